Background: an optimization exercise with open tools, aiming at small area, a short achievable clock period and few clock cycles per item. Do not read the settings as production practice. Only simulation tests tie the RTL to the original design; equivalence was not proved. Order is by start time. A run may have started before the one above it ended, and the first run may already hold edits. The series may have gaps, and a smaller design here may also do less where the tests do not look. Power is estimated from default activity; no workload was simulated.

==> flow/design.v <==
module lzw_dec (
    input  wire       clk,
    input  wire       rst,
    input  wire       in_valid,
    output wire       in_ready,
    input  wire [7:0] in_data,
    input  wire       in_last,
    output wire       out_valid,
    input  wire       out_ready,
    output wire [7:0] out_data,
    output wire       done,
    output wire       err
);
    localparam MAXC    = 384;           
    localparam NBUILT  = MAXC - 258;    
    localparam DEPTH   = 128;           
    localparam S_FETCH = 3'd0;          
    localparam S_WALK  = 3'd1;          
    localparam S_POP   = 3'd2;          
    localparam S_EXTRA = 3'd3;          
    localparam S_DRAIN = 3'd4;          
    localparam S_DONE  = 3'd5;          
    reg [2:0]  state;
    reg [15:0] bitbuf;
    reg [4:0]  bitcnt;
    reg        seen_last;   
    reg        bad;         
    reg [8:0]  next;        
    reg [8:0]  prev;        
    reg        prev_ok;     
    reg [8:0]  cur;         
    reg        kwk;         
    reg [7:0]  first;       
    reg [8:0]  code_reg;    
    reg [8:0]  dict_prefix [0:NBUILT-1];
    reg [7:0]  dict_byte   [0:NBUILT-1];
    reg [7:0]  stack [0:DEPTH-1];
    reg [7:0]  sp;
    wire       have_code = (bitcnt >= 5'd9);
    wire [8:0] code      = bitbuf[8:0];
    wire       take_in   = in_valid && in_ready;
    assign in_ready  = ((state == S_FETCH) && !have_code && !seen_last) ||
                       ((state == S_DRAIN) && !seen_last);
    assign out_valid = (state == S_POP) || (state == S_EXTRA);
    assign out_data  = (state == S_EXTRA) ? first : stack[sp[6:0] - 7'd1];
    assign done      = (state == S_DONE);
    assign err       = (state == S_DONE) && bad;
    wire [8:0] cur_idx = cur - 9'd258;
    wire [8:0] new_idx = next - 9'd258;
    always @(posedge clk) begin
        if (rst) begin
            state     <= S_FETCH;
            bitbuf    <= 16'd0;
            bitcnt    <= 5'd0;
            seen_last <= 1'b0;
            bad       <= 1'b0;
            next      <= 9'd258;
            prev      <= 9'd0;
            prev_ok   <= 1'b0;
            cur       <= 9'd0;
            kwk       <= 1'b0;
            first     <= 8'd0;
            sp        <= 8'd0;
        end else begin
            case (state)
            S_FETCH: begin
                if (take_in) begin
                    bitbuf    <= bitbuf | ({8'd0, in_data} << bitcnt);
                    bitcnt    <= bitcnt + 5'd8;
                    seen_last <= in_last;
                end else if (have_code) begin
                    bitbuf <= bitbuf >> 9;
                    bitcnt <= bitcnt - 5'd9;
                    if (code == 9'd256) begin
                        next    <= 9'd258;
                        prev_ok <= 1'b0;
                    end else if (code == 9'd257) begin
                        state <= S_DRAIN;
                    end else if (code < 9'd256 || code < next) begin
                        cur      <= code;
                        code_reg <= code;
                        kwk      <= 1'b0;
                        state <= S_WALK;
                    end else if (code == next && prev_ok && next < MAXC) begin
                        cur      <= prev;
                        code_reg <= code;
                        kwk      <= 1'b1;
                        state <= S_WALK;
                    end else begin
                        bad   <= 1'b1;
                        state <= S_DRAIN;
                    end
                end else if (seen_last) begin
                    bad   <= 1'b1;
                    state <= S_DONE;
                end
            end
            S_WALK: begin
                if (cur < 9'd256) begin
                    stack[sp[6:0]] <= cur[7:0];
                    sp        <= sp + 8'd1;
                    first     <= cur[7:0];
                    if (prev_ok && next < MAXC) begin
                        dict_prefix[new_idx[6:0]] <= prev;
                        dict_byte[new_idx[6:0]]   <= cur[7:0];
                        next <= next + 9'd1;
                    end
                    prev    <= code_reg;
                    prev_ok <= 1'b1;
                    state   <= S_POP;
                end else begin
                    stack[sp[6:0]] <= dict_byte[cur_idx[6:0]];
                    sp        <= sp + 8'd1;
                    cur       <= dict_prefix[cur_idx[6:0]];
                end
            end
            S_POP: begin
                if (out_ready) begin
                    sp <= sp - 8'd1;
                    if (sp == 8'd1)
                        state <= kwk ? S_EXTRA : S_FETCH;
                end
            end
            S_EXTRA: begin
                if (out_ready)
                    state <= S_FETCH;
            end
            S_DRAIN: begin
                if (seen_last)
                    state <= S_DONE;
                else if (take_in)
                    seen_last <= in_last;
            end
            S_DONE: begin
                state     <= S_FETCH;
                bitbuf    <= 16'd0;
                bitcnt    <= 5'd0;
                seen_last <= 1'b0;
                bad       <= 1'b0;
                next      <= 9'd258;
                prev_ok   <= 1'b0;
            end
            default: state <= S_FETCH;
            endcase
        end
    end
endmodule
==> flow/run.sh <==
#!/bin/bash
# synth_recipe.tcl (not shown) runs the flow's synth.tcl, then flattens the netlist and writes it again
# the make line also repeats each setting of config.mk as NAME=value (left out here)
make -C /OpenROAD-flow-scripts/flow DESIGN_CONFIG=/design/flow/config.mk WORK_HOME=/design/flow/orfs CLKGATE_MAP_FILE= SYNTH_SCRIPT=/design/flow/synth_recipe.tcl finish
==> flow/config.mk <==
export PLATFORM = sky130hd
export DESIGN_NAME = lzw_dec
export DESIGN_NICKNAME = lzw_dec
export VERILOG_FILES = /design/flow/design.v
export SDC_FILE = /design/flow/constraint.sdc
export NUM_CORES = 4
export LEC_CHECK = 0
export CAP_MARGIN = 20
export CORE_MARGIN = 2
export CORE_UTILIZATION = 40
export SLEW_MARGIN = 20
==> flow/constraint.sdc <==
create_clock -name core_clock -period 10.0 [get_ports {clk}]
set_input_delay 2.0000 -clock core_clock [delete_from_list [all_inputs] [get_ports {clk}]]
set_output_delay 2.0000 -clock core_clock [all_outputs]
set_load 0.01 [all_outputs]
==> run notes, run 1 <==
CP required=8000 ps; Hold Buf Count CTS=0; Yosys top cell by area=edfxtp_1; Final Critical Period=roughly 8300 ps; period utilization=83.48%; Post-CTS Setup Inserts=0; share of post-route cells with drive strength above 1=27.65%; hold slack=approximately 460 ps; first-pass GRT wire length=446.9 mm; max-slew violations=0; slew at the pin closest to its max-slew limit=1248 ps; largest family of logic cells by synthesized area=multiplexers; antenna-violating nets left=0; GRT Residual Overflow=0; DR WL/cell=29.67 um; I/O Pins=25; adder-cell share of the synthesized area=0.1685%; TritonRoute pass-1 iters=6; largest net degree at the start of global routing=roughly 150; starting density of the core=40.15%; critical path launch point type=register; peak fanout along the critical path=50; Buf/Inv on CP=3; Post-CTS Resized=0; Num CTS Buffers=333; Fin. Hold Viols=0; CTS max path bufs=4; setup TNS=0 ps; outcome=no timing/DRC/antenna violations; Slew HR=14.41%; Fillers=26010; die area=0.3201 mm^2; unrepaired setup endpoints after global routing=false; GRT Resource Usage Total=between 10% and 20%; Final Skew=approximately 120 ps; vias in the first global route=61060; Peak VDD IR=0.0002699 V; syn_nets=5863; Area contributors post-synth=edfxtp_1 (76%), mux4_2 (16%), dfxtp_1 (1.1%); Ys Warns=1; max reg flops=1134; via/cell ratio=5.813; IO Port Bufs=24; number of synthesized flops with an enable pin=3175; Core Util, Final=45.52%; critical-path cell list=inv_1 -> ha_4 -> buf_4 -> mux4_2 -> mux4_2 -> a22oi_1 -> a21oi_1 -> nor2_1 -> a21oi_1 -> clkdlybuf4s50_1; CTS sink cnt=about 3200; Leak=43.46 nW; post-synthesis compound-gate area fraction=2.046%; clock root buffer=clkbuf_16; CP delay by family, top=buffers and inverters; Critical Path End Type=primary output; Hold WC Path Type=register to register; category of the most critical setup path=register to primary output; Post-synth ARST share=0%; HPWL after DPL=around 180 mm; hold_sp=first[7]; RR Startpoint=cur[1]; Synth top area share=between 70% and 80%; Yosys reg bits=approximately 3200; most numerous cell in the Yosys netlist=edfxtp_1; gpl congestion=about 0.87; Critical Path Max Stage Delay=900 ps; clock transition at the registers of the reported paths=60 ps; PD cells=279.0 mW/mm^2; Max Cap Violations=0; DR iter-0 viols=7924; die width=roughly 570 um; nets=6105; synth cell count leaders=edfxtp_1 (3175), mux4_2 (899), nor2_1 (368); worst skew pair latency=900 ps; Syn Inst Count=between 5000 and 6000; initial antenna violation count=9; Die Ht=565.8 um; Critical Path Start=sp[0]; Critical Path AT=6350 ps; Remaining DRCs=0; share of synthesized cell area in and, or, nand and nor gates=2.645%; Avg Cell Area, Syn=21.64 um^2; TritonCTS clock tree=built; post-synthesis cell area=0.1262 mm^2; CTS H-tree lvls=5; Syn-to-layout area delta=13.38%; final wirelength=311.5 mm; library cells used by synthesis=70; post-synthesis mux area share=17.12%; slowest library cell on the worst path=dfxtp_4; dominant synthesized flop cell=edfxtp_1; core area=0.3145 mm^2; Std-Cell Rows=slightly above 200; via count=61020; Seq/Total Area, Yosys=approximately 77%; fmax=around 0.12 GHz; xor/xnor share of the synthesized area=less than 1%; final setup violation count=0
## per-stage QoR
stage | cell area, um^2 | total power (W) | instances | worst slack, ps
after floorplan | 126200 | 0.02376 | 5833 | 1446
after global placement | 132400 | 0.02801 | 9893 | 2550
after detailed placement | 132600 | 0.02816 | 9898 | 2466
after CTS | 143000 | 0.04011 | 10490 | 1540
after global routing | 143100 | 0.04129 | 10490 | 1367
final | 143100 | 0.03994 | 10500 | 1652
## cell families after synthesis
kind of cell / count (synthesis)
compound gates: 387
simple gates: 786
xor+xnor: 21
flops: 3246
buf+inv: 343
fa+ha+maj: 17
mux: 1033
## cells in the final DEF, fill, tap and decap left out, drive strengths merged, types with 8 or more instances in the layout
cell type | synthesis | final
edfxtp | 3175 | 3175
mux4 | 899 | 899
clkbuf | 156 | 410
nor2 | 368 | 368
nand2 | 231 | 231
buf | 163 | 203
clkinv | 3 | 134
a21oi | 115 | 115
mux2i | 112 | 112
dfxtp | 71 | 71
o21ai | 54 | 54
nand3 | 51 | 51
a22oi | 41 | 41
nor3 | 38 | 38
inv | 21 | 36
a211oi | 30 | 30
and3 | 28 | 28
o22ai | 27 | 27
bufinv | 0 | 25
clkdlybuf4s50 | 0 | 23
mux2 | 22 | 22
o221ai | 22 | 22
a311oi | 20 | 20
ha | 17 | 17
xnor2 | 15 | 15
or3 | 14 | 14
nor2b | 13 | 13
a31oi | 12 | 12
nand4 | 10 | 10
nand2b | 9 | 9
clkinvlp | 0 | 9
a211o | 9 | 9
a32o | 8 | 8
## routing by layer
layer  wire [um]  track usage (%)
met5          21                0
met4        8436            5.078
met3       23860            3.550
met2      147900            30.47
met1      131300            27.69
## report_power, final
part | switching [W] | internal, W
clock network | 0.00515 | 0.00684
logic | 0.00699 | 0.00460
registers | 0.000467 | 0.0159
## cell type report
type                            count  area, um^2  area share (%)
Clock inverter                    180        1719           1.201
Timing Repair Buffer              226        1964           1.372
Tap cell                         4160        5205           3.636
Inverter                           24       90.09         0.06294
Antenna cell                        6       15.01         0.01049
Sequential cell                  3246       96830           67.65
Clock buffer                      410        8686           6.068
Multi-Input combinational cell   2244       28620           20.00
## final timing paths
path | to | slack (ps) | depth (start not counted)
max reg2reg | stack[36][2] | 3840 | 10
min reg2reg | first[7] | 460 | 2
max | out_data[4] | 1650 | 10
min | first[7] | 460 | 2
## tightest hold or removal path, cell delays in order, from the launching register on
cell and delay [ps]:
dfxtp_1 310, nand2_1 50, a21oi_1 50
Testbench counts, summed over its fixed seeds: cycles 278,427, items 85,491.
==> run 2, diff against run 1 <==
==> flow/design.v (replaced) <==
module lzw_dec (
    input  wire       clk,
    input  wire       rst,
    input  wire       in_valid,
    output wire       in_ready,
    input  wire [7:0] in_data,
    input  wire       in_last,
    output wire       out_valid,
    input  wire       out_ready,
    output wire [7:0] out_data,
    output wire       done,
    output wire       err
);
    localparam LN = 4;                  
    localparam N  = 1 << LN;
    localparam W_CODE = 3'd0;           
    localparam W_WALK = 3'd1;           
    localparam W_WAIT = 3'd2;           
    localparam W_REW  = 3'd3;           
    localparam W_END  = 3'd4;           
    localparam W_FIN  = 3'd5;           
    localparam W_DONE = 3'd6;           
    reg        ib_v;
    reg  [7:0] ib_d;
    reg        got_last;    
    reg [23:0] bb;
    reg  [4:0] cnt;
    reg  [2:0] wst;
    wire       mv      = ib_v && ((cnt <= 5'd16) || (wst == W_END));
    assign in_ready    = !got_last && (!ib_v || mv);
    wire       take_in = in_valid && in_ready;
    reg  [8:0] cur;         
    reg  [8:0] wstart;      
    reg  [8:0] wcode;       
    reg        wkwk;        
    reg  [7:0] wroot;       
    reg  [6:0] ecnt;        
    reg  [6:0] rem;         
    reg  [8:0] prev;
    reg        prev_ok;
    reg  [7:0] nidx;        
    reg        bad;
    reg [16:0] dict [2:127];
    reg        wr_v;
    reg  [6:0] wr_idx;
    reg [16:0] wr_data;
    reg  [7:0] sbuf [0:N-1];
    reg [LN:0] wp;
    reg [LN:0] wbase;
    reg        tok_v;
    reg  [7:0] tok_root;
    reg [LN:0] tok_top;
    reg [LN:0] tok_base;
    reg        tok_kwk;
    reg        tok_noroot;
    reg [LN:0] rd_n;
    reg [LN-1:0] rp;
    reg [LN:0] rd_base;
    reg  [7:0] rd_root;
    reg        rd_kwk;
    reg        ov0, ov1;
    reg  [7:0] od0, od1;
    assign out_valid = ov0;
    assign out_data  = od0;
    assign done      = (wst == W_DONE);
    assign err       = (wst == W_DONE) && bad;
    wire       room     = !ov1;
    wire       rd_buf   = (rd_n != 0);
    wire       tok_take = room && !rd_buf && !rd_kwk && tok_v;
    wire       tokfree  = !tok_v || tok_take;
    reg        produce;
    reg  [7:0] pbyte;
    always @(*) begin
        produce = 1'b0;
        pbyte   = sbuf[rp];
        if (room) begin
            if (rd_buf) begin
                produce = 1'b1;
                pbyte   = sbuf[rp];
            end else if (rd_kwk) begin
                produce = 1'b1;
                pbyte   = rd_root;
            end else if (tok_v && !tok_noroot) begin
                produce = 1'b1;
                pbyte   = tok_root;
            end
        end
    end
    wire       have    = (cnt >= 5'd9);
    wire [8:0] code    = bb[8:0];
    wire       c_lit   = !code[8];
    wire       c_clr   = (code == 9'd256);
    wire       c_end   = (code == 9'd257);
    wire       c_rng   = code[8] && !code[7] && (code[6:1] != 6'd0);
    wire       c_old   = c_rng && ({1'b0, code[6:0]} < nidx);
    wire       c_kwk   = c_rng && ({1'b0, code[6:0]} == nidx) && prev_ok;
    wire       room_d  = !nidx[7];      
    wire       in_done = got_last && !ib_v;
    wire       c_dir   = c_lit || (c_kwk && !prev[8]);
    wire [7:0] d_root  = c_lit ? code[7:0] : prev[7:0];
    wire [16:0] dent   = dict[cur[6:0]];
    wire [8:0]  p      = dent[16:8];
    wire [7:0]  b      = dent[7:0];
    wire        p_last = !p[8];
    wire [LN:0] tail   = rd_buf ? rd_base : (tok_v ? tok_base : wbase);
    wire        full   = (wp[LN-1:0] == tail[LN-1:0]) && (wp[LN] != tail[LN]);
    wire        only   = !rd_buf && !tok_v;
    wire        canpush = !full || only;
    wire        lit_go  = (wst == W_CODE) && have && c_dir && tokfree;
    wire        consume = (wst == W_CODE) && have && (!c_dir || tokfree);
    wire        w_adv   = (wst == W_WALK) && canpush && (!p_last || tokfree);
    wire        w_fin   = w_adv && p_last;
    wire        r_adv   = (wst == W_REW);
    wire        push    = w_adv || r_adv;
    wire [6:0]  e_tot   = ecnt + 7'd1;
    always @(posedge clk) begin
        if (push)
            sbuf[wp[LN-1:0]] <= b;
        if (wr_v)
            dict[wr_idx] <= wr_data;
    end
    wire [23:0] bb_s  = consume ? {9'd0, bb[23:9]} : bb;
    wire [4:0]  cnt_s = consume ? (cnt - 5'd9) : cnt;
    wire [23:0] bb_in = {16'd0, ib_d} << cnt_s;
    always @(posedge clk) begin
        if (rst) begin
            ib_v     <= 1'b0;
            got_last <= 1'b0;
            bb       <= 24'd0;
            cnt      <= 5'd0;
            wst      <= W_CODE;
            prev_ok  <= 1'b0;
            nidx     <= 8'd2;
            bad      <= 1'b0;
            wr_v     <= 1'b0;
            wp       <= {(LN+1){1'b0}};
            wbase    <= {(LN+1){1'b0}};
            tok_v    <= 1'b0;
            rd_n     <= {(LN+1){1'b0}};
            rd_kwk   <= 1'b0;
            ov0      <= 1'b0;
            ov1      <= 1'b0;
        end else begin
            if (take_in) begin
                ib_d     <= in_data;
                got_last <= in_last;
            end
            if (take_in)
                ib_v <= 1'b1;
            else if (mv)
                ib_v <= 1'b0;
            if (wst != W_END) begin
                if (mv) begin
                    bb  <= bb_s | bb_in;
                    cnt <= cnt_s + 5'd8;
                end else begin
                    bb  <= bb_s;
                    cnt <= cnt_s;
                end
            end
            wr_v <= 1'b0;
            case (wst)
            W_CODE: begin
                if (have) begin
                    if (c_clr) begin
                        nidx    <= 8'd2;
                        prev_ok <= 1'b0;
                    end else if (c_end) begin
                        wst <= W_END;
                    end else if (c_dir) begin
                        if (tokfree) begin
                            if (prev_ok && room_d) begin
                                wr_v    <= 1'b1;
                                wr_idx  <= nidx[6:0];
                                wr_data <= {prev, d_root};
                                nidx    <= nidx + 8'd1;
                            end
                            prev    <= code;
                            prev_ok <= 1'b1;
                        end
                    end else if (c_old || c_kwk) begin
                        cur    <= c_kwk ? prev : code;
                        wstart <= c_kwk ? prev : code;
                        wcode  <= code;
                        wkwk   <= c_kwk;
                        wbase  <= wp;
                        ecnt   <= 7'd0;
                        wst    <= W_WALK;
                    end else begin
                        bad <= 1'b1;
                        wst <= W_END;
                    end
                end else if (in_done) begin
                    bad      <= 1'b1;
                    bb       <= 24'd0;
                    cnt      <= 5'd0;
                    got_last <= 1'b0;
                    wst      <= W_FIN;
                end
            end
            W_WALK: begin
                if (w_adv) begin
                    cur  <= p;
                    wp   <= wp + 1'b1;
                    ecnt <= e_tot;
                    if (full)
                        wbase <= wbase + 1'b1;
                    if (p_last) begin
                        wroot <= p[7:0];
                        if (prev_ok && room_d) begin
                            wr_v    <= 1'b1;
                            wr_idx  <= nidx[6:0];
                            wr_data <= {prev, p[7:0]};
                            nidx    <= nidx + 8'd1;
                        end
                        prev    <= wcode;
                        prev_ok <= 1'b1;
                        if (e_tot > N) begin
                            rem <= e_tot - N;
                            wst <= W_WAIT;
                        end else begin
                            wst <= W_CODE;
                        end
                    end
                end
            end
            W_WAIT: begin
                if (only) begin
                    cur   <= wstart;
                    wbase <= wp;
                    ecnt  <= rem;      
                    wst   <= W_REW;
                end
            end
            W_REW: begin
                cur  <= p;
                wp   <= wp + 1'b1;
                ecnt <= ecnt - 7'd1;
                if (full)
                    wbase <= wbase + 1'b1;
                if (ecnt == 7'd1) begin
                    if (rem > N) begin
                        rem <= rem - N;
                        wst <= W_WAIT;
                    end else begin
                        wst <= W_CODE;
                    end
                end
            end
            W_END: begin
                if (in_done) begin
                    bb       <= 24'd0;
                    cnt      <= 5'd0;
                    got_last <= 1'b0;
                    wst      <= W_FIN;
                end
            end
            W_FIN: begin
                if (!tok_v && !rd_buf && !rd_kwk && !ov1 && (!ov0 || out_ready))
                    wst <= W_DONE;
            end
            W_DONE: begin
                nidx    <= 8'd2;
                prev_ok <= 1'b0;
                bad     <= 1'b0;
                wst     <= W_CODE;
            end
            default: wst <= W_CODE;
            endcase
            if (lit_go) begin
                tok_v      <= 1'b1;
                tok_root   <= d_root;
                tok_top    <= wp;
                tok_base   <= wp;
                tok_kwk    <= !c_lit;
                tok_noroot <= 1'b0;
            end else if (w_fin) begin
                tok_v      <= 1'b1;
                tok_root   <= p[7:0];
                tok_top    <= wp + 1'b1;
                tok_base   <= full ? wbase + 1'b1 : wbase;
                tok_kwk    <= wkwk && (e_tot <= N);
                tok_noroot <= 1'b0;
            end else if ((wst == W_REW) && (ecnt == 7'd1)) begin
                tok_v      <= 1'b1;
                tok_root   <= wroot;
                tok_top    <= wp + 1'b1;
                tok_base   <= full ? wbase + 1'b1 : wbase;
                tok_kwk    <= wkwk && (rem <= N);
                tok_noroot <= 1'b1;
            end else if (tok_take) begin
                tok_v <= 1'b0;
            end
            if (room) begin
                if (rd_buf) begin
                    rp   <= rp - 1'b1;
                    rd_n <= rd_n - 1'b1;
                end else if (rd_kwk) begin
                    rd_kwk <= 1'b0;
                end else if (tok_v) begin
                    rd_root <= tok_root;
                    rd_kwk  <= tok_kwk;
                    rd_base <= tok_base;
                    rd_n    <= tok_top - tok_base;
                    rp      <= tok_top[LN-1:0] - 1'b1;
                end
            end
            if (ov0 && out_ready) begin
                if (ov1) begin
                    od0 <= od1;
                    ov1 <= 1'b0;
                    if (produce) begin
                        od1 <= pbyte;
                        ov1 <= 1'b1;
                    end
                end else begin
                    ov0 <= produce;
                    od0 <= pbyte;
                end
            end else begin
                if (!ov0) begin
                    ov0 <= produce;
                    od0 <= pbyte;
                end else if (produce) begin
                    od1 <= pbyte;
                    ov1 <= 1'b1;
                end
            end
        end
    end
endmodule
==> run 2 against run 1 <==
- area after synthesis is 21% lower
- still clean on timing, DRC and antenna
- cell area is 21% lower
- largest power group unchanged
- sequential power is 26% lower
- power is 29% lower
- utilization is 0.22 points higher
- highest routed layer is now met4
- flip-flop and latch count is 761 lower
- largest cell class unchanged
- synthesized cell count is 18% lower
==> run notes, run 2 <==
outcome=no timing/DRC/antenna violations (unchanged); CTS max path bufs=4 (unchanged); most frequent cells in the layout=edfxtp_1 (2410), mux4_2 (588), clkbuf_16 (281) (was edfxtp_1 (3175), mux4_2 (899), clkbuf_16 (336)); most numerous cell in the Yosys netlist=edfxtp_1 (unchanged); Yosys reg bits=2485 (was 3246); Critical R2R Capture=rem[2] (was stack[36][2]); IO Port Bufs=24 (unchanged); Leak=35.51 nW (was 43.46 nW); hold_sp=bb[22] (was first[7]); HPWL after DPL=148.1 mm (was 180.8 mm); PnR worst setup slack=4065 ps (was 1652 ps); Area contributors post-synth=edfxtp_1 (73%), mux4_2 (13%), mux4_1 (2.0%) (was edfxtp_1 (76%), mux4_2 (16%), dfxtp_1 (1.1%)); Fillers=20540 (was 26010); via count=49650 (was 61020); via/cell ratio=5.789 (was 5.813); R2R depth=7 (was 10); first-pass GRT wire length=361.1 mm (was 446.9 mm); PD cells=249.9 mW/mm^2 (was 279.0 mW/mm^2); starting density of the core=40.34% (was 40.15%); hold slack=465.9 ps (was 458.2 ps); critical path launch point type=register (unchanged); Syn Inst Count=4809 (was 5833); max-slew violations=0 (unchanged); initial antenna violation count=5 (was 9); clock root buffer=clkbuf_16 (unchanged); die area=0.2525 mm^2 (was 0.3201 mm^2); peak fanout along the critical path=126 (was 50); Yosys top cell by area=edfxtp_1 (unchanged); period utilization=59.35% (was 83.48%); fmax=0.1685 GHz (was 0.1198 GHz); category of the most critical setup path=register to register (was register to primary output); nets=5118 (was 6105); GRT Residual Overflow=0 (unchanged); placed cell count=8108 (was 9898); share of post-route cells with drive strength above 1=26.21% (was 27.65%); TritonRoute pass-1 iters=5 (was 6); Slew HR=18.00% (was 14.41%); antenna-violating nets left=0 (unchanged); Post-synth ARST share=0% (unchanged); CTS H-tree lvls=5 (unchanged); Num CTS Buffers=275 (was 333); CTS sink cnt=2485 (was 3246); critical path's most frequent cell=mux4_2; worst skew pair latency=920 ps (was 900 ps); unrepaired setup endpoints after global routing=false (unchanged); Syn-to-layout area delta=13.40% (was 13.38%); final wirelength=251.3 mm (was 311.5 mm); CP delay by family, top=simple AND/OR/NAND/NOR gates (was buffers and inverters); Peak VDD IR=0.0001703 V (was 0.0002699 V); slowest library cell on the worst path=nor4_1 (was dfxtp_4); TritonCTS clock tree=built (unchanged); number of synthesized flops with an enable pin=2410 (was 3175); Die Ht=502.5 um (was 565.8 um); Critical Path Max Stage Delay=1000 ps (was 900 ps); leading cell type in the layout, fill and taps excluded=edfxtp_1 (unchanged); Finished Layout Cells=8577 (was 10500); Hold Buf Count CTS=0 (unchanged); setup TNS=0 ps (unchanged); Std-Cell Rows=182 (was 206); Placement Setup Slack=4081 ps (was 2466 ps); Hold EP=bb[22] (was first[7]); Critical Path AT=6480 ps (was 6350 ps); Buf/Inv on CP=1 (was 3); Ys Warns=1 (unchanged); Core Util, Final=45.74% (was 45.52%); clock transition at the registers of the reported paths=60 ps (about the same); Post-CTS Resized=0 (unchanged); FF/Latch Area=0.07389 mm^2 (was 0.09683 mm^2); critical-path cell list=buf_12 -> mux4_2 -> mux4_2 -> o31a_1 -> a2bb2oi_1 -> nand3_1 -> nor4_1 (was inv_1 -> ha_4 -> buf_4 -> mux4_2 -> mux4_2 -> a22oi_1 -> a21oi_1 -> nor2_1 -> a21oi_1 -> clkdlybuf4s50_1); Final Skew=76.85 ps (was 121.3 ps); Critical Path End Type=register (was primary output); Reg2Reg Setup Slack=4060 ps (was 3840 ps); multi-input logic area=0.02410 mm^2 (was 0.02862 mm^2); dominant synthesized flop cell=edfxtp_1 (unchanged); gpl congestion=0.8483 (was 0.8696); hold path depth=2 (unchanged); I/O Pins=25 (unchanged); Max Cap Violations=0 (unchanged); syn_nets=4853 (was 5863); Hold WC Path Type=register to register (unchanged); vias in the first global route=49330 (was 61060); die width=502.5 um (was 565.8 um); synth cell count leaders=edfxtp_1 (2410), mux4_2 (588), nor2_1 (279) (was edfxtp_1 (3175), mux4_2 (899), nor2_1 (368)); Final Critical Period=5935 ps (was 8348 ps); Fin. Hold Viols=0 (unchanged); CP required=10550 ps (was 8000 ps); library cells used by synthesis=92 (was 70); slew at the pin closest to its max-slew limit=1217 ps (was 1248 ps); DR iter-0 viols=5851 (was 7924); Remaining DRCs=0 (unchanged); Post-CTS Setup Inserts=0 (unchanged); Avg Cell Area, Syn=20.67 um^2 (was 21.64 um^2); largest net degree at the start of global routing=127 (was 147); max reg flops=2142 (was 1134); DR WL/cell=29.30 um (was 29.67 um); Synth top area share=72.81% (was 75.52%); post-synthesis cell area=0.09939 mm^2 (was 0.1262 mm^2); final setup violation count=0 (unchanged); GRT Resource Usage Total=19.81% (was 19.29%); Seq/Total Area, Yosys=74.32% (was 76.65%); core area=0.2464 mm^2 (was 0.3145 mm^2)
==> run 2: changes by cell type in the layout (fill, tap and decap cells not counted), moves of 18 or more <==
cell / before / now
nand2_1: 230 / 177
nor2_1: 244 / 188
mux4_2: 899 / 588
clkinv_1: 68 / 44
edfxtp_1: 3175 / 2410
o21ai_0: 52 / 79
inv_1: 20 / 49
buf_4: 180 / 215
and3_1: 28 / 10
mux4_1: 0 / 76
a21oi_1: 114 / 77
clkbuf_16: 336 / 281
nor2_4: 25 / 3
mux2_2: 22 / 65
==> run 2: where the power goes <==
part	internal, W	switching, W	leakage (nW)
combinational	0.00277	0.00383	9.15
clock	0.00558	0.00395	4.07
sequential	0.0117	0.000307	22.3
total	0.0201	0.00808	35.5
==> run 2: final cells by class <==
| type | instances | share of cell area, % |
|---|---|---|
| multi-input combinational | 2011 | 21.38 |
| antenna | 3 | 0.006661 |
| tap | 3312 | 3.677 |
| inverter | 53 | 0.1810 |
| clock inverter | 119 | 0.9026 |
| sequential | 2485 | 65.56 |
| timing repair buffer | 248 | 1.796 |
| clock buffer | 346 | 6.491 |
==> run 2: worst reg2reg max path, delay by kind of cell (launching register included) <==
family,cells,cell delay (ps)
DFF,1,880
buffers and inverters,1,750
AOI/OAI and AO/OA,2,880
and+or+nand+nor,2,1910
muxes,2,1170
==> run 2: logic make-up after synthesis <==
logic type | share of synthesized area (%)
AOI/OAI and AO/OA | 2.671
xor gates and xnor gates | 0.3613
adders and majority gates | 0.3978
buffers and inverters | 1.773
DFF | 74.32
muxes | 17.33
and+or+nand+nor | 3.143
==> run 2: layer usage <==
layer  vias up  track usage (%)  routed length [um]
met5         -                0                   0
met3       377            3.472               18960
met1     26670            28.04              104900
met2      2022            31.53              120200
li1      20580                -                   -
met4         0            5.876                7254
==> run 2: how the worst max path moves through the flow <==
stage | start | end | slack [ps] | cells past startpoint
after CTS | register | rem[2] | 4100 | 9
after detailed placement | register | rem[2] | 4080 | 9
after floorplan | rst | wcode[0] | 5930 | 3
final | register | rem[2] | 4060 | 7
after global routing | register | rem[2] | 3670 | 9
after global placement | register | wr_idx[0] | 4220 | 10
==> run 2: stage by stage <==
step	area [um^2]	power, W
after floorplan	99390	0.01671
after global placement	104300	0.01883
after detailed placement	104300	0.01886
after CTS	112700	0.02836
after global routing	112700	0.02914
final	112700	0.02817
Testbench counts for the RTL of run 2, summed over its fixed seeds: cycles 97,043, items 85,491.
==> run 3, diff against run 2 <==
--- a/flow/design.v
+++ b/flow/design.v
@@ -15,2 +15,3 @@
     localparam N  = 1 << LN;
+    localparam BW = 32;   
     localparam W_CODE = 3'd0;           
@@ -25,6 +26,6 @@
     reg        got_last;    
-    reg [23:0] bb;
-    reg  [4:0] cnt;
+    reg [BW-1:0] bb;
+    reg  [5:0] cnt;
     reg  [2:0] wst;
-    wire       mv      = ib_v && ((cnt <= 5'd16) || (wst == W_END));
+    wire       mv      = ib_v && ((cnt <= BW-8) || (wst == W_END));
     assign in_ready    = !got_last && (!ib_v || mv);
@@ -43,3 +44,3 @@
     reg [16:0] dict [2:127];
-    reg        wr_v;
+    reg        wr_v;        
     reg  [6:0] wr_idx;
@@ -53,3 +54,3 @@
     reg [LN:0] tok_base;
-    reg        tok_kwk;
+    reg  [6:0] tok_nx;      
     reg        tok_noroot;
@@ -59,3 +60,9 @@
     reg  [7:0] rd_root;
-    reg        rd_kwk;
+    reg  [6:0] rd_nx;
+    wire       rd_kwk = (rd_nx != 7'd0);
+    reg        last_ok;
+    reg [LN:0] last_top;
+    reg [LN:0] last_base;
+    reg  [7:0] last_root;
+    reg  [6:0] last_nx;
     reg        ov0, ov1;
@@ -88,3 +95,3 @@
     end
-    wire       have    = (cnt >= 5'd9);
+    wire       have    = (cnt >= 6'd9);
     wire [8:0] code    = bb[8:0];
@@ -98,5 +105,6 @@
     wire       in_done = got_last && !ib_v;
-    wire       c_dir   = c_lit || (c_kwk && !prev[8]);
-    wire [7:0] d_root  = c_lit ? code[7:0] : prev[7:0];
-    wire [16:0] dent   = dict[cur[6:0]];
+    wire       c_dir   = c_lit || (c_kwk && last_ok);
+    wire [7:0] d_root  = c_lit ? code[7:0] : last_root;
+    wire [6:0]  addr   = (wst == W_CODE) ? code[6:0] : cur[6:0];
+    wire [16:0] dent   = dict[addr];
     wire [8:0]  p      = dent[16:8];
@@ -109,4 +117,7 @@
     wire        lit_go  = (wst == W_CODE) && have && c_dir && tokfree;
-    wire        consume = (wst == W_CODE) && have && (!c_dir || tokfree);
-    wire        w_adv   = (wst == W_WALK) && canpush && (!p_last || tokfree);
+    wire        c_hit   = wr_v && (code[6:0] == wr_idx);
+    wire        rd_go   = ((wst == W_CODE) && have && c_old && !c_hit) || (wst == W_WALK);
+    wire        w_adv   = rd_go && canpush && (!p_last || tokfree);
+    wire        consume = (wst == W_CODE) && have &&
+                          (c_dir ? tokfree : ((c_old && !c_hit) ? w_adv : 1'b1));
     wire        w_fin   = w_adv && p_last;
@@ -121,5 +132,5 @@
     end
-    wire [23:0] bb_s  = consume ? {9'd0, bb[23:9]} : bb;
-    wire [4:0]  cnt_s = consume ? (cnt - 5'd9) : cnt;
-    wire [23:0] bb_in = {16'd0, ib_d} << cnt_s;
+    wire [BW-1:0] bb_s  = consume ? (bb >> 9) : bb;
+    wire [5:0]  cnt_s = consume ? (cnt - 6'd9) : cnt;
+    wire [BW-1:0] bb_in = {{(BW-8){1'b0}}, ib_d} << cnt_s;
     always @(posedge clk) begin
@@ -128,4 +139,4 @@
             got_last <= 1'b0;
-            bb       <= 24'd0;
-            cnt      <= 5'd0;
+            bb       <= {BW{1'b0}};
+            cnt      <= 7'd0;
             wst      <= W_CODE;
@@ -134,2 +145,3 @@
             bad      <= 1'b0;
+            ecnt     <= 7'd0;
             wr_v     <= 1'b0;
@@ -139,3 +151,4 @@
             rd_n     <= {(LN+1){1'b0}};
-            rd_kwk   <= 1'b0;
+            rd_nx    <= 7'd0;
+            last_ok  <= 1'b0;
             ov0      <= 1'b0;
@@ -154,3 +167,3 @@
                     bb  <= bb_s | bb_in;
-                    cnt <= cnt_s + 5'd8;
+                    cnt <= cnt_s + 6'd8;
                 end else begin
@@ -180,10 +193,17 @@
                         end
-                    end else if (c_old || c_kwk) begin
-                        cur    <= c_kwk ? prev : code;
-                        wstart <= c_kwk ? prev : code;
+                    end else if (c_kwk) begin
+                        cur    <= prev;
+                        wstart <= prev;
                         wcode  <= code;
-                        wkwk   <= c_kwk;
-                        wbase  <= wp;
-                        ecnt   <= 7'd0;
+                        wkwk   <= 1'b1;
                         wst    <= W_WALK;
+                    end else if (c_old) begin
+                        wstart <= code;
+                        wcode  <= code;
+                        wkwk   <= 1'b0;
+                        if (c_hit) begin
+                            cur <= code;
+                            wst <= W_WALK;
+                        end else if (w_adv && !p_last)
+                            wst <= W_WALK;
                     end else begin
@@ -194,4 +214,4 @@
                     bad      <= 1'b1;
-                    bb       <= 24'd0;
-                    cnt      <= 5'd0;
+                    bb       <= {BW{1'b0}};
+                    cnt      <= 7'd0;
                     got_last <= 1'b0;
@@ -201,24 +221,8 @@
             W_WALK: begin
-                if (w_adv) begin
-                    cur  <= p;
-                    wp   <= wp + 1'b1;
-                    ecnt <= e_tot;
-                    if (full)
-                        wbase <= wbase + 1'b1;
-                    if (p_last) begin
-                        wroot <= p[7:0];
-                        if (prev_ok && room_d) begin
-                            wr_v    <= 1'b1;
-                            wr_idx  <= nidx[6:0];
-                            wr_data <= {prev, p[7:0]};
-                            nidx    <= nidx + 8'd1;
-                        end
-                        prev    <= wcode;
-                        prev_ok <= 1'b1;
-                        if (e_tot > N) begin
-                            rem <= e_tot - N;
-                            wst <= W_WAIT;
-                        end else begin
-                            wst <= W_CODE;
-                        end
+                if (w_fin) begin
+                    if (e_tot > N) begin
+                        rem <= e_tot - N;
+                        wst <= W_WAIT;
+                    end else begin
+                        wst <= W_CODE;
                     end
@@ -241,2 +245,3 @@
                 if (ecnt == 7'd1) begin
+                    wbase <= wp + 1'b1;
                     if (rem > N) begin
@@ -251,4 +256,4 @@
                 if (in_done) begin
-                    bb       <= 24'd0;
-                    cnt      <= 5'd0;
+                    bb       <= {BW{1'b0}};
+                    cnt      <= 7'd0;
                     got_last <= 1'b0;
@@ -269,2 +274,40 @@
             endcase
+            if (w_adv) begin
+                cur  <= p;
+                wp   <= wp + 1'b1;
+                ecnt <= e_tot;
+                if (full)
+                    wbase <= wbase + 1'b1;
+                if (p_last) begin
+                    wroot <= p[7:0];
+                    if (prev_ok && room_d) begin
+                        wr_v    <= 1'b1;
+                        wr_idx  <= nidx[6:0];
+                        wr_data <= {prev, p[7:0]};
+                        nidx    <= nidx + 8'd1;
+                    end
+                    prev    <= (wst == W_CODE) ? code : wcode;
+                    prev_ok <= 1'b1;
+                    wbase   <= wp + 1'b1;
+                    if (e_tot <= N)
+                        ecnt <= 7'd0;
+                end
+            end
+            if (lit_go) begin
+                last_ok   <= 1'b1;
+                last_root <= d_root;
+                if (c_lit) begin
+                    last_top  <= wp;
+                    last_base <= wp;
+                    last_nx   <= 7'd0;
+                end else begin
+                    last_nx   <= last_nx + 7'd1;
+                end
+            end else if (w_fin) begin
+                last_ok   <= (e_tot <= N);
+                last_root <= p[7:0];
+                last_top  <= wp + 1'b1;
+                last_base <= wbase;
+                last_nx   <= {6'd0, (wst == W_WALK) && wkwk};
+            end
             if (lit_go) begin
@@ -272,5 +315,5 @@
                 tok_root   <= d_root;
-                tok_top    <= wp;
-                tok_base   <= wp;
-                tok_kwk    <= !c_lit;
+                tok_top    <= c_lit ? wp : last_top;
+                tok_base   <= c_lit ? wp : last_base;
+                tok_nx     <= c_lit ? 7'd0 : last_nx + 7'd1;
                 tok_noroot <= 1'b0;
@@ -281,3 +324,3 @@
                 tok_base   <= full ? wbase + 1'b1 : wbase;
-                tok_kwk    <= wkwk && (e_tot <= N);
+                tok_nx     <= {6'd0, (wst == W_WALK) && wkwk && (e_tot <= N)};
                 tok_noroot <= 1'b0;
@@ -288,3 +331,3 @@
                 tok_base   <= full ? wbase + 1'b1 : wbase;
-                tok_kwk    <= wkwk && (rem <= N);
+                tok_nx     <= {6'd0, wkwk && (rem <= N)};
                 tok_noroot <= 1'b1;
@@ -298,6 +341,6 @@
                 end else if (rd_kwk) begin
-                    rd_kwk <= 1'b0;
+                    rd_nx <= rd_nx - 7'd1;
                 end else if (tok_v) begin
                     rd_root <= tok_root;
-                    rd_kwk  <= tok_kwk;
+                    rd_nx   <= tok_nx;
                     rd_base <= tok_base;
==> run 3 against run 2 <==
- clock skew rose by 1.6 ps
- non-clock buffer count increased by 35
- flip-flop and latch count up 40
- cell area up 5.1%
- global-route usage up 2.2 points
- first-iteration DRC count is 47% higher
- cell count up 40%
==> run notes, run 3 <==
TritonRoute pass-1 iters=7 (was 5); Peak VDD IR=0.0002454 V (was 0.0001703 V); critical path launch point type=register (unchanged); CP required=10840 ps (was 10550 ps); Final Critical Period=6828 ps (was 5935 ps); antenna-violating nets left=0 (unchanged); Post-synth ARST share=0% (unchanged); Critical Path Max Stage Delay=910 ps (was 1000 ps); Placement Setup Slack=2728 ps (was 4081 ps); post-synthesis cell area=0.1054 mm^2 (was 0.09939 mm^2); I/O Pins=25 (unchanged); CP delay by family, top=compound AO/OA/AOI/OAI gates (was simple AND/OR/NAND/NOR gates); library cells used by synthesis=97 (was 92); die width=517.3 um (was 502.5 um); via/cell ratio=5.811 (was 5.789); sequential share of power=38.6% (was 42.8%); Synth top area share=69.36% (was 72.81%); hold path depth=1 (was 2); largest net degree at the start of global routing=189 (was 127); share of post-route cells with drive strength above 1=9.699% (was 26.21%); setup TNS=0 ps (unchanged); fmax=0.1464 GHz (was 0.1685 GHz); HPWL after DPL=170.7 mm (was 148.1 mm); Remaining DRCs=0 (unchanged); PnR worst setup slack=3172 ps (was 4065 ps); DR WL/cell=25.06 um (was 29.30 um); nets=8353 (was 5118); number of synthesized flops with an enable pin=2434 (was 2410); synth cell count leaders=edfxtp_1 (2434), nand2_1 (2226), nand3_1 (882) (was edfxtp_1 (2410), mux4_2 (588), nor2_1 (279)); Post-CTS Setup Inserts=0 (unchanged); worst skew pair latency=950 ps (was 920 ps); Hold EP=nidx[6] (was bb[22]); Fin. Hold Viols=0 (unchanged); via count=69740 (was 49650); CTS sink cnt=2525 (was 2485); TritonCTS clock tree=built (unchanged); Critical R2R Capture=bb[25] (was rem[2]); Leak=39.50 nW (was 35.51 nW); Seq/Total Area, Yosys=71.09% (was 74.32%); adder-cell share of the synthesized area=0.4108% (was 0.3978%); Avg Cell Area, Syn=12.64 um^2 (was 20.67 um^2); slew at the pin closest to its max-slew limit=1254 ps (was 1217 ps); Area contributors post-synth=edfxtp_1 (69%), nand2_1 (7.9%), nand3_1 (4.2%) (was edfxtp_1 (73%), mux4_2 (13%), mux4_1 (2.0%)); syn_nets=8382 (was 4853); RR Startpoint=wst[0]; max-slew violations=0 (unchanged); Ys Warns=1 (unchanged); outcome=no timing/DRC/antenna violations (unchanged); IO Port Bufs=24 (unchanged); unrepaired setup endpoints after global routing=false (unchanged); largest family of logic cells by synthesized area=simple AND/OR/NAND/NOR gates (was multiplexers); initial antenna violation count=7 (was 5); core area=0.2623 mm^2 (was 0.2464 mm^2); Comb pwr share=32.4% (was 23.4%); category of the most critical setup path=register to register (unchanged); most frequent cells in the layout=edfxtp_1 (2434), nand2_1 (2226), nand3_1 (881) (was edfxtp_1 (2410), mux4_2 (588), clkbuf_16 (281)); clock root buffer=clkbuf_16 (unchanged); Syn Inst Count=8335 (was 4809); CTS max path bufs=4 (unchanged); peak fanout along the critical path=151 (was 126); PD cells=281.9 mW/mm^2 (was 249.9 mW/mm^2); cell internal pwr=0.02122 W (was 0.02008 W); Die Ht=517.3 um (was 502.5 um); final wirelength=300.7 mm (was 251.3 mm); starting density of the core=40.18% (was 40.34%); Buf/Inv on CP=3 (was 1); first-pass GRT wire length=443.7 mm (was 361.1 mm); Net Switching=0.01219 W (was 0.008083 W); clock transition at the registers of the reported paths=60 ps (about the same); GRT Resource Usage Total=22.01% (was 19.81%); critical-path cell list=or3_2 -> a21o_4 -> buf_12 -> a2111oi_0 -> a2111oi_1 -> nor4_1 -> a311oi_1 -> buf_4 -> nand3_2 -> nand2_2 -> buf_4 -> mux4_2 -> mux2i_1 -> nand2_1 -> a311oi_1 (was buf_12 -> mux4_2 -> mux4_2 -> o31a_1 -> a2bb2oi_1 -> nand3_1 -> nor4_1); GRT Residual Overflow=0 (unchanged); DR iter-0 viols=8629 (was 5851); Std-Cell Rows=188 (was 182); dominant synthesized flop cell=edfxtp_1 (unchanged); R2R depth=15 (was 7); Yosys top cell by area=edfxtp_1 (unchanged); max reg flops=2142 (unchanged); Critical Path AT=7670 ps (was 6480 ps); post-synthesis mux area share=2.676% (was 17.33%); Sw Share=36.48% (was 28.70%); Final Skew=78.46 ps (was 76.85 ps); slowest library cell on the worst path=or3_2 (was nor4_1); post-synthesis compound-gate area fraction=6.906% (was 2.671%); Max Cap Violations=0 (unchanged); Yosys reg bits=2525 (was 2485); period utilization=68.28% (was 59.35%); Clk pwr share=28.9% (was 33.8%); Post-CTS Resized=0 (unchanged); Slew HR=15.06% (was 18.00%); Num CTS Buffers=281 (was 275); Reg2Reg Setup Slack=3170 ps (was 4060 ps); CP Depth=15 (was 7); hold_sp=nidx[6] (was bb[22]); final setup violation count=0 (unchanged); die area=0.2676 mm^2 (was 0.2525 mm^2); most numerous cell in the Yosys netlist=edfxtp_1 (unchanged); Hold WC Path Type=register to register (unchanged); CTS H-tree lvls=5 (unchanged); vias in the first global route=66320 (was 49330); xor/xnor share of the synthesized area=0.3989% (was 0.3613%); leading cell type in the layout, fill and taps excluded=edfxtp_1 (unchanged); gpl congestion=0.9061 (was 0.8483); Syn-to-layout area delta=12.46% (was 13.40%); share of synthesized cell area in and, or, nand and nor gates=16.09% (was 3.143%); Hold Buf Count CTS=0 (unchanged); Critical Path End Type=register (unchanged)
## run 3: cell count changes after synthesis, moves of 103 or more
cell,previous run,this run
nand3_1,50,882
nand2_1,177,2226
clkbuf_1,120,440
mux4_2,588,64
a311oi_1,5,396
and3_1,10,195
nor3_1,47,150
## run 3: cells by family (layout without fill, tap and decap cells)
group,count (synthesis),count (layout)
xor gates and xnor gates,48,48
other,0,1
buffers and inverters,642,792
AOI/OAI and AO/OA,975,975
muxes,195,195
and+or+nand+nor,3916,3916
adders and majority gates,34,34
DFF,2525,2525
## run 3: worst register-to-register path, cell delays in order, from the launching register on
cell	delay [ps]
dfxtp_2	730
or3_2	930
a21o_4	660
buf_12	680
a2111oi_0	230
a2111oi_1	420
nor4_1	120
a311oi_1	790
buf_4	280
nand3_2	180
nand2_2	240
buf_4	390
mux4_2	420
mux2i_1	220
nand2_1	130
a311oi_1	300
## run 3: worst max path at each step
stage / slack (ps) / from / endpoint
after floorplan: 4980 / wst[0] / tok_base[0]
after global placement: 2900 / wst[0] / wp[4]
after detailed placement: 2730 / wst[0] / sbuf[3][1]
after CTS: 2740 / wst[0] / sbuf[3][1]
after global routing: 2810 / wst[0] / bb[25]
final: 3170 / wst[0] / bb[25]
## run 3: layout make-up
type,count,area (um^2)
inverter,47,176.4
sequential,2525,74920
clock inverter,118,977.2
fill,23120,143800
antenna,1,2.502
multi-input combinational,5168,28260
tap,3515,4398
timing repair buffer,283,2386
clock buffer,344,7395
## run 3: power by group through the flow
stage,Clock [W],Sequential [W],Combinational (W)
after floorplan,0,0.0132,0.00640
after global placement,0,0.0131,0.0105
after detailed placement,0,0.0131,0.0106
after CTS,0.00981,0.0129,0.0107
after global routing,0.0102,0.0129,0.0116
final,0.00967,0.0129,0.0108
## run 3: layer usage
| layer | wire length, um | part of all wire, % | vias up | GRT usage [%] |
|---|---|---|---|---|
| li1 | - | - | 31000 | - |
| met1 | 128000 | 43 | 35180 | 31.35 |
| met2 | 138300 | 46 | 3049 | 34.24 |
| met3 | 25170 | 8.4 | 511 | 3.785 |
| met4 | 9228 | 3.1 | 2 | 7.151 |
| met5 | 13 | 0.0043 | - | 0 |
## run 3: through the flow
step / std cells / hold slack [ps] / utilization (%) / power (W) / instance area, um^2
2_1_floorplan: 8335 / 406.4 / - / 0.01963 / 105400
3_3_place_gp: 11540 / 443.2 / 41.95 / 0.02360 / 110000
3_5_place_dp: 11540 / 448.7 / 41.98 / 0.02376 / 110100
4_1_cts: 12000 / 456.2 / 45.17 / 0.03339 / 118500
5_1_grt: 12000 / 469.5 / 45.18 / 0.03475 / 118500
6_report: 12000 / 466.8 / 45.18 / 0.03341 / 118500
Testbench counts for the RTL of run 3, summed over its fixed seeds: cycles 90,458, items 85,491.
==> run 4, diff against run 3 <==
--- a/flow/config.mk
+++ b/flow/config.mk
@@ -10,2 +10,3 @@
 export CORE_UTILIZATION = 40
+export SETUP_SLACK_MARGIN = 5
 export SLEW_MARGIN = 20
==> run 4 against run 3 <==
- sequential share of layout area down 1.1 points
- cell count rose by 0.77%
- flip-flop and latch count unchanged
- non-clock buffer count grew 77
- fmax grew 37%
- combinational power increased by 7%
- largest cell class unchanged
- largest power group unchanged
- highest routed layer unchanged
==> run notes, run 4 <==
Slew HR=22.48% (was 15.06%); post-synthesis compound-gate area fraction=6.906% (unchanged); Die Ht=517.3 um (unchanged); adder-cell share of the synthesized area=0.4108% (unchanged); Remaining DRCs=0 (unchanged); largest net degree at the start of global routing=168 (was 189); starting density of the core=40.18% (unchanged); Peak VDD IR=0.0002635 V (was 0.0002454 V); Post-synth ARST share=0% (unchanged); unrepaired setup endpoints after global routing=true (was false); final wirelength=311.8 mm (was 300.7 mm); Area contributors post-synth=edfxtp_1 (69%), nand2_1 (7.9%), nand3_1 (4.2%) (unchanged); CP required=10840 ps (about the same); Avg Cell Area, Syn=12.64 um^2 (unchanged); Seq/Total Area, Yosys=71.09% (unchanged); first-pass GRT wire length=452.3 mm (was 443.7 mm); core area=0.2623 mm^2 (unchanged); hold_sp=nidx[6] (unchanged); HPWL after DPL=171.6 mm (was 170.7 mm); category of the most critical setup path=register to register (unchanged); leading cell type in the layout, fill and taps excluded=edfxtp_1 (unchanged); period utilization=49.80% (was 68.28%); CP delay by family, top=simple AND/OR/NAND/NOR gates (was compound AO/OA/AOI/OAI gates); IO Port Bufs=24 (unchanged); Syn-to-layout area delta=14.42% (was 12.46%); Max Cap Violations=0 (unchanged); die width=517.3 um (unchanged); critical path launch point type=register (unchanged); post-synthesis mux area share=2.676% (unchanged); library cells used by synthesis=97 (unchanged); Ys Warns=1 (unchanged); max reg flops=2142 (unchanged); M3 GR Usage=3.706% (was 3.785%); Buf/Inv on CP=5 (was 3); worst skew pair latency=940 ps (was 950 ps); I/O Pins=25 (unchanged); Num CTS Buffers=277 (was 281); GRT Residual Overflow=0 (unchanged); Critical Path Start=wst[0] (unchanged); via/cell ratio=5.866 (was 5.811); slowest library cell on the worst path=or4_1 (was or3_2); Fillers=23020 (was 23120); syn_nets=8382 (unchanged); RR Startpoint=wst[0] (unchanged); Critical Path Max Stage Delay=530 ps (was 910 ps); Synth top area share=69.36% (unchanged); fmax=0.2008 GHz (was 0.1464 GHz); clock transition at the registers of the reported paths=60 ps (about the same); setup TNS=0 ps (unchanged); final setup violation count=0 (unchanged); hold path depth=1 (unchanged); nets=8435 (was 8353); via count=70930 (was 69740); GRT Resource Usage Total=22.60% (was 22.01%); number of synthesized flops with an enable pin=2434 (unchanged); gpl congestion=0.8951 (was 0.9061); Comb pwr share=33.9% (was 32.4%); Hold WC Path Type=register to register (unchanged); Sw Share=36.56% (was 36.48%); Final Skew=50.23 ps (was 78.46 ps); clock root buffer=clkbuf_16 (unchanged); outcome=no timing/DRC/antenna violations (unchanged); met2 usage=35.58% (was 34.24%); CTS H-tree lvls=5 (unchanged); CTS sink cnt=2525 (unchanged); share of synthesized cell area in and, or, nand and nor gates=16.09% (unchanged); most frequent cells in the layout=edfxtp_1 (2434), nand2_1 (2218), nand3_1 (882) (was edfxtp_1 (2434), nand2_1 (2226), nand3_1 (881)); Fin. Hold Viols=0 (unchanged); Critical Path AT=5820 ps (was 7670 ps); largest family of logic cells by synthesized area=simple AND/OR/NAND/NOR gates (unchanged); Finished Layout Cells=12090 (was 12000); DR WL/cell=25.79 um (was 25.06 um); placed cell count=11560 (was 11540); share of post-route cells with drive strength above 1=11.77% (was 9.699%); GR peak layer=met2 (unchanged); xor/xnor share of the synthesized area=0.3989% (unchanged); Critical R2R Capture=bb[22] (was bb[25]); Final Critical Period=4980 ps (was 6828 ps); Clk pwr share=28.4% (was 28.9%); die area=0.2676 mm^2 (unchanged); Reg2Reg Setup Slack=5020 ps (was 3170 ps); DR iter-0 viols=8535 (was 8629); max-slew violations=0 (unchanged); Leak=40.26 nW (was 39.50 nW); met1 global-route usage=31.76% (was 31.35%); Yosys top cell by area=edfxtp_1 (unchanged); R2R depth=17 (was 15); Net Switching=0.01254 W (was 0.01219 W); post-synthesis cell area=0.1054 mm^2 (unchanged); most numerous cell in the Yosys netlist=edfxtp_1 (unchanged); peak fanout along the critical path=62 (was 151); Critical Path End Type=register (unchanged); Hold EP=nidx[6] (unchanged); Yosys reg bits=2525 (unchanged); antenna-violating nets left=0 (unchanged); vias in the first global route=66500 (was 66320); sequential share of power=37.7% (was 38.6%); Syn Inst Count=8335 (unchanged); CTS max path bufs=4 (unchanged); PD cells=284.5 mW/mm^2 (was 281.9 mW/mm^2); dominant synthesized flop cell=edfxtp_1 (unchanged); TritonRoute pass-1 iters=8 (was 7); Std-Cell Rows=188 (unchanged); cell internal pwr=0.02177 W (was 0.02122 W); synth cell count leaders=edfxtp_1 (2434), nand2_1 (2226), nand3_1 (882) (unchanged); critical-path cell list=buf_8 -> or3_4 -> buf_16 -> a21oi_4 -> buf_8 -> o311ai_1 -> nor4_1 -> or4_4 -> o211ai_4 -> buf_4 -> nor3_4 -> buf_4 -> a2111oi_2 -> nor3_2 -> a31oi_2 -> or4_1 -> a31oi_1 (was or3_2 -> a21o_4 -> buf_12 -> a2111oi_0 -> a2111oi_1 -> nor4_1 -> a311oi_1 -> buf_4 -> nand3_2 -> nand2_2 -> buf_4 -> mux4_2 -> mux2i_1 -> nand2_1 -> a311oi_1); TritonCTS clock tree=built (unchanged); initial antenna violation count=5 (was 7); slew at the pin closest to its max-slew limit=1163 ps (was 1254 ps)
==> run 4: changes by cell type in the layout (fill, tap and decap cells not counted), moves of 8 or more <==
cell / change
a311oi_1: -17
a311oi_2: +13
buf_16: +12
buf_4: +29
buf_6: +12
buf_8: +11
nand2_1: -8
nor2_1: -19
nor2_2: +11
nor2_4: +8
nor3_1: -18
nor3_2: +16
==> run 4: layout make-up <==
cell class                 count  area, um^2  share of cell area (%)
antenna                        2       5.005                0.004151
clock buffer                 346        7360                   6.104
clock inverter               121        1084                  0.8987
inverter                      47       183.9                  0.1525
multi-input combinational   5177       29080                   24.12
sequential                  2525       74920                   62.14
tap                         3515        4398                   3.648
timing repair buffer         360        3546                   2.941
==> run 4: layer usage <==
metal  vias up  part of all wire [%]
met5         -                0.0042
met1     35810                    41
met2      3414                    47
met4         2                   3.5
met3       555                   8.8
li1      31150                     -
==> run 4: cell families after synthesis <==
family	Yosys count
buffers and inverters	642
AOI/OAI and AO/OA	975
xor gates and xnor gates	48
muxes	195
adders and majority gates	34
DFF	2525
and+or+nand+nor	3916
==> run 4: worst max-delay path by stage <==
stage | end | slack (ps) | cells past startpoint
2_1_floorplan | last_base[0] | 5210 | 15
3_3_place_gp | bb[11] | 3510 | 15
3_5_place_dp | bb[11] | 3530 | 15
4_1_cts | in_ready | 4950 | 6
5_1_grt | bb[11] | 4770 | 14
6_report | bb[22] | 5020 | 17
==> run 4: metrics by stage <==
| step | util, % | area, um^2 | power [W] | worst slack [ps] | hold WS, ps |
|---|---|---|---|---|---|
| after floorplan | - | 105400 | 0.01963 | 5208 | 406.4 |
| after global placement | 42.01 | 110200 | 0.02366 | 3508 | 436.2 |
| after detailed placement | 42.03 | 110200 | 0.02383 | 3532 | 436.8 |
| after CTS | 45.64 | 119700 | 0.03395 | 4953 | 448.0 |
| after global routing | 45.97 | 120600 | 0.03562 | 4770 | 463.2 |
| final | 45.97 | 120600 | 0.03431 | 5020 | 451.0 |
==> run 4: timing repair <==
action | in CTS | in global routing
endpoints found under the setup margin | 465 | 408
pin swaps | 8 | 13
resized for setup | 157 | 83
gates cloned | 10 | 10
hold buffers | 0 | 0
setup buffers | 17 | 26
==> run 4: power by group through the flow <==
stage / registers [W] / logic [W] / clock network (W)
floorplan: 0.0132 / 0.00640 / 0
global placement: 0.0131 / 0.0105 / 0
detailed placement: 0.0131 / 0.0107 / 0
CTS: 0.0129 / 0.0111 / 0.00988
global route: 0.0130 / 0.0124 / 0.0103
finish: 0.0129 / 0.0116 / 0.00973
==> run 5, diff against run 4 <==
--- a/flow/design.v
+++ b/flow/design.v
@@ -13,3 +13,3 @@
 );
-    localparam LN = 4;                  
+    localparam LN = 3;                  
     localparam N  = 1 << LN;
@@ -30,4 +30,5 @@
     wire       mv      = ib_v && ((cnt <= BW-8) || (wst == W_END));
-    assign in_ready    = !got_last && (!ib_v || mv);
-    wire       take_in = in_valid && in_ready;
+    reg        in_rdy;      
+    assign in_ready    = in_rdy;
+    wire       take_in = in_valid && in_rdy;
     reg  [8:0] cur;         
@@ -71,4 +72,5 @@
     assign out_data  = od0;
-    assign done      = (wst == W_DONE);
-    assign err       = (wst == W_DONE) && bad;
+    reg        done_r, err_r;
+    assign done      = done_r;
+    assign err       = err_r;
     wire       room     = !ov1;
@@ -118,10 +120,16 @@
     wire        c_hit   = wr_v && (code[6:0] == wr_idx);
-    wire        rd_go   = ((wst == W_CODE) && have && c_old && !c_hit) || (wst == W_WALK);
-    wire        w_adv   = rd_go && canpush && (!p_last || tokfree);
+    wire        pend    = (wst == W_WALK) && !cur[8];
+    wire        rd_go   = ((wst == W_CODE) && have && c_old && !c_hit) ||
+                          ((wst == W_WALK) && cur[8]);
+    wire        w_push  = rd_go && canpush;
+    wire        w_fin   = tokfree && ((w_push && p_last) || pend);
     wire        consume = (wst == W_CODE) && have &&
-                          (c_dir ? tokfree : ((c_old && !c_hit) ? w_adv : 1'b1));
-    wire        w_fin   = w_adv && p_last;
+                          (c_dir ? tokfree : ((c_old && !c_hit) ? w_push : 1'b1));
     wire        r_adv   = (wst == W_REW);
-    wire        push    = w_adv || r_adv;
+    wire        push    = w_push || r_adv;
     wire [6:0]  e_tot   = ecnt + 7'd1;
+    wire [7:0]  f_root  = pend ? cur[7:0] : p[7:0];
+    wire [6:0]  f_etot  = pend ? ecnt : e_tot;
+    wire [LN:0] f_top   = pend ? wp : wp + 1'b1;
+    wire [LN:0] f_base  = (!pend && full) ? wbase + 1'b1 : wbase;
     always @(posedge clk) begin
@@ -135,2 +143,10 @@
     wire [BW-1:0] bb_in = {{(BW-8){1'b0}}, ib_d} << cnt_s;
+    wire        clr_in  = in_done && (((wst == W_CODE) && !have) || (wst == W_END));
+    wire        gl_nx   = clr_in ? 1'b0 : (take_in ? in_last : got_last);
+    wire        ibv_nx  = take_in || (ib_v && !mv);
+    wire        bb_clr  = clr_in || (wst == W_END);
+    wire [5:0]  cnt_nx  = bb_clr ? 6'd0 : (mv ? cnt_s + 6'd8 : cnt_s);
+    wire [BW-1:0] bb_nx = bb_clr ? {BW{1'b0}} : (mv ? (bb_s | bb_in) : bb_s);
+    wire        fin_go  = (wst == W_FIN) && !tok_v && !rd_buf && !rd_kwk && !ov1 &&
+                          (!ov0 || out_ready);
     always @(posedge clk) begin
@@ -155,20 +171,15 @@
             ov1      <= 1'b0;
+            in_rdy   <= 1'b1;
+            done_r   <= 1'b0;
+            err_r    <= 1'b0;
         end else begin
-            if (take_in) begin
-                ib_d     <= in_data;
-                got_last <= in_last;
-            end
             if (take_in)
-                ib_v <= 1'b1;
-            else if (mv)
-                ib_v <= 1'b0;
-            if (wst != W_END) begin
-                if (mv) begin
-                    bb  <= bb_s | bb_in;
-                    cnt <= cnt_s + 6'd8;
-                end else begin
-                    bb  <= bb_s;
-                    cnt <= cnt_s;
-                end
-            end
+                ib_d <= in_data;
+            got_last <= gl_nx;
+            ib_v     <= ibv_nx;
+            bb       <= bb_nx;
+            cnt      <= cnt_nx;
+            in_rdy   <= !gl_nx && (!ibv_nx || (cnt_nx <= BW-8));
+            done_r   <= fin_go;
+            err_r    <= fin_go && bad;
             wr_v <= 1'b0;
@@ -206,3 +217,3 @@
                             wst <= W_WALK;
-                        end else if (w_adv && !p_last)
+                        end else if (w_push && !w_fin)
                             wst <= W_WALK;
@@ -214,5 +225,2 @@
                     bad      <= 1'b1;
-                    bb       <= {BW{1'b0}};
-                    cnt      <= 7'd0;
-                    got_last <= 1'b0;
                     wst      <= W_FIN;
@@ -222,4 +230,4 @@
                 if (w_fin) begin
-                    if (e_tot > N) begin
-                        rem <= e_tot - N;
+                    if (f_etot > N) begin
+                        rem <= f_etot - N;
                         wst <= W_WAIT;
@@ -255,11 +263,7 @@
             W_END: begin
-                if (in_done) begin
-                    bb       <= {BW{1'b0}};
-                    cnt      <= 7'd0;
-                    got_last <= 1'b0;
-                    wst      <= W_FIN;
-                end
+                if (in_done)
+                    wst <= W_FIN;
             end
             W_FIN: begin
-                if (!tok_v && !rd_buf && !rd_kwk && !ov1 && (!ov0 || out_ready))
+                if (fin_go)
                     wst <= W_DONE;
@@ -274,3 +278,3 @@
             endcase
-            if (w_adv) begin
+            if (w_push) begin
                 cur  <= p;
@@ -280,16 +284,18 @@
                     wbase <= wbase + 1'b1;
-                if (p_last) begin
-                    wroot <= p[7:0];
-                    if (prev_ok && room_d) begin
-                        wr_v    <= 1'b1;
-                        wr_idx  <= nidx[6:0];
-                        wr_data <= {prev, p[7:0]};
-                        nidx    <= nidx + 8'd1;
-                    end
-                    prev    <= (wst == W_CODE) ? code : wcode;
-                    prev_ok <= 1'b1;
-                    wbase   <= wp + 1'b1;
-                    if (e_tot <= N)
-                        ecnt <= 7'd0;
+            end
+            if (w_push || pend) begin
+                wroot   <= f_root;
+                wr_idx  <= nidx[6:0];
+                wr_data <= {prev, f_root};
+            end
+            if (w_fin) begin
+                if (prev_ok && room_d) begin
+                    wr_v <= 1'b1;
+                    nidx <= nidx + 8'd1;
                 end
+                prev    <= (wst == W_CODE) ? code : wcode;
+                prev_ok <= 1'b1;
+                wbase   <= f_top;
+                if (f_etot <= N)
+                    ecnt <= 7'd0;
             end
@@ -306,5 +312,5 @@
             end else if (w_fin) begin
-                last_ok   <= (e_tot <= N);
-                last_root <= p[7:0];
-                last_top  <= wp + 1'b1;
+                last_ok   <= (f_etot <= N);
+                last_root <= f_root;
+                last_top  <= f_top;
                 last_base <= wbase;
@@ -319,8 +325,8 @@
                 tok_noroot <= 1'b0;
-            end else if (w_fin) begin
-                tok_v      <= 1'b1;
-                tok_root   <= p[7:0];
-                tok_top    <= wp + 1'b1;
-                tok_base   <= full ? wbase + 1'b1 : wbase;
-                tok_nx     <= {6'd0, (wst == W_WALK) && wkwk && (e_tot <= N)};
+            end else if ((w_push || pend) && tokfree) begin
+                tok_v      <= w_fin || (tok_v && !tok_take);
+                tok_root   <= f_root;
+                tok_top    <= f_top;
+                tok_base   <= f_base;
+                tok_nx     <= {6'd0, (wst == W_WALK) && wkwk && (f_etot <= N)};
                 tok_noroot <= 1'b0;
==> run 5 against run 4 <==
- clock power down 7.3%
- utilization down 0.26 points
- sequential power down 5%
- clock-buffer cell count down 64
- highest routed layer unchanged
- first-iteration DRC count down 15%
- clock skew down 6.0 ps
- largest cell class unchanged
- via count down 22%
- area after synthesis down 5.3%
- cell count down 23%
- critical endpoint is now sbuf[2][7]
==> run notes, run 5 <==
outcome=no timing/DRC/antenna violations (unchanged); clock transition at the registers of the reported paths=70 ps (was 60 ps); Yosys reg bits=2458 (was 2525); unrepaired setup endpoints after global routing=false (was true); Placement Setup Slack=4028 ps (was 3532 ps); Critical Path AT=5570 ps (was 5820 ps); synth cell count leaders=edfxtp_1 (2368), nand2_1 (623), mux4_2 (541) (was edfxtp_1 (2434), nand2_1 (2226), nand3_1 (882)); vias in the first global route=54480 (was 66500); critical-path cell list=buf_4 -> nor3_4 -> buf_4 -> a21oi_4 -> buf_12 -> buf_8 -> buf_16 -> mux4_2 -> nand2_1 -> and3_1 -> a311oi_2 -> a311o_1 -> nand3_1 -> o31ai_1 -> buf_4 (was buf_8 -> or3_4 -> buf_16 -> a21oi_4 -> buf_8 -> o311ai_1 -> nor4_1 -> or4_4 -> o211ai_4 -> buf_4 -> nor3_4 -> buf_4 -> a2111oi_2 -> nor3_2 -> a31oi_2 -> or4_1 -> a31oi_1); Avg Cell Area, Syn=17.69 um^2 (was 12.64 um^2); Ys Warns=1 (unchanged); antenna-violating nets left=0 (unchanged); adder-cell share of the synthesized area=0.3337% (was 0.4108%); multi-input logic area=0.02571 mm^2 (was 0.02908 mm^2); Finished Layout Cells=9362 (was 12090); CTS max path bufs=3 (was 4); Slew HR=26.44% (was 22.48%); Critical Path Max Stage Delay=550 ps (was 530 ps); peak fanout along the critical path=39 (was 62); worst skew pair latency=890 ps (was 940 ps); Synth top area share=71.29% (was 69.36%); GRT Resource Usage Total=21.41% (was 22.60%); max-slew violations=0 (unchanged); post-synthesis cell area=0.09974 mm^2 (was 0.1054 mm^2); Buf/Inv on CP=6 (was 5); FF/Latch Area=0.07292 mm^2 (was 0.07492 mm^2); Core Util, Final=45.71% (was 45.97%); leading cell type in the layout, fill and taps excluded=edfxtp_1 (unchanged); Std-Cell Rows=183 (was 188); CTS sink cnt=2458 (was 2525); Critical Path End Type=register (unchanged); Yosys top cell by area=edfxtp_1 (unchanged); IO Port Bufs=24 (unchanged); DR iter-0 viols=7286 (was 8535); xor/xnor share of the synthesized area=0.4566% (was 0.3989%); share of synthesized cell area in and, or, nand and nor gates=6.184% (was 16.09%); I/O Pins=25 (unchanged); critical path's most frequent cell=buf_4; library cells used by synthesis=89 (was 97); CP required=10610 ps (was 10840 ps); Num CTS Buffers=238 (was 277); post-synthesis compound-gate area fraction=4.298% (was 6.906%); share of post-route cells with drive strength above 1=21.77% (was 11.77%); Hold WC Path Type=register to register (unchanged); number of synthesized flops with an enable pin=2368 (was 2434); die width=503.4 um (was 517.3 um); Remaining DRCs=0 (unchanged); core area=0.2482 mm^2 (was 0.2623 mm^2); Peak VDD IR=0.0002366 V (was 0.0002635 V); CP delay by family, top=buffers and inverters (was simple AND/OR/NAND/NOR gates); Reg2Reg Setup Slack=5040 ps (was 5020 ps); slew at the pin closest to its max-slew limit=1103 ps (was 1163 ps); most numerous cell in the Yosys netlist=edfxtp_1 (unchanged); Post-synth ARST share=0% (unchanged); largest family of logic cells by synthesized area=multiplexers (was simple AND/OR/NAND/NOR gates); Area contributors post-synth=edfxtp_1 (71%), mux4_2 (12%), nand2_1 (2.3%) (was edfxtp_1 (69%), nand2_1 (7.9%), nand3_1 (4.2%)); placed cell count=8896 (was 11560); Leak=35.92 nW (was 40.26 nW); post-synthesis mux area share=13.91% (was 2.676%); nets=5869 (was 8435); Syn-to-layout area delta=13.74% (was 14.42%); critical path launch point type=register (unchanged); largest net degree at the start of global routing=126 (was 168); most frequent cells in the layout=edfxtp_1 (2368), nand2_1 (620), mux4_2 (541) (was edfxtp_1 (2434), nand2_1 (2218), nand3_1 (882)); Seq/Total Area, Yosys=73.10% (was 71.09%); final wirelength=273.5 mm (was 311.8 mm); syn_nets=5678 (was 8382); starting density of the core=40.19% (was 40.18%); first-pass GRT wire length=393.4 mm (was 452.3 mm); initial antenna violation count=6 (was 5); PnR worst setup slack=5040 ps (was 5020 ps); slowest library cell on the worst path=mux4_2 (was or4_1); GRT Residual Overflow=0 (unchanged); setup TNS=0 ps (unchanged); period utilization=49.60% (was 49.80%); dominant synthesized flop cell=edfxtp_1 (unchanged); clock root buffer=clkbuf_16 (unchanged); via count=55310 (was 70930); CTS H-tree lvls=4 (was 5); category of the most critical setup path=register to register (unchanged); Die Ht=503.4 um (was 517.3 um); via/cell ratio=5.908 (was 5.866); Hold Buf Count CTS=0 (unchanged); die area=0.2534 mm^2 (was 0.2676 mm^2); HPWL after DPL=156.1 mm (was 171.6 mm); Final Critical Period=4960 ps (was 4980 ps); Fin. Hold Viols=0 (unchanged); fmax=0.2016 GHz (was 0.2008 GHz); max reg flops=2142 (unchanged); Max Cap Violations=0 (unchanged); Fillers=21060 (was 23020); TritonCTS clock tree=built (unchanged); PD cells=271.5 mW/mm^2 (was 284.5 mW/mm^2); final setup violation count=0 (unchanged); DR WL/cell=29.21 um (was 25.79 um); TritonRoute pass-1 iters=6 (was 8); Final Skew=44.23 ps (was 50.23 ps); Syn Inst Count=5639 (was 8335); Pwr Total=0.03080 W (was 0.03431 W); gpl congestion=0.9129 (was 0.8951)
==> run 5: cell types whose count changed after synthesis, sizes merged, moves of 124 or more <==
cell | before | now
mux4 | 64 | 541
nand3 | 883 | 136
a311oi | 397 | 56
nand2 | 2229 | 624
clkbuf | 441 | 175
and3 | 195 | 71
==> run 5: area by class of cell <==
type	count	area share (%)
Inverter	46	0.1522
Antenna cell	1	0.002206
Sequential cell	2458	64.27
Clock inverter	159	1.467
Multi-Input combinational cell	2804	22.67
Timing Repair Buffer	282	2.371
Tap cell	3330	3.673
Clock buffer	282	5.395
==> run 5: per-layer routing <==
layer	GRT usage, %	share of wire (%)	vias up
li1	-	-	23080
met1	30.19	41	29310
met2	33.68	47	2494
met3	3.733	8.3	429
met4	7.368	3.4	2
met5	0	0.0069	-
==> run 5: cells by family after synthesis <==
kind of cell / count (synthesis)
xor gates and xnor gates: 52
AOI/OAI and AO/OA: 624
buffers and inverters: 384
adders and majority gates: 26
DFF: 2458
muxes: 704
and+or+nand+nor: 1391
==> run 5: repair_timing <==
item,CTS,global route
gates cloned,13,2
pin swaps,6,5
gates resized for setup,55,36
setup buffers,3,3
setup endpoints to repair,207,208
==> run 5: worst reg2reg max path, cell delays in order, from the launching register on <==
cell	delay, ps
dfxtp_2	470
buf_4	340
nor3_4	80
buf_4	300
a21oi_4	220
buf_12	210
buf_8	360
buf_16	370
mux4_2	650
nand2_1	80
and3_1	210
a311oi_2	90
a311o_1	430
nand3_1	460
o31ai_1	170
buf_4	210
==> run 5: per-stage QoR <==
step                cell area [um^2]  hold slack [ps]
floorplan                      99750            406.4
global placement              104700            446.7
detailed placement            104700            442.7
CTS                           113200            457.2
global route                  113400            460.2
finish                        113400            456.3
==> run 5: power breakdown <==
group / switching (W) / internal, W
combinational: 0.00604 / 0.00342
clock: 0.00391 / 0.00511
sequential: 0.000264 / 0.0121
==> run 5: final timing paths <==
kind,from,to,cells after the start
setup / recovery,wst[2],sbuf[2][7],15
hold / removal,prev[1],wr_data[9],0
setup reg to reg,wst[2],sbuf[2][7],15
hold reg to reg,prev[1],wr_data[9],0
Testbench counts for the RTL of run 5, summed over its fixed seeds: cycles 90,843, items 85,491.
==> run 6, diff against run 5 <==
--- a/flow/design.v
+++ b/flow/design.v
@@ -109,4 +109,4 @@
     wire [7:0] d_root  = c_lit ? code[7:0] : last_root;
-    wire [6:0]  addr   = (wst == W_CODE) ? code[6:0] : cur[6:0];
-    wire [16:0] dent   = dict[addr];
+    reg  [6:0]  ra;
+    wire [16:0] dent   = dict[ra];
     wire [8:0]  p      = dent[16:8];
@@ -184,2 +184,23 @@
             err_r    <= fin_go && bad;
+            case (wst)
+            W_CODE: begin
+                if (have && c_old && c_hit)
+                    ra <= code[6:0];
+                else if (have && c_kwk && !c_dir)
+                    ra <= prev[6:0];
+                else if (w_push && p[8])
+                    ra <= p[6:0];
+                else
+                    ra <= bb_nx[6:0];
+            end
+            W_WALK: begin
+                if (w_push)
+                    ra <= p[8] ? p[6:0] : bb_nx[6:0];
+                else if (pend)
+                    ra <= bb_nx[6:0];
+            end
+            W_WAIT:  ra <= wstart[6:0];
+            W_REW:   ra <= (ecnt == 7'd1) ? bb_nx[6:0] : p[6:0];
+            default: ra <= bb_nx[6:0];
+            endcase
             wr_v <= 1'b0;
==> run 6 against run 5 <==
- worst hold slack worse by 2.2 ps
- synthesized cell count down 10%
- cell area about the same
- utilization grew 0.36 points
- register-to-register slack improved by 190 ps
- flip-flop and latch count is 14 higher
- area after synthesis shrank 0.70%
- via count shrank 6.4%
- fmax up 4.0%
- clock-buffer cell count rose by 58
- largest power group unchanged
- highest routed layer is now met4
==> run notes, run 6 <==
Slew HR=22.42% (was 26.44%); Critical Path End Type=register (unchanged); PD cells=260.1 mW/mm^2 (was 271.5 mW/mm^2); final wirelength=259.4 mm (was 273.5 mm); outcome=no timing/DRC/antenna violations (unchanged); first-pass GRT wire length=371.9 mm (was 393.4 mm); Buf/Inv on CP=1 (was 6); dpl cell area=0.1042 mm^2 (was 0.1047 mm^2); max-slew violations=0 (unchanged); Final Skew=84.27 ps (was 44.23 ps); starting density of the core=40.24% (was 40.19%); CTS sink cnt=2472 (was 2458); critical path launch point type=register (unchanged); share of synthesized cell area in and, or, nand and nor gates=3.964% (was 6.184%); worst skew pair latency=940 ps (was 890 ps); initial antenna violation count=4 (was 6); via count=51750 (was 55310); adder-cell share of the synthesized area=0.3613% (was 0.3337%); CP Depth=11 (was 15); Avg Cell Area, Syn=19.59 um^2 (was 17.69 um^2); core area=0.2462 mm^2 (was 0.2482 mm^2); CP required=10820 ps (was 10610 ps); I/O Pins=25 (unchanged); largest family of logic cells by synthesized area=multiplexers (unchanged); multi-input logic area=0.02484 mm^2 (was 0.02571 mm^2); critical path's most frequent cell=nand3_1 (was buf_4); DR WL/cell=29.42 um (was 29.21 um); Die Ht=501.6 um (was 503.4 um); Syn-to-layout area delta=14.50% (was 13.74%); Critical Path AT=5590 ps (was 5570 ps); TritonCTS clock tree=built (unchanged); final setup violation count=0 (unchanged); leading cell type in the layout, fill and taps excluded=edfxtp_1 (unchanged); hold slack=454.1 ps (was 456.3 ps); Hold WC Path Type=register to register (unchanged); setup TNS=0 ps (unchanged); peak fanout along the critical path=43 (was 39); antenna-violating nets left=0 (unchanged); syn_nets=5097 (was 5678); Fin. Hold Viols=0 (unchanged); Critical Path Max Stage Delay=750 ps (was 550 ps); number of synthesized flops with an enable pin=2375 (was 2368); TritonRoute pass-1 iters=6 (unchanged); Fillers=20430 (was 21060); max reg flops=2142 (unchanged); clock transition at the registers of the reported paths=60 ps (was 70 ps); cell area after layout=0.1134 mm^2 (about the same); Area contributors post-synth=edfxtp_1 (72%), mux4_2 (15%), dfxtp_1 (2.0%) (was edfxtp_1 (71%), mux4_2 (12%), nand2_1 (2.3%)); via/cell ratio=5.869 (was 5.908); most numerous cell in the Yosys netlist=edfxtp_1 (unchanged); Synth top area share=72.01% (was 71.29%); HPWL after DPL=148.5 mm (was 156.1 mm); CTS max path bufs=4 (was 3); Core Util, Final=46.07% (was 45.71%); critical-path cell list=buf_6 -> nor2b_2 -> a22oi_1 -> nand3_1 -> o21ai_0 -> a22oi_2 -> nand3_1 -> o211a_1 -> and2_1 -> a311o_1 -> mux2_2 (was buf_4 -> nor3_4 -> buf_4 -> a21oi_4 -> buf_12 -> buf_8 -> buf_16 -> mux4_2 -> nand2_1 -> and3_1 -> a311oi_2 -> a311o_1 -> nand3_1 -> o31ai_1 -> buf_4); Max Cap Violations=0 (unchanged); Num CTS Buffers=280 (was 238); R2R depth=11 (was 15); IO Port Bufs=24 (unchanged); Yosys top cell by area=edfxtp_1 (unchanged); Ys Warns=1 (unchanged); Std-Cell Rows=182 (was 183); most frequent cells in the layout=edfxtp_1 (2375), mux4_2 (652), nor2_1 (301) (was edfxtp_1 (2368), nand2_1 (620), mux4_2 (541)); clock root buffer=clkbuf_16 (unchanged); share of post-route cells with drive strength above 1=26.27% (was 21.77%); synth cell count leaders=edfxtp_1 (2375), mux4_2 (652), nor2_1 (365) (was edfxtp_1 (2368), nand2_1 (623), mux4_2 (541)); FF/Latch Area=0.07328 mm^2 (was 0.07292 mm^2); Post-synth ARST share=0% (unchanged); Yosys reg bits=2472 (was 2458); GRT Residual Overflow=0 (unchanged); slowest library cell on the worst path=dfxtp_4 (was mux4_2); post-synthesis mux area share=16.36% (was 13.91%); unrepaired setup endpoints after global routing=false (unchanged); slew at the pin closest to its max-slew limit=1164 ps (was 1103 ps); library cells used by synthesis=93 (was 89); fmax=0.2096 GHz (was 0.2016 GHz); post-synthesis compound-gate area fraction=3.444% (was 4.298%); CP delay by family, top=compound AO/OA/AOI/OAI gates (was buffers and inverters); period utilization=47.71% (was 49.60%); vias in the first global route=51370 (was 54480); Remaining DRCs=0 (unchanged); category of the most critical setup path=register to register (unchanged); largest net degree at the start of global routing=127 (was 126); Syn Inst Count=5056 (was 5639); xor/xnor share of the synthesized area=0.4939% (was 0.4566%); Final Critical Period=4771 ps (was 4960 ps); Peak VDD IR=0.0001875 V (was 0.0002366 V); dominant synthesized flop cell=edfxtp_1 (unchanged); nets=5357 (was 5869); CTS H-tree lvls=5 (was 4); Reg2Reg Setup Slack=5230 ps (was 5040 ps); DR iter-0 viols=6802 (was 7286); Leak=35.10 nW (was 35.92 nW); GRT Resource Usage Total=20.46% (was 21.41%); gpl congestion=0.8507 (was 0.9129); Seq/Total Area, Yosys=73.97% (was 73.10%); die area=0.2516 mm^2 (was 0.2534 mm^2); post-synthesis cell area=0.09904 mm^2 (was 0.09974 mm^2); die width=501.6 um (was 503.4 um)
==> run 6: cell count changes after synthesis, sizes merged, moves of 43 or more <==
| cell | change |
|---|---|
| a311oi | -48 |
| buf | -51 |
| mux4 | +111 |
| nand2 | -416 |
| nand3 | -81 |
| nor2 | +43 |
==> run 6: power breakdown <==
part | leakage [nW] | internal, W | total (W) | switching (W)
clock | 4.19 | 0.00579 | 0.00977 | 0.00397
sequential | 22.2 | 0.0118 | 0.0121 | 0.000323
combinational | 8.74 | 0.00310 | 0.00762 | 0.00452
==> run 6: kinds of logic after synthesis <==
kind of cell / Yosys count
flops: 2472
simple gates: 861
compound gates: 507
buf+inv: 337
mux: 796
fa+ha+maj: 28
xor+xnor: 55
==> run 6: worst min path at each step <==
| stage | from | to | slack [ps] | depth (start not counted) |
|---|---|---|---|---|
| after floorplan | nidx[3] | wr_idx[3] | 410 | 0 |
| after global placement | bad | err_r | 440 | 1 |
| after detailed placement | bad | err_r | 450 | 1 |
| after CTS | bad | err_r | 460 | 1 |
| after global routing | ra[1] | register | 480 | 1 |
| final | bad | err_r | 450 | 1 |
==> run 6: repair_timing <==
| action | CTS | global route |
|---|---|---|
| endpoints found under the setup margin | 223 | 92 |
| setup buffers | 6 | 12 |
| hold buffers | 0 | 0 |
| gates cloned | 2 | 1 |
| pin swaps | 1 | 5 |
| gates resized for setup | 33 | 22 |
==> run 6: metal layers <==
| layer | wire, um | share of wire [%] | global-route usage, % |
|---|---|---|---|
| met1 | 107900 | 42 | 29.36 |
| met2 | 121100 | 47 | 31.87 |
| met3 | 22110 | 8.5 | 3.618 |
| met4 | 8323 | 3.2 | 6.472 |
| met5 | 0 | 0 | 0 |
==> run 6: through the flow <==
step | power [W] | cells | worst slack (ps)
6_report | 0.02949 | 8818 | 5229
5_1_grt | 0.03054 | 8817 | 5019
4_1_cts | 0.02959 | 8799 | 4969
3_5_place_dp | 0.01971 | 8320 | 3916
3_3_place_gp | 0.01966 | 8319 | 3979
2_1_floorplan | 0.01711 | 5056 | 5232
==> run 6: cell type report <==
class / instances / share of cell area, %
multi-input cells: 2248 / 21.90
repair buffers: 260 / 2.073
clock buffers: 340 / 6.517
diodes: 1 / 0.002207
inverters: 54 / 0.1853
flip-flops and latches: 2472 / 64.61
clock inverters: 131 / 1.055
well taps: 3312 / 3.654
Testbench counts for the RTL of run 6, summed over its fixed seeds: cycles 90,843, items 85,491.
==> run 7, diff against run 6 <==
--- a/flow/config.mk
+++ b/flow/config.mk
@@ -9,3 +9,4 @@
 export CORE_MARGIN = 2
-export CORE_UTILIZATION = 40
+export CORE_UTILIZATION = 60
+export PLACE_DENSITY = 0.7
 export SETUP_SLACK_MARGIN = 5
==> run 7 against run 6 <==
- fmax shrank 5.0%
- largest power group unchanged
- utilization grew 22 points
- highest routed layer unchanged
- clock-buffer cell count decreased by 79
- largest cell class unchanged
==> run notes, run 7 <==
Peak VDD IR=0.0002835 V (was 0.0001875 V); peak fanout along the critical path=138 (was 43); IO Port Bufs=24 (unchanged); category of the most critical setup path=register to register (unchanged); Hold WC Path Type=register to register (unchanged); hold_sp=nidx[4] (was bad); cell internal pwr=0.02000 W (was 0.02067 W); final wirelength=251.2 mm (was 259.4 mm); Yosys reg bits=2472 (unchanged); TritonRoute pass-1 iters=6 (unchanged); Fin. Hold Viols=0 (unchanged); Syn Inst Count=5056 (unchanged); Avg Cell Area, Syn=19.59 um^2 (unchanged); Core Util, Final=67.59% (was 46.07%); via count=51990 (was 51750); DR iter-0 viols=7383 (was 6802); Net Switching=0.008770 W (was 0.008818 W); Comb pwr share=26.5% (was 25.8%); library cells used by synthesis=93 (unchanged); Max Cap Violations=0 (unchanged); I/O Pins=25 (unchanged); syn_nets=5097 (unchanged); synth cell count leaders=edfxtp_1 (2375), mux4_2 (652), nor2_1 (365) (unchanged); Remaining DRCs=0 (unchanged); critical path launch point type=register (unchanged); PD cells=258.9 mW/mm^2 (was 260.1 mW/mm^2); GRT Resource Usage Total=30.09% (was 20.46%); DR WL/cell=32.78 um (was 29.42 um); cell area after layout=0.1111 mm^2 (was 0.1134 mm^2); clock root buffer=clkbuf_16 (unchanged); Die Ht=410.3 um (was 501.6 um); nets=5308 (was 5357); Fillers=10490 (was 20430); HPWL after DPL=145.0 mm (was 148.5 mm); gpl congestion=0.8991 (was 0.8507); starting density of the core=60.24% (was 40.24%); setup TNS=0 ps (unchanged); Seq/Total Area, Yosys=73.97% (unchanged); clock transition at the registers of the reported paths=60 ps (about the same); Post-synth ARST share=0% (unchanged); Syn-to-layout area delta=12.21% (was 14.50%); die area=0.1683 mm^2 (was 0.2516 mm^2); leading cell type in the layout, fill and taps excluded=edfxtp_1 (unchanged); CP required=10590 ps (was 10820 ps); sequential share of power=42.1% (was 41.0%); Hold Buf Count CTS=0 (unchanged); Ys Warns=1 (unchanged); Synth top area share=72.01% (unchanged); CTS sink cnt=2472 (unchanged); Final Critical Period=5020 ps (was 4771 ps); CTS max path bufs=3 (was 4); dominant synthesized flop cell=edfxtp_1 (unchanged); Yosys top cell by area=edfxtp_1 (unchanged); slew at the pin closest to its max-slew limit=1206 ps (was 1164 ps); period utilization=50.20% (was 47.71%); TritonCTS clock tree=built (unchanged); vias in the first global route=50820 (was 51370); critical-path cell list=buf_16 -> buf_8 -> mux4_2 -> mux4_2 -> a22oi_1 -> o2bb2ai_1 -> a211oi_1 -> nand2_1 -> o21a_1 -> mux2i_1 -> a21oi_1 (was buf_6 -> nor2b_2 -> a22oi_1 -> nand3_1 -> o21ai_0 -> a22oi_2 -> nand3_1 -> o211a_1 -> and2_1 -> a311o_1 -> mux2_2); Buf/Inv on CP=2 (was 1); number of synthesized flops with an enable pin=2375 (unchanged); Std-Cell Rows=149 (was 182); CTS H-tree lvls=4 (was 5); via/cell ratio=6.784 (was 5.869); worst skew pair latency=890 ps (was 940 ps); unrepaired setup endpoints after global routing=true (was false); Sw Share=30.48% (was 29.90%); core area=0.1644 mm^2 (was 0.2462 mm^2); first-pass GRT wire length=361.4 mm (was 371.9 mm); share of post-route cells with drive strength above 1=25.80% (was 26.27%); die width=410.3 um (was 501.6 um); Area contributors post-synth=edfxtp_1 (72%), mux4_2 (15%), dfxtp_1 (2.0%) (unchanged); Num CTS Buffers=235 (was 280); Final Skew=69.77 ps (was 84.27 ps); post-synthesis cell area=0.09904 mm^2 (unchanged); Leak=34.69 nW (was 35.10 nW); most numerous cell in the Yosys netlist=edfxtp_1 (unchanged); Slew HR=19.28% (was 22.42%); fmax=0.1992 GHz (was 0.2096 GHz); Critical Path End Type=register (unchanged); max-slew violations=0 (unchanged); initial antenna violation count=6 (was 4); most frequent cells in the layout=edfxtp_1 (2375), mux4_2 (652), nor2_1 (328) (was edfxtp_1 (2375), mux4_2 (652), nor2_1 (301)); Clk pwr share=31.4% (was 33.1%); final setup violation count=0 (unchanged); GRT Residual Overflow=0 (unchanged); max reg flops=2142 (unchanged); Critical Path AT=5610 ps (was 5590 ps); CP delay by family, top=compound AO/OA/AOI/OAI gates (unchanged); dpl cell area=0.1028 mm^2 (was 0.1042 mm^2); outcome=no timing/DRC/antenna violations (unchanged); Critical Path Max Stage Delay=790 ps (was 750 ps); largest net degree at the start of global routing=139 (was 127); antenna-violating nets left=0 (unchanged); critical path's most frequent cell=mux4_2 (was nand3_1); slowest library cell on the worst path=dfxtp_4 (unchanged)
==> run 7: layout make-up <==
type | instances | area [um^2] | share of cell area (%)
Clock inverter | 182 | 1937 | 1.743
Antenna cell | 2 | 5.005 | 0.004503
Sequential cell | 2472 | 73280 | 65.94
Clock buffer | 261 | 5978 | 5.379
Inverter | 54 | 210.2 | 0.1891
Timing Repair Buffer | 255 | 2268 | 2.041
Tap cell | 2189 | 2739 | 2.464
Multi-Input combinational cell | 2249 | 24720 | 22.24
==> run 7: stage by stage <==
step / cells / setup WS [ps] / total power, W / hold WS [ps]
after detailed placement: 7194 / 4174 / 0.01965 / 444.8
after global placement: 7192 / 4169 / 0.01956 / 446.9
after global routing: 7662 / 4908 / 0.02966 / 445.4
after CTS: 7653 / 4919 / 0.02877 / 434.1
after floorplan: 5056 / 5232 / 0.01711 / 406.4
final: 7664 / 4980 / 0.02877 / 429.8
==> run 7: power by group through the flow <==
stage / Combinational [W] / Sequential, W / Clock [W]
final: 0.00764 / 0.0121 / 0.00903
after CTS: 0.00752 / 0.0121 / 0.00913
after global routing: 0.00802 / 0.0121 / 0.00951
after global placement: 0.00722 / 0.0123 / 0
after floorplan: 0.00495 / 0.0122 / 0
after detailed placement: 0.00731 / 0.0123 / 0
==> run 7: per-layer routing <==
metal	global-route usage [%]	wire length, um	vias up
li1	-	-	21250
met1	43.70	96180	27160
met2	46.53	119300	3084
met3	5.284	25420	503
met4	11.35	10290	0
met5	0	0	-
==> run 7: path summary, 6_finish.rpt <==
| kind | slack, ps | cells after the start | endpoint |
|---|---|---|---|
| max | 4980 | 11 | tok_root[2] |
| min | 430 | 0 | wr_idx[4] |
| max reg2reg | 4980 | 11 | tok_root[2] |
| min reg2reg | 430 | 0 | wr_idx[4] |
==> run 7: cell families after synthesis <==
logic type               synth area share [%]
flip-flops                              73.97
AND/OR/NAND/NOR                         3.964
multiplexers                            16.36
AO/OA/AOI/OAI                           3.444
buffers and inverters                   1.409
XOR/XNOR                               0.4939
adder cells (fa/ha/maj)                0.3613
==> run 7: what timing repair did <==
action / in CTS / in global routing
gates cloned: 5 / 0
endpoints found under the setup margin: 200 / 51
pin swaps: 5 / 5
gates resized for setup: 14 / 11
setup buffers: 11 / 8
==> run 8, diff against run 7 <==
--- a/flow/design.v
+++ b/flow/design.v
@@ -44,3 +44,4 @@
     reg        bad;
-    reg [16:0] dict [2:127];
+    reg  [8:0] dict_p [2:127];    
+    reg  [7:0] dict_b [2:127];    
     reg        wr_v;        
@@ -110,5 +111,7 @@
     reg  [6:0]  ra;
-    wire [16:0] dent   = dict[ra];
-    wire [8:0]  p      = dent[16:8];
-    wire [7:0]  b      = dent[7:0];
+    wire [8:0]  p      = dict_p[ra];
+    reg  [6:0]  ra_d;
+    reg         pw_v;
+    reg [LN-1:0] pw_a;
+    wire [7:0]  b      = dict_b[ra_d];
     wire        p_last = !p[8];
@@ -135,6 +138,10 @@
     always @(posedge clk) begin
-        if (push)
-            sbuf[wp[LN-1:0]] <= b;
-        if (wr_v)
-            dict[wr_idx] <= wr_data;
+        if (pw_v)
+            sbuf[pw_a] <= b;
+        ra_d <= ra;
+        pw_a <= wp[LN-1:0];
+        if (wr_v) begin
+            dict_p[wr_idx] <= wr_data[16:8];
+            dict_b[wr_idx] <= wr_data[7:0];
+        end
     end
@@ -172,2 +179,3 @@
             in_rdy   <= 1'b1;
+            pw_v     <= 1'b0;
             done_r   <= 1'b0;
@@ -184,2 +192,3 @@
             err_r    <= fin_go && bad;
+            pw_v     <= push;
             case (wst)
--- a/flow/config.mk
+++ b/flow/config.mk
@@ -9,4 +9,3 @@
 export CORE_MARGIN = 2
-export CORE_UTILIZATION = 60
-export PLACE_DENSITY = 0.7
+export CORE_UTILIZATION = 40
 export SETUP_SLACK_MARGIN = 5
==> run 8 against run 7 <==
- still clean on timing, DRC and antenna
- worst hold slack got worse by 60 ps
- largest cell class unchanged
- sequential power is essentially flat
- area after synthesis is 0.67% higher
- first-iteration DRC count down 15%
- register-to-register slack improved by 150 ps
- critical path depth rose by 1
- non-clock buffer count fell by 23
- flip-flop and latch count rose by 11
==> run notes, run 8 <==
largest family of logic cells by synthesized area=multiplexers (unchanged); DR WL/cell=29.28 um (was 32.78 um); initial antenna violation count=3 (was 6); library cells used by synthesis=103 (was 93); Critical Path End Type=register (unchanged); peak fanout along the critical path=49 (was 138); most numerous cell in the Yosys netlist=edfxtp_1 (unchanged); share of synthesized cell area in and, or, nand and nor gates=3.709% (was 3.964%); slew at the pin closest to its max-slew limit=1150 ps (was 1206 ps); Avg Cell Area, Syn=19.80 um^2 (was 19.59 um^2); synth cell count leaders=edfxtp_1 (2375), mux4_2 (668), nor2_1 (308) (was edfxtp_1 (2375), mux4_2 (652), nor2_1 (365)); PD cells=234.5 mW/mm^2 (was 258.9 mW/mm^2); dpl cell area=0.1048 mm^2 (was 0.1028 mm^2); post-synthesis mux area share=16.56% (was 16.36%); xor/xnor share of the synthesized area=0.4731% (was 0.4939%); CTS max path bufs=4 (was 3); via count=51290 (was 51990); most frequent cells in the layout=edfxtp_1 (2375), mux4_2 (668), clkbuf_16 (281) (was edfxtp_1 (2375), mux4_2 (652), nor2_1 (328)); cell area after layout=0.1131 mm^2 (was 0.1111 mm^2); IO Port Bufs=24 (unchanged); largest net degree at the start of global routing=129 (was 139); max reg flops=1134 (was 2142); gpl congestion=0.8574 (was 0.8991); period utilization=48.69% (was 50.20%); Final Skew=72.91 ps (was 69.77 ps); Yosys reg bits=2483 (was 2472); Syn-to-layout area delta=13.47% (was 12.21%); nets=5307 (was 5308); Seq/Total Area, Yosys=73.70% (was 73.97%); critical path launch point type=register (unchanged); TritonRoute pass-1 iters=6 (unchanged); CP required=10620 ps (was 10590 ps); DR iter-0 viols=6310 (was 7383); Num CTS Buffers=275 (was 235); vias in the first global route=51650 (was 50820); Die Ht=503.3 um (was 410.3 um); Yosys top cell by area=edfxtp_1 (unchanged); starting density of the core=40.17% (was 60.24%); adder-cell share of the synthesized area=0.3589% (was 0.3613%); clock transition at the registers of the reported paths=60 ps (about the same); dominant synthesized flop cell=edfxtp_1 (unchanged); worst skew pair latency=930 ps (was 890 ps); CTS H-tree lvls=5 (was 4); hold slack=370.1 ps (was 429.8 ps); antenna-violating nets left=0 (unchanged); Hold WC Path Type=register to register (unchanged); number of synthesized flops with an enable pin=2375 (unchanged); via/cell ratio=5.839 (was 6.784); core area=0.2482 mm^2 (was 0.1644 mm^2); unrepaired setup endpoints after global routing=false (was true); post-synthesis compound-gate area fraction=3.629% (was 3.444%); Post-synth ARST share=0% (unchanged); HPWL after DPL=149.7 mm (was 145.0 mm); fmax=0.2054 GHz (was 0.1992 GHz); Max Cap Violations=0 (unchanged); clock root buffer=clkbuf_16 (unchanged); Std-Cell Rows=183 (was 149); Ys Warns=1 (unchanged); outcome=no timing/DRC/antenna violations (unchanged); Peak VDD IR=0.0002214 V (was 0.0002835 V); setup TNS=0 ps (unchanged); Synth top area share=71.53% (was 72.01%); post-synthesis cell area=0.09971 mm^2 (was 0.09904 mm^2); Fin. Hold Viols=0 (unchanged); Critical Path AT=5490 ps (was 5610 ps); hold path depth=0 (unchanged); hold_sp=ra[6] (was nidx[4]); GRT Resource Usage Total=20.22% (was 30.09%); leading cell type in the layout, fill and taps excluded=edfxtp_1 (unchanged); Remaining DRCs=0 (unchanged); final setup violation count=0 (unchanged); die width=503.3 um (was 410.3 um); GRT Residual Overflow=0 (unchanged); Fillers=20860 (was 10490); Slew HR=23.28% (was 19.28%); share of post-route cells with drive strength above 1=26.44% (was 25.80%); die area=0.2533 mm^2 (was 0.1683 mm^2); category of the most critical setup path=register to register (unchanged); R2R depth=12 (was 11); I/O Pins=25 (unchanged); Syn Inst Count=5037 (was 5056); Final Critical Period=4869 ps (was 5020 ps); Post-CTS Setup Inserts=0 (was 11); Leak=34.73 nW (was 34.69 nW); first-pass GRT wire length=370.4 mm (was 361.4 mm); syn_nets=5078 (was 5097); CTS sink cnt=2483 (was 2472); max-slew violations=0 (unchanged); final wirelength=257.2 mm (was 251.2 mm); Area contributors post-synth=edfxtp_1 (72%), mux4_2 (15%), dfxtp_1 (2.2%) (was edfxtp_1 (72%), mux4_2 (15%), dfxtp_1 (2.0%)); TritonCTS clock tree=built (unchanged)
## run 8: changes by cell type after synthesis, moves of 14 or more
| cell | change |
|---|---|
| nor2_1 | -57 |
| buf_6 | +20 |
| buf_2 | -18 |
| mux4_2 | +16 |
| o211ai_1 | +15 |
| a22oi_1 | -14 |
| clkbuf_1 | -14 |
## run 8: cell families (layout without fill, tap and decap cells)
kind of cell	Yosys count	in the layout
compound gates	530	530
xor+xnor	53	53
fa+ha+maj	28	28
buf+inv	342	758
flops	2483	2483
mux	807	807
other cells	0	2
simple gates	794	794
## run 8: per-layer routing
layer	vias up	routed length, um	track usage [%]
li1	21290	-	-
met1	27500	106900	28.21
met2	2131	123900	32.53
met3	378	19300	3.665
met4	0	7161	5.959
met5	-	0	0
## run 8: power by group
group | leakage, nW | switching, W | total [W] | internal, W
Clock | 4.03 | 0.00395 | 0.00944 | 0.00548
Sequential | 22.3 | 0.000318 | 0.0121 | 0.0118
Combinational | 8.43 | 0.00292 | 0.00502 | 0.00209
Total | 34.7 | 0.00720 | 0.0265 | 0.0193
## run 8: worst max-delay path, cell delays in order (launching register included)
cell     delay [ps]
dfxtp_4         670
buf_8           440
mux4_2          300
o22ai_1          80
o41ai_1         750
a21oi_1         410
or3_1           580
a21oi_2         360
nor2_1           70
buf_4           210
a21oi_1         270
nor3_2           60
buf_4           270
## run 8: area by class of cell
cell class              count  area [um^2]  share of cell area (%)
clock buffers             347         7308                   6.459
diodes                      2        5.005                0.004423
inverters                  62        235.2                  0.2079
flip-flops and latches   2483        73520                   64.98
repair buffers            232         1923                   1.700
multi-input cells        2212        25090                   22.17
well taps                3330         4167                   3.683
clock inverters           117        899.6                  0.7951
## run 8: per-stage QoR
step,total power [W],setup WS [ps],util (%),instances
after global routing,0.02742,5018,45.58,8784
after CTS,0.02666,4985,45.55,8781
after global placement,0.01723,4840,42.23,8317
after floorplan,0.01556,5168,-,5037
after detailed placement,0.01727,4840,42.24,8317
final,0.02653,5131,45.58,8785
## run 8: timing repair
item | 4_1_cts | 5_1_grt
resized for setup | 2 | 9
hold buffers | 0 | 0
setup endpoints to repair | 41 | 69
pin swaps | 0 | 0
cloned | 0 | 1
## run 8: worst paths after layout
path                 to  slack (ps)
max reg2reg  last_nx[2]        5130
min            register         370
max          last_nx[2]        5130
min reg2reg    register         370
Testbench counts for the RTL of run 8, summed over its fixed seeds: cycles 90,843, items 85,491.
==> run 9, diff against run 8 <==
==> flow/flow/run.sh (new file) <==
#!/bin/bash
set -euo pipefail
export SETUP_SLACK_MARGIN=6.3
bash standard.sh > orfs_layout.log 2>&1
==> flow/standard.sh (new file) <==
#!/bin/bash
# synth_recipe.tcl (not shown) runs the flow's synth.tcl, then flattens the netlist and writes it again
# the make line also repeats each setting of config.mk as NAME=value (left out here)
make -C /OpenROAD-flow-scripts/flow DESIGN_CONFIG=/design/flow/config.mk WORK_HOME=/design/flow/orfs CLKGATE_MAP_FILE= SYNTH_SCRIPT=/design/flow/synth_recipe.tcl "${@:-finish}"
--- a/flow/config.mk
+++ b/flow/config.mk
@@ -10,3 +10,2 @@
 export CORE_UTILIZATION = 40
-export SETUP_SLACK_MARGIN = 5
 export SLEW_MARGIN = 20
removed: flow/run.sh
==> run 9 against run 8 <==
- still clean
- routed wire length up 2.8%
- clock-buffer cell count down 5
- sequential share of layout area down 1.8 points
- worst setup slack better by 1100 ps
- combinational power up 16%
- via count up 1.9%
- first-iteration DRC count down 0.95%
- critical path depth up 2
- non-clock buffer count up 146
- flip-flop and latch count unchanged
- fmax up 31%
==> run notes, run 9 <==
outcome=no timing/DRC/antenna violations (unchanged); die width=503.3 um (unchanged); leading cell type in the layout, fill and taps excluded=edfxtp_1 (unchanged); post-synthesis mux area share=16.56% (unchanged); xor/xnor share of the synthesized area=0.4731% (unchanged); Final Skew=83.78 ps (was 72.91 ps); Hold Buf Count CTS=0 (unchanged); slew at the pin closest to its max-slew limit=1113 ps (was 1150 ps); worst skew pair latency=940 ps (was 930 ps); GRT Residual Overflow=0 (unchanged); library cells used by synthesis=103 (unchanged); Avg Cell Area, Syn=19.80 um^2 (unchanged); CTS max path bufs=4 (unchanged); nets=5461 (was 5307); first-pass GRT wire length=377.8 mm (was 370.4 mm); adder-cell share of the synthesized area=0.3589% (unchanged); Syn-to-layout area delta=16.77% (was 13.47%); die area=0.2533 mm^2 (unchanged); initial antenna violation count=4 (was 3); IO Port Bufs=24 (unchanged); PD cells=237.5 mW/mm^2 (was 234.5 mW/mm^2); Placement Setup Slack=4235 ps (was 4840 ps); I/O Pins=25 (unchanged); post-synthesis cell area=0.09971 mm^2 (unchanged); final setup violation count=0 (unchanged); unrepaired setup endpoints after global routing=true (was false); max reg flops=1134 (unchanged); Final Critical Period=3719 ps (was 4869 ps); FF/Latch Area=0.07353 mm^2 (was 0.07352 mm^2); Std-Cell Rows=183 (unchanged); clock transition at the registers of the reported paths=60 ps (about the same); largest family of logic cells by synthesized area=multiplexers (unchanged); met2 usage=33.14% (was 32.53%); HPWL after DPL=147.8 mm (was 149.7 mm); Comb pwr share=21.1% (was 18.9%); category of the most critical setup path=register to register (unchanged); post-synthesis compound-gate area fraction=3.629% (unchanged); Leak=36.19 nW (was 34.73 nW); number of synthesized flops with an enable pin=2375 (unchanged); Clk pwr share=35.4% (was 35.6%); vias in the first global route=52190 (was 51650); most frequent cells in the layout=edfxtp_1 (2375), mux4_2 (668), clkbuf_16 (294) (was edfxtp_1 (2375), mux4_2 (668), clkbuf_16 (281)); Fin. Hold Viols=0 (unchanged); TritonCTS clock tree=built (unchanged); cell internal pwr=0.02011 W (was 0.01934 W); TritonRoute pass-1 iters=8 (was 6); met1 global-route usage=28.96% (was 28.21%); Post-synth ARST share=0% (unchanged); Seq/Total Area, Yosys=73.70% (unchanged); Synth top area share=71.53% (unchanged); clock root buffer=clkbuf_16 (unchanged); critical path launch point type=register (unchanged); DR iter-0 viols=6250 (was 6310); Syn Inst Count=5037 (unchanged); setup TNS=0 ps (unchanged); GRT Resource Usage Total=20.67% (was 20.22%); CTS sink cnt=2483 (unchanged); Max Cap Violations=0 (unchanged); core area=0.2482 mm^2 (unchanged); Sw Share=27.25% (was 27.12%); Area contributors post-synth=edfxtp_1 (72%), mux4_2 (15%), dfxtp_1 (2.2%) (unchanged); Remaining DRCs=0 (unchanged); largest net degree at the start of global routing=127 (was 129); antenna-violating nets left=0 (unchanged); final wirelength=264.5 mm (was 257.2 mm); Slew HR=25.78% (was 23.28%); share of synthesized cell area in and, or, nand and nor gates=3.709% (unchanged); synth cell count leaders=edfxtp_1 (2375), mux4_2 (668), nor2_1 (308) (unchanged); sequential share of power=43.5% (was 45.5%); GR peak layer=met2 (unchanged); CP required=10680 ps (was 10620 ps); PnR worst setup slack=6281 ps (was 5131 ps); Ys Warns=1 (unchanged); DR WL/cell=29.57 um (was 29.28 um); M3 GR Usage=3.601% (was 3.665%); period utilization=37.19% (was 48.69%); gpl congestion=0.8476 (was 0.8574); Net Switching=0.007533 W (was 0.007196 W); peak fanout along the critical path=8 (was 49); Yosys top cell by area=edfxtp_1 (unchanged); Peak VDD IR=0.0001419 V (was 0.0002214 V); Hold WC Path Type=register to register (unchanged); starting density of the core=40.17% (unchanged); Die Ht=503.3 um (unchanged); max-slew violations=0 (unchanged); CTS H-tree lvls=5 (unchanged); via count=52270 (was 51290); Yosys reg bits=2483 (unchanged); most numerous cell in the Yosys netlist=edfxtp_1 (unchanged); via/cell ratio=5.844 (was 5.839); dominant synthesized flop cell=edfxtp_1 (unchanged); Fillers=20600 (was 20860); multi-input logic area=0.02579 mm^2 (was 0.02509 mm^2); syn_nets=5078 (unchanged); fmax=0.2689 GHz (was 0.2054 GHz); Critical Path AT=4400 ps (was 5490 ps); Num CTS Buffers=278 (was 275); Critical Path End Type=register (unchanged); share of post-route cells with drive strength above 1=30.21% (was 26.44%)
-- run 9: changes by cell type in the layout (fill, tap and decap cells not counted), moves of 15 or more --
| cell | change |
|---|---|
| buf_12 | +19 |
| buf_4 | +77 |
| nor2_2 | +15 |
| buf_16 | +24 |
-- run 9: worst paths after layout --
check	from	to	slack, ps	depth (start not counted)
worst max-delay path	register	last_root[3]	6280	14
worst min-delay path	ra[1]	register	370	0
worst max register to register	register	last_root[3]	6280	14
worst min register to register	ra[1]	register	370	0
-- run 9: metrics by stage --
step | util, % | total power [W] | cell area [um^2] | hold WS (ps) | std cells
global route | 46.90 | 0.02851 | 116400 | 384.0 | 8942
CTS | 46.48 | 0.02755 | 115400 | 351.8 | 8878
detailed placement | 42.25 | 0.01728 | 104900 | 357.7 | 8320
floorplan | - | 0.01556 | 99770 | 344.1 | 5037
global placement | 42.25 | 0.01724 | 104900 | 357.7 | 8320
finish | 46.91 | 0.02765 | 116400 | 366.8 | 8945
-- run 9: power by group through the flow --
stage / clock network [W] / logic [W] / registers [W]
global placement: 0 / 0.00496 / 0.0123
detailed placement: 0 / 0.00500 / 0.0123
CTS: 0.00994 / 0.00559 / 0.0120
global route: 0.0103 / 0.00612 / 0.0120
finish: 0.00979 / 0.00583 / 0.0120
floorplan: 0 / 0.00340 / 0.0122
-- run 9: layout make-up --
cell class | instances | area share, %
timing repair buffer | 378 | 3.512
clock buffer | 342 | 6.344
antenna | 4 | 0.008597
clock inverter | 129 | 1.025
tap | 3330 | 3.579
inverter | 62 | 0.2171
sequential | 2483 | 63.16
multi-input combinational | 2217 | 22.15
-- run 9: cell families after synthesis --
| family | Yosys count |
|---|---|
| AOI/OAI and AO/OA | 530 |
| xor gates and xnor gates | 53 |
| adders and majority gates | 28 |
| buffers and inverters | 342 |
| DFF | 2483 |
| muxes | 807 |
| and+or+nand+nor | 794 |
-- run 9: repair_timing --
action | in CTS | in global routing
hold endpoints to repair | 0 | 0
cloned | 23 | 11
pin swaps | 26 | 26
setup buffers | 64 | 52
setup endpoints to repair | 323 | 241
gates resized for setup | 175 | 69
-- run 9: routing by layer --
metal	vias to the layer above	share of wire, %
met5	-	0.0064
met4	2	3.1
met3	406	8.0
met2	2259	48
met1	27960	41
li1	21650	-
-- run 9: worst max-delay path, stage by stage, from the launching register on --
cell and delay, ps:
dfxtp_4 390, buf_6 140, buf_16 150, buf_4 170, mux4_2 320, o22ai_1 110, o41ai_4 520, a21oi_4 190
or3_4 470, a21oi_4 270, nor2_4 110, a21oi_4 200, buf_12 150, nor3_4 40, buf_4 200
==> run 10, diff against run 9 <==
--- a/flow/design.v
+++ b/flow/design.v
@@ -44,4 +44,3 @@
     reg        bad;
-    reg  [8:0] dict_p [2:127];    
-    reg  [7:0] dict_b [2:127];    
+    reg [16:0] dict [2:127];
     reg        wr_v;        
@@ -111,7 +110,5 @@
     reg  [6:0]  ra;
-    wire [8:0]  p      = dict_p[ra];
-    reg  [6:0]  ra_d;
-    reg         pw_v;
-    reg [LN-1:0] pw_a;
-    wire [7:0]  b      = dict_b[ra_d];
+    wire [16:0] dent   = dict[ra];
+    wire [8:0]  p      = dent[16:8];
+    wire [7:0]  b      = dent[7:0];
     wire        p_last = !p[8];
@@ -138,10 +135,6 @@
     always @(posedge clk) begin
-        if (pw_v)
-            sbuf[pw_a] <= b;
-        ra_d <= ra;
-        pw_a <= wp[LN-1:0];
-        if (wr_v) begin
-            dict_p[wr_idx] <= wr_data[16:8];
-            dict_b[wr_idx] <= wr_data[7:0];
-        end
+        if (push)
+            sbuf[wp[LN-1:0]] <= b;
+        if (wr_v)
+            dict[wr_idx] <= wr_data;
     end
@@ -179,3 +172,2 @@
             in_rdy   <= 1'b1;
-            pw_v     <= 1'b0;
             done_r   <= 1'b0;
@@ -192,3 +184,2 @@
             err_r    <= fin_go && bad;
-            pw_v     <= push;
             case (wst)
==> run 10 against run 9 <==
- still clean on timing, DRC and antenna
- clock-buffer cell count fell by 7
- worst setup slack got worse by 160 ps
- worst hold slack improved by 89 ps
- sequential power barely moved
- non-clock buffer count rose by 112
- critical path type unchanged
- largest cell class unchanged
==> run notes, run 10 <==
outcome=no timing/DRC/antenna violations (unchanged); Synth top area share=72.01% (was 71.53%); post-synthesis cell area=0.09904 mm^2 (was 0.09971 mm^2); critical path launch point type=register (unchanged); Critical Path Max Stage Delay=470 ps (was 520 ps); Critical Path End Type=register (unchanged); Sw Share=31.05% (was 27.25%); clock root buffer=clkbuf_16 (unchanged); Reg2Reg Setup Slack=6130 ps (was 6280 ps); Area contributors post-synth=edfxtp_1 (72%), mux4_2 (15%), dfxtp_1 (2.0%) (was edfxtp_1 (72%), mux4_2 (15%), dfxtp_1 (2.2%)); Yosys reg bits=2472 (was 2483); category of the most critical setup path=register to register (unchanged); Hold EP=bb[23]; synth cell count leaders=edfxtp_1 (2375), mux4_2 (652), nor2_1 (365) (was edfxtp_1 (2375), mux4_2 (668), nor2_1 (308)); Peak VDD IR=0.0001657 V (was 0.0001419 V); share of post-route cells with drive strength above 1=32.96% (was 30.21%); CTS H-tree lvls=5 (unchanged); cell internal pwr=0.02195 W (was 0.02011 W); most numerous cell in the Yosys netlist=edfxtp_1 (unchanged); hold_sp=bb[23] (was ra[1]); Syn-to-layout area delta=19.49% (was 16.77%); CTS sink cnt=2472 (was 2483); max-slew violations=0 (unchanged); Fin. Hold Viols=0 (unchanged); peak fanout along the critical path=6 (was 8); die width=501.6 um (was 503.3 um); TritonCTS clock tree=built (unchanged); Num CTS Buffers=274 (was 278); DR iter-0 viols=7251 (was 6250); CP required=10820 ps (was 10680 ps); fmax=0.2581 GHz (was 0.2689 GHz); Syn Inst Count=5056 (was 5037); Final Critical Period=3874 ps (was 3719 ps); Net Switching=0.009886 W (was 0.007533 W); Clk pwr share=30.2% (was 35.4%); largest net degree at the start of global routing=104 (was 127); Leak=37.19 nW (was 36.19 nW); Std-Cell Rows=182 (was 183); Critical Path AT=4700 ps (was 4400 ps); Pwr Total=0.03183 W (was 0.02765 W); Placement Setup Slack=3609 ps (was 4235 ps); Fillers=19990 (was 20600); nets=5586 (was 5461); Seq/Total Area, Yosys=73.97% (was 73.70%); Remaining DRCs=0 (unchanged); cell area after layout=0.1183 mm^2 (was 0.1164 mm^2); slowest library cell on the worst path=a2111o_1 (was o41ai_4); max reg flops=2142 (was 1134); IO Port Bufs=24 (unchanged); PD cells=269.0 mW/mm^2 (was 237.5 mW/mm^2); clock transition at the registers of the reported paths=60 ps (about the same); final wirelength=281.9 mm (was 264.5 mm); HPWL after DPL=153.4 mm (was 147.8 mm); Hold WC Path Type=register to register (unchanged); Hold Buf Count CTS=0 (unchanged); GRT Resource Usage Total=22.09% (was 20.67%); critical-path cell list=buf_16 -> buf_12 -> buf_4 -> clkbuf_16 -> buf_4 -> clkinvlp_4 -> nand2_1 -> o22ai_1 -> o21ai_2 -> a2111o_1 -> a31oi_4 -> buf_12 -> o221ai_4 -> a311o_1 -> mux2_2 (was buf_6 -> buf_16 -> buf_4 -> mux4_2 -> o22ai_1 -> o41ai_4 -> a21oi_4 -> or3_4 -> a21oi_4 -> nor2_4 -> a21oi_4 -> buf_12 -> nor3_4 -> buf_4); die area=0.2516 mm^2 (was 0.2533 mm^2); core area=0.2462 mm^2 (was 0.2482 mm^2); sequential share of power=37.8% (was 43.5%); DR WL/cell=31.13 um (was 29.57 um); GRT Residual Overflow=0 (unchanged); slew at the pin closest to its max-slew limit=1078 ps (was 1113 ps); R2R depth=15 (was 14); Final Skew=77.27 ps (was 83.78 ps); number of synthesized flops with an enable pin=2375 (unchanged); Die Ht=501.6 um (was 503.3 um); initial antenna violation count=9 (was 4); dpl cell area=0.1044 mm^2 (was 0.1049 mm^2); Yosys top cell by area=edfxtp_1 (unchanged); Max Cap Violations=0 (unchanged); worst skew pair latency=940 ps (about the same); I/O Pins=25 (unchanged); via count=53760 (was 52270); multi-input logic area=0.02617 mm^2 (was 0.02579 mm^2); via/cell ratio=5.936 (was 5.844); TritonRoute pass-1 iters=13 (was 8); library cells used by synthesis=93 (was 103); syn_nets=5097 (was 5078); dominant synthesized flop cell=edfxtp_1 (unchanged); Slew HR=28.11% (was 25.78%); Avg Cell Area, Syn=19.59 um^2 (was 19.80 um^2); final setup violation count=0 (unchanged); Post-synth ARST share=0% (unchanged); starting density of the core=40.24% (was 40.17%); CTS max path bufs=4 (unchanged); first-pass GRT wire length=396.1 mm (was 377.8 mm); Ys Warns=1 (unchanged); FF/Latch Area=0.07332 mm^2 (was 0.07353 mm^2); vias in the first global route=53200 (was 52190); PnR worst setup slack=6126 ps (was 6281 ps); hold path depth=2 (was 0); Comb pwr share=32.1% (was 21.1%); most frequent cells in the layout=edfxtp_1 (2375), mux4_2 (652), buf_4 (317) (was edfxtp_1 (2375), mux4_2 (668), clkbuf_16 (294)); setup TNS=0 ps (unchanged); Core Util, Final=48.08% (was 46.91%); antenna-violating nets left=0 (unchanged); gpl congestion=0.8708 (was 0.8476); period utilization=38.74% (was 37.19%); unrepaired setup endpoints after global routing=true (unchanged); leading cell type in the layout, fill and taps excluded=edfxtp_1 (unchanged)
-- run 10: final cells by class --
type                            instances  area share (%)
Timing Repair Buffer                  490           5.118
Antenna cell                            8         0.01692
Tap cell                             3312           3.501
Timing Repair inverter                  1        0.007400
Sequential cell                      2472           61.95
Clock buffer                          335           6.130
Inverter                               54          0.2019
Clock inverter                        133          0.9621
Multi-Input combinational cell       2252           22.11
-- run 10: worst max-delay path: cells and delay by family, from the launching register on --
kind                   cells  cell delay [ps]
AOI/OAI and AO/OA          6             1600
and+or+nand+nor            1              240
DFF                        1              400
muxes                      1              280
buffers and inverters      7             1190
-- run 10: worst max-delay path by stage --
stage	cells after the start	startpoint	to
CTS	15	register	rem[3]
detailed placement	9	register	rem[6]
floorplan	4	rst	prev[0]
global route	15	register	tok_root[2]
finish	15	register	register
global placement	9	register	last_nx[5]
-- run 10: through the flow --
step | hold slack (ps) | std cells
4_1_cts | 459.5 | 8968
6_report | 455.7 | 9057
3_3_place_gp | 451.0 | 8329
2_1_floorplan | 406.4 | 5056
3_5_place_dp | 447.1 | 8331
5_1_grt | 473.3 | 9051
-- run 10: power groups by stage --
stage          Combinational, W  Sequential (W)  Clock [W]
2_1_floorplan           0.00501          0.0122          0
3_3_place_gp            0.00749          0.0123          0
3_5_place_dp            0.00755          0.0123          0
4_1_cts                 0.00952          0.0120    0.00974
5_1_grt                  0.0106          0.0120     0.0101
6_report                 0.0102          0.0120    0.00961
-- run 10: per-layer routing --
layer	track usage, %	routed length, um	up-vias
li1	-	-	21860
met1	30.71	112700	28630
met2	34.60	132800	2743
met3	4.012	24830	524
met4	8.770	11560	2
met5	0	11	-
-- run 10: repair_timing --
item                       in CTS  in global routing
hold endpoints to repair        0                  0
resized for setup             325                145
setup buffers                 121                 63
pin swaps                      38                 61
gates cloned                   48                 17
setup endpoints to repair     407                242
-- run 10: kinds of logic (layout without fill, tap and decap cells) --
| group | Yosys count | count (layout) | share of synthesized area [%] |
|---|---|---|---|
| flip-flops | 2472 | 2472 | 73.97 |
| AND/OR/NAND/NOR | 861 | 864 | 3.964 |
| multiplexers | 796 | 796 | 16.36 |
| AO/OA/AOI/OAI | 507 | 509 | 3.444 |
| buffers and inverters | 337 | 1013 | 1.409 |
| XOR/XNOR | 55 | 55 | 0.4939 |
| adder cells (fa/ha/maj) | 28 | 28 | 0.3613 |
| other | 0 | 8 | 0 |
Testbench counts for the RTL of run 10, summed over its fixed seeds: cycles 90,843, items 85,491.
==> run 11, diff against run 10 <==
--- a/flow/design.v
+++ b/flow/design.v
@@ -44,3 +44,4 @@
     reg        bad;
-    reg [16:0] dict [2:127];
+    reg  [8:0] dict_p [2:127];    
+    reg  [7:0] dict_b [2:127];    
     reg        wr_v;        
@@ -110,5 +111,7 @@
     reg  [6:0]  ra;
-    wire [16:0] dent   = dict[ra];
-    wire [8:0]  p      = dent[16:8];
-    wire [7:0]  b      = dent[7:0];
+    wire [8:0]  p      = dict_p[ra];
+    reg  [6:0]  ra_d;
+    reg         pw_v;
+    reg [LN-1:0] pw_a;
+    wire [7:0]  b      = dict_b[ra_d];
     wire        p_last = !p[8];
@@ -135,6 +138,10 @@
     always @(posedge clk) begin
-        if (push)
-            sbuf[wp[LN-1:0]] <= b;
-        if (wr_v)
-            dict[wr_idx] <= wr_data;
+        if (pw_v)
+            sbuf[pw_a] <= b;
+        ra_d <= ra;
+        pw_a <= wp[LN-1:0];
+        if (wr_v) begin
+            dict_p[wr_idx] <= wr_data[16:8];
+            dict_b[wr_idx] <= wr_data[7:0];
+        end
     end
@@ -172,2 +179,3 @@
             in_rdy   <= 1'b1;
+            pw_v     <= 1'b0;
             done_r   <= 1'b0;
@@ -184,2 +192,3 @@
             err_r    <= fin_go && bad;
+            pw_v     <= push;
             case (wst)
==> flow/flow/run.sh (replaced) <==
#!/bin/bash
set -euo pipefail
export SETUP_SLACK_MARGIN=7
bash standard.sh > orfs_layout.log 2>&1
==> run 11 against run 10 <==
- still clean
- cell area is 3.7% higher
- cell count grew 2.2%
- power fell by 9.7%
==> run notes, run 11 <==
outcome=no timing/DRC/antenna violations (unchanged); Final Critical Period=3631 ps (was 3874 ps); Remaining DRCs=0 (unchanged); Area contributors post-synth=edfxtp_1 (72%), mux4_2 (15%), dfxtp_1 (2.2%) (was edfxtp_1 (72%), mux4_2 (15%), dfxtp_1 (2.0%)); max-slew violations=0 (unchanged); Avg Cell Area, Syn=19.80 um^2 (was 19.59 um^2); Ys Warns=1 (unchanged); library cells used by synthesis=103 (was 93); starting density of the core=40.17% (was 40.24%); CTS sink cnt=2483 (was 2472); Seq/Total Area, Yosys=73.70% (was 73.97%); die width=503.3 um (was 501.6 um); TritonRoute pass-1 iters=8 (was 13); slew at the pin closest to its max-slew limit=1105 ps (was 1078 ps); placed cell count=8312 (was 8331); DR WL/cell=30.80 um (was 31.13 um); fmax=0.2754 GHz (was 0.2581 GHz); die area=0.2533 mm^2 (was 0.2516 mm^2); GRT Resource Usage Total=22.29% (was 22.09%); Syn-to-layout area delta=23.14% (was 19.49%); share of post-route cells with drive strength above 1=38.66% (was 32.96%); Die Ht=503.3 um (was 501.6 um); setup TNS=0 ps (unchanged); peak fanout along the critical path=7 (was 6); TritonCTS clock tree=built (unchanged); CTS max path bufs=4 (unchanged); Num CTS Buffers=279 (was 274); CP required=10670 ps (was 10820 ps); Peak VDD IR=0.0002545 V (was 0.0001657 V); final wirelength=285.1 mm (was 281.9 mm); via/cell ratio=5.939 (was 5.936); period utilization=36.31% (was 38.74%); Post-synth ARST share=0% (unchanged); HPWL after DPL=151.8 mm (was 153.4 mm); Hold WC Path Type=register to register (unchanged); dominant synthesized flop cell=edfxtp_1 (unchanged); gpl congestion=0.8508 (was 0.8708); Yosys top cell by area=edfxtp_1 (unchanged); Syn Inst Count=5037 (was 5056); Yosys reg bits=2483 (was 2472); most frequent cells in the layout=edfxtp_1 (2375), mux4_2 (668), buf_4 (364) (was edfxtp_1 (2375), mux4_2 (652), buf_4 (317)); initial antenna violation count=8 (was 9); worst skew pair latency=940 ps (about the same); unrepaired setup endpoints after global routing=true (unchanged); Placement Setup Slack=4759 ps (was 3609 ps); via count=54970 (was 53760); first-pass GRT wire length=404.2 mm (was 396.1 mm); GRT Residual Overflow=0 (unchanged); clock transition at the registers of the reported paths=60 ps (about the same); core area=0.2482 mm^2 (was 0.2462 mm^2); Finished Layout Cells=9256 (was 9057); Std-Cell Rows=183 (was 182); most numerous cell in the Yosys netlist=edfxtp_1 (unchanged); PnR worst setup slack=6369 ps (was 6126 ps); number of synthesized flops with an enable pin=2375 (unchanged); critical path launch point type=register (unchanged); Synth top area share=71.53% (was 72.01%); Critical Path End Type=register (unchanged); Slew HR=26.30% (was 28.11%); leading cell type in the layout, fill and taps excluded=edfxtp_1 (unchanged); IO Port Bufs=24 (unchanged); max reg flops=1134 (was 2142); PD cells=234.1 mW/mm^2 (was 269.0 mW/mm^2); Critical Path AT=4300 ps (was 4700 ps); CTS H-tree lvls=5 (unchanged); category of the most critical setup path=register to register (unchanged); synth cell count leaders=edfxtp_1 (2375), mux4_2 (668), nor2_1 (308) (was edfxtp_1 (2375), mux4_2 (652), nor2_1 (365)); post-synthesis cell area=0.09971 mm^2 (was 0.09904 mm^2); Fin. Hold Viols=0 (unchanged); syn_nets=5078 (was 5097); final setup violation count=0 (unchanged); Leak=38.78 nW (was 37.19 nW); vias in the first global route=54410 (was 53200); Max Cap Violations=0 (unchanged); antenna-violating nets left=0 (unchanged); Final Skew=78.21 ps (was 77.27 ps); Hold Buf Count CTS=0 (unchanged); nets=5771 (was 5586); largest net degree at the start of global routing=110 (was 104); clock root buffer=clkbuf_16 (unchanged); DR iter-0 viols=7005 (was 7251); I/O Pins=25 (unchanged)
run 11: kinds of logic after synthesis:
kind of cell    synth area share [%]
flops                          73.70
mux                            16.56
simple gates                   3.709
compound gates                 3.629
buf+inv                        1.574
xor+xnor                      0.4731
fa+ha+maj                     0.3589
run 11: critical path, cell delays in order, from the launching register on:
cell and delay (ps):
dfxtp_4 370, buf_12 160, buf_12 150, buf_16 130, mux4_2 360, o22ai_4 80, o41ai_4 530, a21oi_4 170
or3_4 440, a21oi_4 250, nor2_4 80, a21oi_4 150, buf_6 140, nor3_4 40, buf_12 170, buf_12 130
run 11: final timing paths:
path | slack [ps] | cells after the start | to | from
min reg2reg | 380 | 0 | register | ra[3]
max reg2reg | 6370 | 15 | last_top[1] | register
min | 380 | 0 | register | ra[3]
max | 6370 | 15 | last_top[1] | register
run 11: final cells by class:
| type | instances | area [um^2] |
|---|---|---|
| Clock buffer | 357 | 7422 |
| Antenna cell | 3 | 7.507 |
| Tap cell | 3330 | 4167 |
| Multi-Input combinational cell | 2217 | 27780 |
| Sequential cell | 2483 | 73600 |
| Inverter | 62 | 265.3 |
| Fill cell | 19750 | 125400 |
| Timing Repair Buffer | 687 | 8600 |
| Clock inverter | 117 | 942.2 |
run 11: what timing repair did:
action,CTS,global route
setup buffers,284,110
endpoints found under the setup margin,671,498
gates cloned,62,9
resized for setup,631,228
pin swaps,174,98
run 11: report_power, final:
| part | switching (W) | leakage [nW] | total (W) | internal [W] |
|---|---|---|---|---|
| Combinational | 0.00380 | 12.4 | 0.00715 | 0.00335 |
| Sequential | 0.000281 | 22.3 | 0.0120 | 0.0118 |
| Clock | 0.00399 | 4.08 | 0.00955 | 0.00556 |
| Total | 0.00807 | 38.8 | 0.0287 | 0.0207 |
run 11: per-stage QoR:
| step | total power [W] | utilization [%] | hold slack [ps] | cell area [um^2] |
|---|---|---|---|---|
| after floorplan | 0.01571 | - | 344.1 | 100500 |
| after CTS | 0.02840 | 48.55 | 378.9 | 120500 |
| after global routing | 0.02959 | 49.47 | 390.0 | 122800 |
| after global placement | 0.01728 | 42.35 | 359.3 | 105100 |
| after detailed placement | 0.01734 | 42.37 | 361.8 | 105200 |
| final | 0.02875 | 49.47 | 382.1 | 122800 |
run 11: metal layers:
metal  global-route usage (%)  share of wire (%)
met1                    30.58                 39
met2                    36.04                 48
met3                    3.947                8.8
met4                    7.609                3.8
met5                        0                  0
Testbench counts for the RTL of run 11, summed over its fixed seeds: cycles 90,843, items 85,491.
==> run 12, diff against run 11 <==
==> flow/flow/run.sh (replaced) <==
#!/bin/bash
set -euo pipefail
export SETUP_SLACK_MARGIN=6.6
bash standard.sh > orfs_layout.log 2>&1
==> run 12 against run 11 <==
- non-clock buffer count decreased by 137
- highest routed layer unchanged
- worst hold slack better by 5.6 ps
- clock power fell by 5.1%
- routed wire length down 3.4%
- area after synthesis is the same
- critical path depth is 5 lower
- clock-buffer cell count decreased by 78
- fmax is 0.48% higher
- sequential power about the same
==> run notes, run 12 <==
via/cell ratio=5.867 (was 5.939); die width=503.3 um (unchanged); Num CTS Buffers=241 (was 279); period utilization=36.13% (was 36.31%); DR iter-0 viols=6812 (was 7005); first-pass GRT wire length=390.5 mm (was 404.2 mm); category of the most critical setup path=register to register (unchanged); share of post-route cells with drive strength above 1=34.93% (was 38.66%); setup TNS=0 ps (unchanged); Post-synth ARST share=0% (unchanged); Die Ht=503.3 um (unchanged); GRT Residual Overflow=0 (unchanged); critical path launch point type=register (unchanged); Synth top area share=71.53% (unchanged); vias in the first global route=53040 (was 54410); worst skew pair latency=900 ps (was 940 ps); clock transition at the registers of the reported paths=70 ps (was 60 ps); peak fanout along the critical path=8 (was 7); dominant synthesized flop cell=edfxtp_1 (unchanged); most numerous cell in the Yosys netlist=edfxtp_1 (unchanged); max-slew violations=0 (unchanged); outcome=no timing/DRC/antenna violations (unchanged); library cells used by synthesis=103 (unchanged); Avg Cell Area, Syn=19.80 um^2 (unchanged); Critical Path End Type=register (unchanged); Yosys top cell by area=edfxtp_1 (unchanged); PD cells=232.5 mW/mm^2 (was 234.1 mW/mm^2); Critical Path AT=4380 ps (was 4300 ps); Peak VDD IR=0.0002324 V (was 0.0002545 V); synth cell count leaders=edfxtp_1 (2375), mux4_2 (668), nor2_1 (308) (unchanged); Syn Inst Count=5037 (unchanged); unrepaired setup endpoints after global routing=true (unchanged); HPWL after DPL=149.4 mm (was 151.8 mm); largest net degree at the start of global routing=119 (was 110); final wirelength=275.3 mm (was 285.1 mm); slew at the pin closest to its max-slew limit=1432 ps (was 1105 ps); max reg flops=1134 (unchanged); core area=0.2482 mm^2 (unchanged); I/O Pins=25 (unchanged); clock root buffer=clkbuf_16 (unchanged); die area=0.2533 mm^2 (unchanged); fmax=0.2768 GHz (was 0.2754 GHz); via count=53340 (was 54970); CP required=10770 ps (was 10670 ps); Std-Cell Rows=183 (unchanged); initial antenna violation count=8 (unchanged); GRT Resource Usage Total=21.46% (was 22.29%); Pwr Total=0.02773 W (was 0.02875 W); IO Port Bufs=24 (unchanged); starting density of the core=40.17% (unchanged); CTS max path bufs=3 (was 4); CTS sink cnt=2483 (unchanged); final setup violation count=0 (unchanged); gpl congestion=0.8522 (was 0.8508); number of synthesized flops with an enable pin=2375 (unchanged); Max Cap Violations=0 (unchanged); DR WL/cell=30.28 um (was 30.80 um); Slew HR=4.434% (was 26.30%); leading cell type in the layout, fill and taps excluded=edfxtp_1 (unchanged); Yosys reg bits=2483 (unchanged); Ys Warns=1 (unchanged); syn_nets=5078 (unchanged); Area contributors post-synth=edfxtp_1 (72%), mux4_2 (15%), dfxtp_1 (2.2%) (unchanged); TritonRoute pass-1 iters=8 (unchanged); Final Skew=62.37 ps (was 78.21 ps); Remaining DRCs=0 (unchanged); most frequent cells in the layout=edfxtp_1 (2375), mux4_2 (668), buf_4 (338) (was edfxtp_1 (2375), mux4_2 (668), buf_4 (364)); post-synthesis cell area=0.09971 mm^2 (unchanged); antenna-violating nets left=0 (unchanged); TritonCTS clock tree=built (unchanged); Hold Buf Count CTS=0 (unchanged); Leak=37.34 nW (was 38.78 nW); Syn-to-layout area delta=19.61% (was 23.14%); Hold WC Path Type=register to register (unchanged); Final Critical Period=3613 ps (was 3631 ps); Seq/Total Area, Yosys=73.70% (unchanged); CTS H-tree lvls=4 (was 5); nets=5594 (was 5771); Fin. Hold Viols=0 (unchanged)
-- run 12: what timing repair did --
item / CTS / global route
pin swaps: 83 / 86
cloned: 47 / 11
endpoints found under the setup margin: 581 / 328
setup buffers: 176 / 96
resized for setup: 409 / 189
-- run 12: layer usage --
layer | GRT usage (%) | up-vias | part of all wire, %
met1 | 30.10 | 28620 | 41
met3 | 3.235 | 459 | 7.9
met5 | 0 | - | 0
li1 | - | 21950 | -
met4 | 6.666 | 0 | 3.2
met2 | 34.72 | 2319 | 48
-- run 12: cells by family after synthesis --
kind of cell | count (synthesis) | synth area share, %
adder cells (fa/ha/maj) | 28 | 0.3589
AND/OR/NAND/NOR | 794 | 3.709
flip-flops | 2483 | 73.70
XOR/XNOR | 53 | 0.4731
multiplexers | 807 | 16.56
buffers and inverters | 342 | 1.574
AO/OA/AOI/OAI | 530 | 3.629
-- run 12: report_power, final --
part / leakage [nW] / internal, W / switching, W
clock network: 3.85 / 0.00508 / 0.00398
logic: 11.2 / 0.00306 / 0.00357
registers: 22.3 / 0.0118 / 0.000271
-- run 12: path summary, 6_finish.rpt --
check / end / slack [ps] / cells past startpoint / start
worst max-delay path: register / 6390 / 10 / register
worst min-delay path: register / 390 / 0 / ra[3]
worst max register to register: register / 6390 / 10 / register
worst min register to register: register / 390 / 0 / ra[3]
-- run 12: stage by stage --
step | instance area, um^2 | hold WS (ps) | cells | worst slack (ps) | utilization [%]
after floorplan | 99830 | 344.1 | 5037 | 6537 | -
after global placement | 104800 | 359.9 | 8306 | 4280 | 42.24
after detailed placement | 104900 | 355.9 | 8307 | 4397 | 42.25
after CTS | 117300 | 383.2 | 8980 | 6378 | 47.26
after global routing | 119300 | 400.1 | 9091 | 6342 | 48.05
final | 119300 | 387.8 | 9092 | 6387 | 48.05
-- run 12: area by class of cell --
type / instances / area [um^2]
clock inverter: 171 / 1604
fill: 20150 / 128900
timing repair buffer: 550 / 6565
multi-input combinational: 2215 / 26850
inverter: 62 / 250.2
sequential: 2483 / 73580
clock buffer: 279 / 6237
tap: 3330 / 4167
antenna: 2 / 5.005
-- run 12: critical path, stage by stage (launching register included) --
cell and delay (ps):
dfxtp_4 470, buf_12 170, buf_12 150, buf_16 140, mux4_2 480, mux4_2 550
mux4_2 630, o21ai_4 270, o211ai_2 90, a21o_1 210, mux2_2 280

==> port drivers added, routing unchanged <==
No port has a modelled driver above. Below, the same layouts with a new extraction and two added sets of constraints.
Step 1 (the two cells are an assumption about what drives the block):
set clk [get_ports {clk}]
set_driving_cell -lib_cell sky130_fd_sc_hd__clkbuf_16 $clk
set_driving_cell -lib_cell sky130_fd_sc_hd__buf_2 [delete_from_list [all_inputs] $clk]
Step 2 also shifts input and output timing later by t, the mid clock arrival at the registers, as if the neighbouring blocks saw the same clock.
Slacks: ideal ports / drivers / drivers and shift; pairs: ideal ports / drivers.
run	t, ns	slack for setup (ns)	hold WS [ns]
run 1	0.935	1.652 / 1.555 / 2.490	0.458 / 0.458 / 0.458
run 2	0.983	4.065 / 4.065 / 4.065	0.466 / 0.466 / 0.466
run 3	1.019	3.172 / 3.172 / 3.172	0.467 / 0.467 / 0.467
run 4	1.018	5.020 / 4.976 / 5.020	0.451 / 0.451 / 0.451
run 5	0.970	5.040 / 5.040 / 5.040	0.456 / 0.456 / 0.456
run 6	0.991	5.229 / 5.229 / 5.229	0.454 / 0.454 / 0.454
run 7	0.937	4.980 / 4.980 / 4.980	0.430 / 0.430 / 0.430
run 8	0.992	5.131 / 5.131 / 5.131	0.370 / 0.370 / 0.370
run 9	0.995	6.281 / 6.279 / 5.601	0.367 / 0.367 / 0.367
run 10	0.994	6.126 / 6.126 / 5.568	0.456 / 0.456 / 0.456
run 11	0.994	6.369 / 6.326 / 5.976	0.382 / 0.382 / 0.382
run 12	0.976	6.387 / 6.344 / 5.842	0.388 / 0.388 / 0.388
After both steps every run listed still meets setup and hold. For run 9, which loses most, drivers alone change the setup slack by -0.002 ns; drivers and shift together by -0.680 ns.
